This design comes from an exercise in tuning for small area, a short achievable clock period and few clock cycles per item on the open sky130 flow, not from production work. The RTL was checked by simulation tests, not by an equivalence proof against the original design. Runs are listed by start time; runs that overlapped did not see each other's results, and the first one shown may already differ from the original design. The series may have gaps, and a smaller design here may also do less where the tests do not look.

===== config.mk =====
export PLATFORM = sky130hd
export DESIGN_NAME = zlt_coder
export DESIGN_NICKNAME = zlt_coder
export VERILOG_FILES = /design/flow/design.v
export SDC_FILE = /design/flow/constraint.sdc
export NUM_CORES = 4
export LEC_CHECK = 0
export CAP_MARGIN = 20
export CORE_MARGIN = 2
export CORE_UTILIZATION = 40
export SLEW_MARGIN = 20

===== constraint.sdc =====
create_clock -name core_clock -period 90.0 [get_ports {clk}]
set_input_delay 18.0000 -clock core_clock [delete_from_list [all_inputs] [get_ports {clk}]]
set_output_delay 18.0000 -clock core_clock [all_outputs]
set_load 0.01 [all_outputs]

===== design.v =====
module zlt_lane (
    input  wire [1:0]  pred,       
    input  wire        bounded,
    input  wire [3:0]  bound,
    input  wire [13:0] a,
    input  wire [13:0] b,
    input  wire [13:0] c,
    input  wire [13:0] x,
    input  wire        top_edge,
    input  wire        left_edge,
    output reg  [13:0] m,
    output reg  [13:0] r,
    output reg  [4:0]  d
);
    reg  [13:0] p, mx, mn;
    reg  signed [15:0] grad;
    always @* begin
        mx   = (a > b) ? a : b;
        mn   = (a > b) ? b : a;
        grad = $signed({2'b00, a}) + $signed({2'b00, b}) - $signed({2'b00, c});
        case (pred)
            2'd0: p = a;
            2'd1: p = b;
            2'd2: begin
                if (grad < 0)               p = 14'd0;
                else if (grad > 16'sd16383) p = 14'd16383;
                else                        p = grad[13:0];
            end
            default: begin
                if (c >= mx)      p = mn;
                else if (c <= mn) p = mx;
                else              p = grad[13:0];
            end
        endcase
        if (top_edge)       p = a;
        else if (left_edge) p = b;
    end
    reg  signed [14:0] e;
    reg         neg;
    reg  [14:0] ae;
    reg  [4:0]  step;
    reg  [4:0]  rem;
    reg  [5:0]  t6;
    reg  [12:0] q;
    reg  signed [5:0]  dd;
    reg  signed [15:0] ru;
    integer i;
    always @* begin
        e    = $signed({1'b0, x}) - $signed({1'b0, p});
        neg  = e[14];
        step = {bound, 1'b1};
        ae   = (neg ? -e : e) + {11'd0, bound};
        rem  = 5'd0;
        q    = 13'd0;
        for (i = 14; i >= 0; i = i - 1) begin
            t6 = {rem, ae[i]};
            if (t6 >= {1'b0, step}) begin
                rem = t6[4:0] - step;
                if (i < 13) q[i] = 1'b1;
            end else begin
                rem = t6[4:0];
            end
        end
        if (!bounded) begin
            m = {e[12:0], 1'b0} ^ {14{e[13]}};
            r = x;
            d = 5'd0;
        end else begin
            dd = neg ? ($signed({1'b0, rem}) - $signed({2'b00, bound}))
                     : ($signed({2'b00, bound}) - $signed({1'b0, rem}));
            ru = $signed({2'b00, x}) + dd;
            if (ru < 0)                 r = 14'd0;
            else if (ru > 16'sd16383)   r = 14'd16383;
            else                        r = ru[13:0];
            d = r[4:0] - x[4:0];
            m = {q, 1'b0} - {13'd0, (neg && q != 13'd0)};
        end
    end
endmodule
module zlt_coder (
    input  wire        clk,
    input  wire        rst,
    input  wire        start,
    input  wire        cfg_bounded,
    input  wire [3:0]  cfg_bound,
    input  wire        cfg_cfa,
    output wire        idle,
    input  wire        s_valid,
    output wire        s_ready,
    input  wire [13:0] s_data,
    output reg         o_valid,
    output reg  [63:0] o_data,
    output reg         done,
    output wire [15:0] o_bytes,
    output wire [31:0] o_crc
);
    reg         run, idle_r, rdy;
    reg         c_bnd, c_cfa;
    reg  [3:0]  c_B;
    reg  [5:0]  in_cnt, in_blk;
    reg  [13:0] xin;
    reg         xv;
    wire        take = s_valid & rdy;
    assign idle    = idle_r;
    assign s_ready = rdy;
    always @(posedge clk) begin
        xin <= s_data;
        if (rst) begin
            run <= 1'b0; idle_r <= 1'b1; rdy <= 1'b0; xv <= 1'b0;
            in_cnt <= 6'd0; in_blk <= 6'd0;
        end else begin
            xv <= take;
            if (idle_r && start) begin
                run <= 1'b1; idle_r <= 1'b0; rdy <= 1'b1;
                c_bnd <= cfg_bounded; c_B <= cfg_bound; c_cfa <= cfg_cfa;
                in_cnt <= 6'd0; in_blk <= 6'd0;
            end else if (take) begin
                in_cnt <= in_cnt + 6'd1;
                if (in_cnt == 6'd63) begin
                    in_blk <= in_blk + 6'd1;
                    rdy    <= 1'b0;
                    if (in_blk == 6'd63) begin
                        run <= 1'b0; idle_r <= 1'b1;
                    end
                end
            end else if (run && !rdy) begin
                rdy <= 1'b1;
            end
        end
    end
    reg         blk_end;
    reg  [6:0]  pend;
    wire        mid   = run && (in_cnt != 6'd0 || in_blk != 6'd0);
    wire        drain = (pend != 7'd0) && !mid;
    wire        adv   = xv | blk_end | drain;
    wire        advv  = adv & xv;           
    wire        pick_adv = adv & blk_end;   
    reg  [5:0]  l_pos;
    reg  [2:0]  l_bx, l_by;
    reg  [1:0]  l_plane;
    wire [2:0]  lu = l_pos[2:0];
    wire [2:0]  lv = l_pos[5:3];
    wire [2:0]  c_blast = c_cfa ? 3'd3 : 3'd7;
    wire [1:0]  c_plast = c_cfa ? 2'd3 : 2'd0;
    wire        l_lastblk = (l_bx == c_blast) && (l_by == c_blast) && (l_plane == c_plast);
    wire        l_top  = (l_by == 3'd0) && (lv == 3'd0);
    wire        l_left = (l_bx == 3'd0) && (lu == 3'd0);
    wire        l_verb = l_top && l_left;
    wire [5:0]  n_pos = advv ? l_pos + 6'd1 : l_pos;
    wire [2:0]  nu = n_pos[2:0];
    wire [2:0]  nv = n_pos[5:3];
    reg  [2:0]  f_bx, f_by;
    reg         f_last, f_bnd, f_cfa;
    reg  [3:0]  f_B;
    always @(posedge clk) begin
        if (rst) begin
            l_pos <= 6'd0; l_bx <= 3'd0; l_by <= 3'd0; l_plane <= 2'd0;
            blk_end <= 1'b0;
        end else begin
            if (adv) blk_end <= 1'b0;
            if (advv) begin
                l_pos <= l_pos + 6'd1;
                if (l_pos == 6'd63) begin
                    blk_end <= 1'b1;
                    f_bx <= l_bx; f_by <= l_by; f_last <= l_lastblk;
                    f_bnd <= c_bnd; f_B <= c_B; f_cfa <= c_cfa;
                    if (l_bx == c_blast) begin
                        l_bx <= 3'd0;
                        if (l_by == c_blast) begin
                            l_by <= 3'd0;
                            l_plane <= (l_plane == c_plast) ? 2'd0 : l_plane + 2'd1;
                        end else l_by <= l_by + 3'd1;
                    end else l_bx <= l_bx + 3'd1;
                end
            end
        end
    end
    reg  [13:0] D [0:64];           
    reg  [13:0] E [0:63];           
    integer k;
    reg  [19:0] cost [0:3];
    reg  [1:0]  best;
    reg  [1:0]  pick;
    reg  [19:0] pick_cost;
    integer j;
    always @* begin
        pick = 2'd0; pick_cost = cost[0];
        for (j = 1; j < 4; j = j + 1)
            if (cost[j] < pick_cost) begin pick = j[1:0]; pick_cost = cost[j]; end
    end
    wire [1:0]  w_sel = pick_adv ? pick : best;
    wire [4:0]  sv_all [0:3];
    wire [4:0]  sv_w = sv_all[w_sel];
    wire [13:0] lc_val = D[56] + {{9{sv_w[4]}}, sv_w};
    reg  [13:0] a_col0;
    genvar g;
    generate
        for (g = 0; g < 4; g = g + 1) begin : cl
            reg  [13:0] a, b, c;
            reg  [4:0]  dh [0:6];
            reg  [4:0]  sv [0:7];
            wire [13:0] m, r;
            wire [4:0]  d;
            zlt_lane u_lane (
                .pred(g[1:0]), .bounded(c_bnd), .bound(c_B),
                .a(a), .b(b), .c(c), .x(xin),
                .top_edge(l_top), .left_edge(l_left),
                .m(m), .r(r), .d(d));
            wire [13:0] rf = l_verb ? xin : r;
            wire [4:0]  df = l_verb ? 5'd0 : d;
            assign sv_all[g] = sv[nv];
            integer h;
            always @(posedge clk) begin
                if (rst) cost[g] <= 20'd0;
                else if (pick_adv) cost[g] <= 20'd0;
                else if (advv && !l_verb) cost[g] <= cost[g] + {6'd0, m};
                if (adv) begin
                    dh[0] <= df;
                    for (h = 1; h < 7; h = h + 1) dh[h] <= dh[h-1];
                    if (advv && lu == 3'd7) sv[lv] <= df;
                    b <= (nv == 3'd0) ? E[8 + nu] : D[6] + {{9{dh[6][4]}}, dh[6]};
                    c <= (nu == 3'd0) ? ((nv == 3'd0) ? E[7] : a_col0) : b;
                    a <= (nu == 3'd0) ? lc_val : rf;
                end
            end
        end
    endgenerate
    always @(posedge clk) begin
        if (adv) begin
            D[0] <= xin;
            for (k = 1; k < 65; k = k + 1) D[k] <= D[k-1];
            if (nu == 3'd0) a_col0 <= lc_val;
        end
        if (pick_adv) best <= pick;
    end
    reg         k_act, k_last, k_bnd, k_cfa;
    reg  [3:0]  k_B;
    reg  [2:0]  k_bx, k_by;
    reg  [6:0]  k_i;
    reg  [1:0]  k_pred;
    wire        k_proc = adv && k_act && !k_i[6];
    wire [2:0]  ku = k_i[2:0];
    wire [2:0]  kv = k_i[5:3];
    wire        k_top  = (k_by == 3'd0) && (kv == 3'd0);
    wire        k_left = (k_bx == 3'd0) && (ku == 3'd0);
    wire        k_verb = k_top && k_left;
    wire [5:0]  kn = pick_adv ? 6'd0 : k_i[5:0] + 6'd1;
    wire [2:0]  knu = kn[2:0];
    wire [2:0]  knv = kn[5:3];
    reg  [13:0] ka, kb, kc, k_corner;
    reg  [13:0] rh [0:6];
    reg  [13:0] cs [0:7];
    wire [13:0] kx = D[64];
    wire [13:0] km, kr;
    wire [4:0]  kd;
    zlt_lane u_code (
        .pred(k_pred), .bounded(k_bnd), .bound(k_B),
        .a(ka), .b(kb), .c(kc), .x(kx),
        .top_edge(k_top), .left_edge(k_left),
        .m(km), .r(kr), .d(kd));
    wire [13:0] krf = k_verb ? kx : kr;
    always @(posedge clk) begin
        if (rst) begin
            k_act <= 1'b0; k_i <= 7'd0;
        end else if (pick_adv) begin
            k_act <= 1'b1; k_i <= 7'd0;
            k_last <= f_last; k_bnd <= f_bnd; k_B <= f_B; k_cfa <= f_cfa;
            k_bx <= f_bx; k_by <= f_by; k_pred <= pick;
        end else if (adv && k_act) begin
            if (k_i[6]) k_act <= 1'b0;
            else        k_i <= k_i + 7'd1;
        end
        if (adv) begin
            rh[0] <= krf;
            for (k = 1; k < 7; k = k + 1) rh[k] <= rh[k-1];
        end
        if (k_proc && ku == 3'd7) cs[kv] <= krf;
        if (k_proc && ku == 3'd7 && kv == 3'd0) k_corner <= kb;
        if (pick_adv || k_proc) begin
            kb <= (knv == 3'd0) ? E[knu] : rh[6];
            kc <= (knu == 3'd0) ? ((knv == 3'd0) ? k_corner : cs[knv - 3'd1]) : kb;
            ka <= (knu == 3'd0) ? cs[knv] : krf;
        end
        if (k_proc && kv == 3'd7) begin
            for (k = 0; k < 63; k = k + 1) E[k] <= E[k+1];
            E[63] <= krf;
            if (k_cfa) E[31] <= krf;
        end
    end
    reg         c1_v, c1_verb, c1_pos0, c1_flush;
    reg  [13:0] c1_m;
    reg  [1:0]  c1_pred;
    always @(posedge clk) begin
        if (rst) begin
            c1_v <= 1'b0; c1_flush <= 1'b0;
        end else if (adv) begin
            c1_v     <= k_proc;
            c1_flush <= k_act && k_i[6] && k_last;
            c1_m     <= k_verb ? kx : km;
            c1_verb  <= k_verb;
            c1_pos0  <= (k_i[5:0] == 6'd0);
            c1_pred  <= k_pred;
        end
    end
    reg  [19:0] acc_a;
    reg  [4:0]  cnt_n;
    reg  [3:0]  kk;
    integer q;
    always @* begin
        kk = 4'd13;
        for (q = 12; q >= 0; q = q - 1)
            if (({20'd0, cnt_n} << q) >= {5'd0, acc_a}) kk = q[3:0];
    end
    wire [13:0] u_f = c1_m >> kk;
    reg  [39:0] fval;
    reg  [5:0]  flen;
    always @* begin
        if (c1_verb) begin
            fval = {26'd0, c1_m};
            flen = 6'd14;
        end else if (u_f < 14'd24) begin
            fval = (((40'd1 << u_f) - 40'd1) << (kk + 4'd1)) |
                   ({26'd0, c1_m} & ((40'd1 << kk) - 40'd1));
            flen = u_f[5:0] + 6'd1 + {2'd0, kk};
        end else begin
            fval = {2'd0, 24'hFFFFFF, c1_m};
            flen = 6'd38;
        end
        if (c1_pos0) begin
            fval = fval | ({38'd0, c1_pred} << flen);
            flen = flen + 6'd2;
        end
    end
    reg         c2_v, c2_flush;
    reg  [39:0] c2_f;
    reg  [5:0]  c2_len;
    always @(posedge clk) begin
        if (rst) begin
            c2_v <= 1'b0; c2_flush <= 1'b0;
        end else if (adv) begin
            c2_v     <= c1_v;
            c2_flush <= c1_flush;
            c2_f     <= fval;
            c2_len   <= flen;
            if (c1_v) begin
                if (c1_verb) begin
                    acc_a <= 20'd64;
                    cnt_n <= 5'd1;
                end else if (cnt_n == 5'd31) begin
                    acc_a <= (acc_a + {6'd0, c1_m}) >> 1;
                    cnt_n <= 5'd16;
                end else begin
                    acc_a <= acc_a + {6'd0, c1_m};
                    cnt_n <= cnt_n + 5'd1;
                end
            end
        end
    end
    reg  [103:0] pbuf;
    reg  [6:0]   pcnt;
    reg  [12:0]  wcount;
    reg  [31:0]  crc;
    reg          done_d;
    wire [103:0] pbuf_add = pbuf | ({64'd0, c2_f} << (7'd104 - pcnt - {1'b0, c2_len}));
    wire [7:0]   pcnt_add = {1'b0, pcnt} + {2'd0, c2_len};
    function [63:0] byte_order(input [63:0] w);
        integer b;
        begin
            for (b = 0; b < 8; b = b + 1)
                byte_order[8*b +: 8] = w[63 - 8*b -: 8];
        end
    endfunction
    function [31:0] crc_next(input [31:0] c, input [63:0] d);
        integer i;
        reg [31:0] r;
        begin
            r = c;
            for (i = 0; i < 64; i = i + 1)
                r = (r[0] ^ d[i]) ? ((r >> 1) ^ 32'hEDB88320) : (r >> 1);
            crc_next = r;
        end
    endfunction
    assign o_bytes = {wcount, 3'b000};
    assign o_crc   = ~crc;
    always @(posedge clk) begin
        if (rst) begin
            o_valid <= 1'b0; done <= 1'b0; done_d <= 1'b0;
            pbuf <= 104'd0; pcnt <= 7'd0; wcount <= 13'd0; crc <= 32'hFFFFFFFF;
        end else begin
            o_valid <= 1'b0;
            done_d  <= adv && c2_flush;
            done    <= done_d;
            if (o_valid) crc <= crc_next(crc, o_data);
            if (done) begin
                crc <= 32'hFFFFFFFF;
                wcount <= 13'd0;
            end
            if (adv && c2_flush) begin
                if (pcnt != 7'd0) begin
                    o_valid <= 1'b1;
                    o_data  <= byte_order(pbuf[103:40]);
                    wcount  <= wcount + 13'd1;
                end
                pbuf <= 104'd0;
                pcnt <= 7'd0;
            end else if (adv && c2_v) begin
                if (pcnt_add >= 8'd64) begin
                    o_valid <= 1'b1;
                    o_data  <= byte_order(pbuf_add[103:40]);
                    wcount  <= wcount + 13'd1;
                    pbuf    <= {pbuf_add[39:0], 64'd0};
                    pcnt    <= pcnt_add[6:0] - 7'd64;
                end else begin
                    pbuf <= pbuf_add;
                    pcnt <= pcnt_add[6:0];
                end
            end
        end
    end
    always @(posedge clk) begin
        if (rst) pend <= 7'd0;
        else if (pick_adv && f_last) pend <= 7'd67;
        else if (adv && pend != 7'd0) pend <= pend - 7'd1;
    end
endmodule

===== run.sh =====
#!/bin/bash
# synth_recipe.tcl (not shown) runs the flow's synth.tcl, then flattens the netlist and writes it again
# the make line also repeats each setting of config.mk as NAME=value (left out here)
make -C /OpenROAD-flow-scripts/flow DESIGN_CONFIG=/design/flow/config.mk WORK_HOME=/design/flow/orfs CLKGATE_MAP_FILE= SYNTH_SCRIPT=/design/flow/synth_recipe.tcl finish

==> results of run 1 <==
## cell usage after synthesis (32+ instances only)
library cell / count
clkbuf_1: 391
a31o_2: 37
mux2i_1: 289
a21oi_1: 1069
xnor2_2: 35
fa_1: 127
o211ai_1: 151
a22oi_1: 136
mux2_2: 90
ha_1: 1060
buf_1: 56
nor2_1: 935
inv_1: 772
o31ai_1: 87
a21o_1: 418
nor3_1: 234
a22o_1: 34
o21a_1: 108
dfxtp_1: 305
a21boi_0: 43
xnor2_1: 1038
a211oi_1: 145
nand2_1: 1080
a211o_1: 34
or3_1: 65
o21ai_0: 796
nand3_1: 234
nor4_1: 78
o21ai_1: 34
nand4_1: 95
edfxtp_1: 2713
o21bai_1: 169
a31oi_1: 95
and3_1: 97
mux4_2: 98
buf_2: 32
xor2_1: 335
or2_2: 48
and2_1: 74
nor2b_1: 138
o22ai_1: 58
nand2b_1: 180
## metrics by stage
stage / setup WS (ps) / util
2_1_floorplan: 33860 / -
3_3_place_gp: 42300 / 0.421
3_5_place_dp: 41530 / 0.421
4_1_cts: 41380 / 0.446
5_1_grt: 36760 / 0.446
6_report: 41080 / 0.446
## cells by family (layout without fill, tap and decap cells)
kind of cell,after synthesis,after routing,share of synthesized area
compound gates,3829,3829,0.148
xor+xnor,1413,1413,0.0753
fa+ha+maj,1187,1187,0.0938
buf+inv,1293,1705,0.0301
flops,3018,3018,0.520
mux,491,491,0.0376
other cells,1,15,0.0000223
simple gates,3418,3418,0.0956
## final cells by class
class | count | share of cell area
sequential | 3018 | 0.468
multi-input combinational | 10300 | 0.408
clock buffer | 377 | 0.0434
tap | 5520 | 0.0369
timing repair buffer | 361 | 0.0167
inverter | 782 | 0.0157
clock inverter | 185 | 0.0112
antenna | 12 | 0.000160
## state kept, by name (all words and copies together), names as in the netlist, 20 cells and up
signal / count
c2_f: 40
o_data: 64
acc_a: 20
cl.dh: 140
cl.b: 56
cl.sv: 160
rh: 98
E: 896
cl.a: 56
cost: 80
pbuf: 104
crc: 32
D: 910
cs: 112
cl.c: 28
## worst paths after layout
check                    to  slack, ps  depth (start not counted)
max          cl[3].sv[2][4]      41080                        229
max reg2reg  cl[3].sv[2][4]      41080                        229
min                D[41][9]        370                          0
min reg2reg        D[41][9]        370                          0
## routing by layer
layer / wire, um / vias to the layer above / part of all wire / global-route usage
met5: 41 / - / 0.000092 / 0
met4: 17500 / 6 / 0.039 / 0.0720
met3: 25000 / 752 / 0.056 / 0.0241
met2: 200000 / 3411 / 0.45 / 0.320
met1: 203000 / 55700 / 0.46 / 0.288
li1: - / 54700 / - / -
==> flow_summary.toml, run 1 <==
[critical_path]
slowest_delay_ps = 710
crit_path_start_kind = "flop"
cp_top_family = "compound AO/OA/AOI/OAI gates"
slowest_stage = "nand2_1"
cp_num_buf_inv = 20
cp.arrival_ps = 49600
crit_type = "reg -> reg"
required_ps = 90680
worst_path_most_repeated_cell = "ha_1"
end_kind = "flop"
cp_max_fo = 26
r2r_start = "cl[3].b[1]"
critPathLaunch = "cl[3].b[1]"

[cts]
postCtsHoldBufs = 0
clockRootBuffer = "clkbuf_16"
clkLatencyLatePin_ps = 990
ctsLongestPathBuffers = 4
cts_tree = "done"
cts-htree-levels = 5
cts_setup_buffers = 0
cts_resized = 0
cts.clk_slew.worst_paths_ps = 70
cts.sinks = 3018
cts_buffers = 312

[logic_synthesis]
async_flop_share = 0
syn_area_sq_mm = 0.169
yosysSeqAreaShare = 0.520
syn_area_per_cell_sq_um = 11.5
yosys_warnings = 10
synth_area_leader_cell = "edfxtp_1"
ys_top_cells_by_area = "edfxtp_1 (48%), ha_1 (7.9%), xnor2_1 (5.4%)"
synth_seq_cells = 3018
yosysTopAreaCellShare = 0.483
postSynthCellCount = 14700
synth_ff_type = "edfxtp_1"
synth-edff-count = 2713
synth_cell_types = 142

[placement]
dp_hpwl_um = 320000
dp_cells = 20000
place_congestion = 0.931
io_buffer_count = 136
place_area_sq_mm = 0.177

[timing]
period_needed_ps = 48920
finalSetupTns_ps = 0
final-setup-viol-count = 0
worstMarginPinSlew_ps = 1190
clock_skew_ps = 118
fin_hold_ws_ps = 369
grt_setup_unrepaired = "no"
hold_viol_final = 0
finalMaxSlewViolations = 0
period_share = 0.544
maxSlewHeadroom = 0.205
max_freq_mhz = 20.4

[final_layout]
seq_area_sq_mm = 0.0876
layoutNonFillerInstCount = 20600
fin_area_sq_mm = 0.187
drive_gt1_frac = 0.0790
nets = 16000
mostFrequentLayoutCell = "edfxtp_1"
multiInputGateArea_sq_mm = 0.0764
fillers = 38700
area_growth_pct = 11.1
layout.cells.most_common_list = "edfxtp_1 (2713), nand2_1 (1078), a21oi_1 (1069), ha_1 (1059), xnor2_1 (1030)"

[grt]
grtUsageTotal = 0.203
grt_pass1_vias = 109000
overflow = 0
antenna_found_initial = 21
grt_pass1_wl_um = 674000
grt_max_degree = 200

[die]
ioPinCount = 140
core_area_sq_mm = 0.420
die_h_um = 653
die_area_sq_mm = 0.427
start_util = 0.401
die_w_um = 653
num_rows = 238

[job]
drv_cap = 0

[status]
outcome = "finished clean"

[detailed_routing]
vias_per_cell = 5.56
wl_um = 446000
drtPass1Iterations = 6
drc = 0
drtIter0Drc = 11400
vias = 114000
final_antenna_net_count = 0
wl_per_cell_um = 21.7

[min_path]
holdCritStartpoint = "D[40][9]"
hp-class = "reg -> reg"
Testbench counts, summed over its fixed seeds: cycles 200,248, sorts 48.
Power of run 1 is left out: the tool's default activity adds up to more than one toggle a clock period on the data nets, which glitch-free logic cannot reach.
==> run 2: changes to the inputs <==
==> design.v (replaced) <==
module zlt_lane (
    input  wire [1:0]  pred,       
    input  wire        bounded,
    input  wire [3:0]  bound,
    input  wire [13:0] a,
    input  wire [4:0]  ra,
    input  wire [13:0] b,
    input  wire [4:0]  rb,
    input  wire [13:0] c,
    input  wire [4:0]  rc,
    input  wire [13:0] x,
    input  wire [4:0]  rx,
    input  wire        top_edge,
    input  wire        left_edge,
    output reg  [13:0] r,          
    output reg  [4:0]  rr,         
    output reg  [4:0]  d,          
    output reg  [15:0] cst,        
    output reg  [15:0] mv          
);
    wire [4:0] step = {bound, 1'b1};
    wire [4:0] r_top;              
    zlt_rtop u_top (.bound(bound), .r(r_top));
    reg  [13:0] p, mx, mn;
    reg  [4:0]  rp, rmx, rmn, rg;
    reg  signed [15:0] grad;
    reg  signed [6:0]  sg;
    always @* begin
        if (a > b) begin mx = a; rmx = ra; mn = b; rmn = rb; end
        else       begin mx = b; rmx = rb; mn = a; rmn = ra; end
        grad = $signed({2'b00, a}) + $signed({2'b00, b}) - $signed({2'b00, c});
        sg   = $signed({2'b00, ra}) + $signed({2'b00, rb}) - $signed({2'b00, rc});
        if (sg < 0)                          sg = sg + $signed({2'b00, step});
        else if (sg >= $signed({2'b00, step})) sg = sg - $signed({2'b00, step});
        rg   = sg[4:0];
        case (pred)
            2'd0: begin p = a; rp = ra; end
            2'd1: begin p = b; rp = rb; end
            2'd2: begin
                if (grad < 0)               begin p = 14'd0;     rp = 5'd0;  end
                else if (grad > 16'sd16383) begin p = 14'd16383; rp = r_top; end
                else                        begin p = grad[13:0]; rp = rg;   end
            end
            default: begin
                if (c >= mx)      begin p = mn; rp = rmn; end
                else if (c <= mn) begin p = mx; rp = rmx; end
                else              begin p = grad[13:0]; rp = rg; end
            end
        endcase
        if (top_edge)       begin p = a; rp = ra; end
        else if (left_edge) begin p = b; rp = rb; end
    end
    reg  signed [6:0]  df;
    reg  signed [15:0] ru, v, e;
    reg  signed [6:0]  lo;
    reg  [10:0] hi;
    wire [10:0] xp1 = {2'b00, x[13:5]} + 11'd1;
    wire [10:0] xm1 = {2'b00, x[13:5]} - 11'd1;
    always @* begin
        e  = $signed({2'b00, x}) - $signed({2'b00, p});
        df = $signed({2'b00, rp}) - $signed({2'b00, rx});
        if (df > $signed({3'b000, bound}))       df = df - $signed({2'b00, step});
        else if (df < -$signed({3'b000, bound})) df = df + $signed({2'b00, step});
        lo = $signed({2'b00, x[4:0]}) + df;
        hi = lo[6] ? xm1 : (lo[5] ? xp1 : {2'b00, x[13:5]});
        ru = {hi[10], hi, lo[4:0]};
        v  = e + df;
        if (!bounded) begin
            r   = x;
            rr  = rx;
            d   = 5'd0;
            mv  = {2'b00, {e[12:0], 1'b0} ^ {14{e[13]}}};
            cst = mv;
        end else begin
            if (ru < 0)                 begin r = 14'd0;     rr = 5'd0;  end
            else if (ru > 16'sd16383)   begin r = 14'd16383; rr = r_top; end
            else                        begin r = ru[13:0];  rr = rp;    end
            d   = r[4:0] - x[4:0];
            mv  = v;
            cst = v[15] ? (-(v <<< 1) - {11'd0, step}) : (v << 1);
        end
    end
endmodule
module zlt_rtop (
    input  wire [3:0]  bound,
    output reg  [4:0]  r
);
    always @* begin
        case (bound)
            4'd2:    r = 5'd3;
            4'd3:    r = 5'd3;
            4'd4:    r = 5'd3;
            4'd5:    r = 5'd4;
            4'd6:    r = 5'd3;
            4'd7:    r = 5'd3;
            4'd8:    r = 5'd12;
            4'd9:    r = 5'd5;
            4'd10:   r = 5'd3;
            4'd11:   r = 5'd7;
            4'd12:   r = 5'd8;
            4'd13:   r = 5'd21;
            4'd14:   r = 5'd27;
            4'd15:   r = 5'd15;
            default: r = 5'd0;
        endcase
    end
endmodule
module zlt_modh (
    input  wire [6:0]  xh,
    input  wire [3:0]  bound,
    output reg  [4:0]  r
);
    reg [4:0] step;
    reg [5:0] t6;
    integer i;
    always @* begin
        step = {bound, 1'b1};
        r = 5'd0;
        for (i = 6; i >= 0; i = i - 1) begin
            t6 = {r, xh[i]};
            if (t6 >= {1'b0, step}) r = t6[4:0] - step;
            else                    r = t6[4:0];
        end
    end
endmodule
module zlt_modl (
    input  wire [4:0]  rh,
    input  wire [6:0]  xl,
    input  wire [3:0]  bound,
    output reg  [4:0]  r
);
    reg [4:0] step;
    reg [5:0] t6;
    integer i;
    always @* begin
        step = {bound, 1'b1};
        r = rh;
        for (i = 6; i >= 0; i = i - 1) begin
            t6 = {r, xl[i]};
            if (t6 >= {1'b0, step}) r = t6[4:0] - step;
            else                    r = t6[4:0];
        end
    end
endmodule
module zlt_coder (
    input  wire        clk,
    input  wire        rst,
    input  wire        start,
    input  wire        cfg_bounded,
    input  wire [3:0]  cfg_bound,
    input  wire        cfg_cfa,
    output wire        idle,
    input  wire        s_valid,
    output wire        s_ready,
    input  wire [13:0] s_data,
    output reg         o_valid,
    output reg  [63:0] o_data,
    output reg         done,
    output wire [15:0] o_bytes,
    output wire [31:0] o_crc
);
    reg         run, idle_r, rdy;
    reg         c_bnd, c_cfa;
    reg  [3:0]  c_B;
    reg  [5:0]  in_cnt, in_blk;
    reg  [13:0] xin, x1, x2;
    reg  [4:0]  rh1, rx1;
    reg         xv, v1, v2;
    wire        take = s_valid & rdy;
    wire [4:0]  c_step = {c_B, 1'b1};
    wire [4:0]  rh0, rx0;
    assign idle    = idle_r;
    assign s_ready = rdy;
    zlt_modh u_mxh (.xh(xin[13:7]), .bound(c_B), .r(rh0));
    zlt_modl u_mxl (.rh(rh1), .xl(x1[6:0]), .bound(c_B), .r(rx0));
    reg         blk_end;
    reg         f_last;
    wire        pick_adv;
    always @(posedge clk) begin
        xin <= s_data;
        x1  <= xin;
        rh1 <= rh0;
        x2  <= x1;
        rx1 <= rx0;
        if (rst) begin
            run <= 1'b0; idle_r <= 1'b1; rdy <= 1'b0; xv <= 1'b0; v1 <= 1'b0; v2 <= 1'b0;
            in_cnt <= 6'd0; in_blk <= 6'd0;
        end else begin
            xv <= take;
            v1 <= xv;
            v2 <= v1;
            if (idle_r && start) begin
                run <= 1'b1; idle_r <= 1'b0; rdy <= 1'b1;
                c_bnd <= cfg_bounded; c_B <= cfg_bound; c_cfa <= cfg_cfa;
                in_cnt <= 6'd0; in_blk <= 6'd0;
            end else begin
                if (take) begin
                    in_cnt <= in_cnt + 6'd1;
                    if (in_cnt == 6'd63) begin
                        in_blk <= in_blk + 6'd1;
                        rdy    <= 1'b0;
                        if (in_blk == 6'd63) run <= 1'b0;
                    end
                end else if (run && !rdy) begin
                    rdy <= 1'b1;
                end
                if (pick_adv && f_last) idle_r <= 1'b1;
            end
        end
    end
    reg  [6:0]  pend;
    wire        mid   = run && (in_cnt != 6'd0 || in_blk != 6'd0);
    wire        drain = (pend != 7'd0) && !mid;
    wire        adv   = v2 | blk_end | drain;
    assign      pick_adv = adv & blk_end;
    reg  [5:0]  l_pos;
    reg  [2:0]  l_bx, l_by;
    reg  [1:0]  l_plane;
    wire [2:0]  lu = l_pos[2:0];
    wire [2:0]  lv = l_pos[5:3];
    wire [2:0]  c_blast = c_cfa ? 3'd3 : 3'd7;
    wire [1:0]  c_plast = c_cfa ? 2'd3 : 2'd0;
    wire        l_lastblk = (l_bx == c_blast) && (l_by == c_blast) && (l_plane == c_plast);
    wire        l_top  = (l_by == 3'd0) && (lv == 3'd0);
    wire        l_left = (l_bx == 3'd0) && (lu == 3'd0);
    wire        l_verb = l_top && l_left;
    wire [5:0]  n_pos = l_pos + {5'd0, v2};
    wire [2:0]  nu = n_pos[2:0];
    wire [2:0]  nv = n_pos[5:3];
    reg  [2:0]  f_bx, f_by;
    reg         f_bnd, f_cfa;
    reg  [3:0]  f_B;
    always @(posedge clk) begin
        if (rst) begin
            l_pos <= 6'd0; l_bx <= 3'd0; l_by <= 3'd0; l_plane <= 2'd0;
            blk_end <= 1'b0;
        end else begin
            if (adv) blk_end <= 1'b0;
            if (v2) begin
                l_pos <= l_pos + 6'd1;
                if (l_pos == 6'd63) begin
                    blk_end <= 1'b1;
                    f_bx <= l_bx; f_by <= l_by; f_last <= l_lastblk;
                    f_bnd <= c_bnd; f_B <= c_B; f_cfa <= c_cfa;
                    if (l_bx == c_blast) begin
                        l_bx <= 3'd0;
                        if (l_by == c_blast) begin
                            l_by <= 3'd0;
                            l_plane <= (l_plane == c_plast) ? 2'd0 : l_plane + 2'd1;
                        end else l_by <= l_by + 3'd1;
                    end else l_bx <= l_bx + 3'd1;
                end
            end
        end
    end
    reg  [13:0] D  [0:64];          
    reg  [4:0]  RD [0:6];           
    reg  [13:0] E  [0:63];          
    reg  [4:0]  lbr [0:7];          
    reg  [4:0]  crx [0:7];          
    wire        row0_adv;
    integer k;
    function [4:0] radd(input [4:0] rv, input [4:0] dv, input [4:0] st);
        reg signed [6:0] s;
        begin
            s = $signed({2'b00, rv}) + $signed({{2{dv[4]}}, dv});
            if (s < 0)                            s = s + $signed({2'b00, st});
            else if (s >= $signed({2'b00, st}))   s = s - $signed({2'b00, st});
            radd = s[4:0];
        end
    endfunction
    function [16:0] cst(input [15:0] mv, input bnd, input [4:0] st);
        begin
            if (!bnd)        cst = {3'd0, mv[13:0]};
            else if (mv[15]) cst = {1'b0, ~mv} + {1'b0, ~mv} + 17'd2 - {12'd0, st};
            else             cst = {mv, 1'b0};
        end
    endfunction
    reg  [20:0] cost [0:3];
    reg  [15:0] cmv  [0:3];         
    reg         cvalid;
    reg  [20:0] tot  [0:3];
    reg  [1:0]  best;
    reg  [1:0]  pick;
    reg  [20:0] pick_cost;
    integer j;
    always @* begin
        for (j = 0; j < 4; j = j + 1)
            tot[j] = cost[j] + (cvalid ? {4'd0, cst(cmv[j], c_bnd, c_step)} : 21'd0);
        pick = 2'd0; pick_cost = tot[0];
        for (j = 1; j < 4; j = j + 1)
            if (tot[j] < pick_cost) begin pick = j[1:0]; pick_cost = tot[j]; end
    end
    wire [1:0]  w_sel = pick_adv ? pick : best;
    wire [4:0]  sv_all [0:3];
    wire [4:0]  sv_w  = sv_all[w_sel];
    wire [13:0] lc_val = D[56] + {{9{sv_w[4]}}, sv_w};
    wire [4:0]  lc_res = radd(pick_adv ? crx[0] : crx[1], sv_w, c_step);
    reg  [13:0] a_col0, corner;
    reg  [4:0]  ra_col0, rcorner;
    wire [13:0] lb_val = E[8];
    reg  [4:0]  nb [0:7];
    reg  [2:0]  nb_j, nb_j1;
    reg  [4:0]  nb_h;
    reg  [6:0]  nb_l;
    reg         nb_v1;
    wire        in_row0;
    wire [4:0]  nb_h0, nb_r0;
    wire [13:0] nb_x = E[8 + nb_j];
    zlt_modh u_mbh (.xh(nb_x[13:7]), .bound(c_B), .r(nb_h0));
    zlt_modl u_mbl (.rh(nb_h), .xl(nb_l), .bound(c_B), .r(nb_r0));
    always @(posedge clk) begin
        nb_j  <= rst ? 3'd0 : nb_j + 3'd1;
        nb_j1 <= nb_j;
        nb_h  <= nb_h0;
        nb_l  <= nb_x[6:0];
        nb_v1 <= !in_row0;
        if (nb_v1 && !in_row0) nb[nb_j1] <= nb_r0;
    end
    wire [4:0]  lb_res = nb[nu];
    genvar g;
    generate
        for (g = 0; g < 4; g = g + 1) begin : cl
            reg  [13:0] a, b, c;
            reg  [4:0]  ra, rb, rc;
            reg  [4:0]  dh [0:6];
            reg  [4:0]  sv [0:7];
            wire [13:0] r;
            wire [4:0]  rr, d;
            wire [15:0] cs_unused, mv;
            zlt_lane u_lane (
                .pred(g[1:0]), .bounded(c_bnd), .bound(c_B),
                .a(a), .ra(ra), .b(b), .rb(rb), .c(c), .rc(rc), .x(x2), .rx(rx1),
                .top_edge(l_top), .left_edge(l_left),
                .r(r), .rr(rr), .d(d), .cst(cs_unused), .mv(mv));
            wire [13:0] rf  = l_verb ? x2  : r;
            wire [4:0]  rrf = l_verb ? rx1 : rr;
            wire [4:0]  df  = l_verb ? 5'd0 : d;
            assign sv_all[g] = pick_adv ? sv[0] : sv[1];
            integer h;
            always @(posedge clk) begin
                if (rst || pick_adv) cost[g] <= 21'd0;
                else if (adv) cost[g] <= tot[g];
                if (adv) begin
                    cmv[g] <= mv;
                    dh[0] <= df;
                    for (h = 1; h < 7; h = h + 1) dh[h] <= dh[h-1];
                    if (v2 && lu == 3'd7) begin
                        for (h = 0; h < 7; h = h + 1) sv[h] <= sv[h+1];
                        sv[7] <= df;
                    end
                    if (nv == 3'd0) begin
                        b <= lb_val; rb <= lb_res;
                    end else begin
                        b  <= D[6] + {{9{dh[6][4]}}, dh[6]};
                        rb <= radd(RD[6], dh[6], c_step);
                    end
                    if (nu != 3'd0) begin
                        c <= b; rc <= rb;
                        a <= rf; ra <= rrf;
                    end else begin
                        if (nv == 3'd0) begin c <= corner; rc <= rcorner; end
                        else            begin c <= a_col0; rc <= ra_col0; end
                        a <= lc_val; ra <= lc_res;
                    end
                end
            end
        end
    endgenerate
    always @(posedge clk) begin
        if (rst) cvalid <= 1'b0;
        else if (adv) cvalid <= v2 && !l_verb;
        if (adv) begin
            D[0] <= x2;
            for (k = 1; k < 65; k = k + 1) D[k] <= D[k-1];
            RD[0] <= rx1;
            for (k = 1; k < 7; k = k + 1) RD[k] <= RD[k-1];
            if (v2 && lu == 3'd7) begin
                for (k = 0; k < 7; k = k + 1) crx[k] <= crx[k+1];
                crx[7] <= rx1;
            end
            if (nu == 3'd0) begin a_col0 <= lc_val; ra_col0 <= lc_res; end
            if (nv == 3'd0 && nu == 3'd7) begin corner <= lb_val; rcorner <= lb_res; end
            if (row0_adv) begin
                for (k = 0; k < 7; k = k + 1) lbr[k] <= lbr[k+1];
                lbr[7] <= lb_res;
            end
        end
        if (pick_adv) best <= pick;
    end
    reg         k_act, k_last, k_bnd, k_cfa;
    reg  [3:0]  k_B;
    reg  [2:0]  k_bx, k_by;
    reg  [6:0]  k_i;
    reg  [1:0]  k_pred;
    wire        k_proc = adv && k_act && !k_i[6];
    assign      row0_adv = pick_adv || (k_proc && kv == 3'd0 && ku != 3'd7);
    wire        k_tsh = k_proc && kv == 3'd7;
    wire        e_cfa = pick_adv ? f_cfa : k_cfa;
    assign      in_row0 = blk_end || (k_act && k_i[6:3] == 4'd0);
    wire [2:0]  ku = k_i[2:0];
    wire [2:0]  kv = k_i[5:3];
    wire        k_top  = (k_by == 3'd0) && (kv == 3'd0);
    wire        k_left = (k_bx == 3'd0) && (ku == 3'd0);
    wire        k_verb = k_top && k_left;
    wire [5:0]  kn = pick_adv ? 6'd0 : k_i[5:0] + 6'd1;
    wire [2:0]  knu = kn[2:0];
    wire [2:0]  knv = kn[5:3];
    reg  [13:0] ka, kb, kc, k_corner;
    reg  [4:0]  kra, krb, krc, kr_corner;
    reg  [13:0] rh  [0:6];
    reg  [4:0]  rrh [0:6];
    reg  [13:0] cs  [0:7];
    reg  [4:0]  crs [0:7];
    reg  [4:0]  krx;
    wire [13:0] kx = D[64];
    wire [4:0]  krh0, krx0;
    reg  [4:0]  krh;
    zlt_modh u_mkh (.xh(D[62][13:7]), .bound((v2 && l_pos == 6'd63) ? c_B : (pick_adv ? f_B : k_B)), .r(krh0));
    zlt_modl u_mkl (.rh(krh), .xl(D[63][6:0]), .bound(pick_adv ? f_B : k_B), .r(krx0));
    wire [13:0] kr;
    wire [4:0]  krr, kd;
    wire [15:0] kcs_unused, kmv;
    zlt_lane u_code (
        .pred(k_pred), .bounded(k_bnd), .bound(k_B),
        .a(ka), .ra(kra), .b(kb), .rb(krb), .c(kc), .rc(krc), .x(kx), .rx(krx),
        .top_edge(k_top), .left_edge(k_left),
        .r(kr), .rr(krr), .d(kd), .cst(kcs_unused), .mv(kmv));
    wire [13:0] krf  = k_verb ? kx  : kr;
    wire [4:0]  krrf = k_verb ? krx : krr;
    always @(posedge clk) begin
        if (rst) begin
            k_act <= 1'b0; k_i <= 7'd0;
        end else if (pick_adv) begin
            k_act <= 1'b1; k_i <= 7'd0;
            k_last <= f_last; k_bnd <= f_bnd; k_B <= f_B; k_cfa <= f_cfa;
            k_bx <= f_bx; k_by <= f_by; k_pred <= pick;
        end else if (adv && k_act) begin
            if (k_i[6]) k_act <= 1'b0;
            else        k_i <= k_i + 7'd1;
        end
        if (adv) begin
            krx <= krx0;
            krh <= krh0;
            rh[0] <= krf; rrh[0] <= krrf;
            for (k = 1; k < 7; k = k + 1) begin rh[k] <= rh[k-1]; rrh[k] <= rrh[k-1]; end
        end
        if (k_proc && ku == 3'd7) begin
            for (k = 0; k < 7; k = k + 1) begin cs[k] <= cs[k+1]; crs[k] <= crs[k+1]; end
            cs[7] <= krf; crs[7] <= krrf;
        end
        if (k_proc && ku == 3'd7 && kv == 3'd0) begin k_corner <= kb; kr_corner <= krb; end
        if (pick_adv || k_proc) begin
            if (knv == 3'd0) begin kb <= E[0]; krb <= lbr[0]; end
            else             begin kb <= rh[6];  krb <= rrh[6];   end
            if (knu != 3'd0) begin
                kc <= kb; krc <= krb;
                ka <= krf; kra <= krrf;
            end else begin
                if (knv == 3'd0) begin kc <= k_corner; krc <= kr_corner; end
                else begin kc <= cs[0]; krc <= crs[0]; end
                if (pick_adv) begin ka <= cs[0]; kra <= crs[0]; end
                else          begin ka <= cs[1]; kra <= crs[1]; end
            end
        end
        for (k = 0; k < 63; k = k + 1)
            if (row0_adv || (k_tsh && (e_cfa ? (k >= 24 && k < 32) : (k >= 56))))
                E[k] <= (k == 31 && e_cfa) ? (row0_adv ? E[0] : krf) : E[k+1];
        if (row0_adv || k_tsh) E[63] <= row0_adv ? E[0] : krf;
    end
    reg         c1_v, c1_verb, c1_pos0, c1_flush, c1_bnd;
    reg  [15:0] c1_mv;
    reg  [3:0]  c1_B;
    reg  [1:0]  c1_pred;
    always @(posedge clk) begin
        if (rst) begin
            c1_v <= 1'b0; c1_flush <= 1'b0;
        end else if (adv) begin
            c1_v     <= k_proc;
            c1_flush <= k_act && k_i[6] && k_last;
            c1_mv    <= k_verb ? {2'b00, kx} : kmv;
            c1_verb  <= k_verb;
            c1_pos0  <= (k_i[5:0] == 6'd0);
            c1_pred  <= k_pred;
            c1_bnd   <= k_bnd;
            c1_B     <= k_B;
        end
    end
    reg  [14:0] av;
    reg  [4:0]  dstep, drem, drem2;
    reg  [5:0]  d6;
    reg  [12:0] dq, dq2;
    reg  [13:0] m1;
    integer i;
    always @* begin
        av    = c1_mv[15] ? -c1_mv[14:0] : c1_mv[14:0];
        dstep = {c1_B, 1'b1};
        drem  = 5'd0;
        dq    = 13'd0;
        for (i = 14; i >= 7; i = i - 1) begin
            d6 = {drem, av[i]};
            if (d6 >= {1'b0, dstep}) begin
                drem = d6[4:0] - dstep;
                if (i < 13) dq[i] = 1'b1;
            end else begin
                drem = d6[4:0];
            end
        end
    end
    reg         cx_v, cx_verb, cx_pos0, cx_flush, cx_bnd, cx_neg;
    reg  [13:0] cx_m;               
    reg  [4:0]  cx_rem;
    reg  [5:0]  cx_q;
    reg  [3:0]  cx_B;
    reg  [1:0]  cx_pred;
    always @(posedge clk) begin
        if (rst) begin
            cx_v <= 1'b0; cx_flush <= 1'b0;
        end else if (adv) begin
            cx_v     <= c1_v;
            cx_flush <= c1_flush;
            cx_m     <= (c1_verb || !c1_bnd) ? c1_mv[13:0] : av[13:0];
            cx_rem   <= drem;
            cx_q     <= dq[12:7];
            cx_neg   <= c1_mv[15];
            cx_verb  <= c1_verb;
            cx_bnd   <= c1_bnd;
            cx_B     <= c1_B;
            cx_pos0  <= c1_pos0;
            cx_pred  <= c1_pred;
        end
    end
    reg  [4:0]  dstep2;
    reg  [5:0]  d62;
    integer i2;
    always @* begin
        dstep2 = {cx_B, 1'b1};
        drem2 = cx_rem;
        dq2   = {cx_q, 7'd0};
        for (i2 = 6; i2 >= 0; i2 = i2 - 1) begin
            d62 = {drem2, cx_m[i2]};
            if (d62 >= {1'b0, dstep2}) begin
                drem2 = d62[4:0] - dstep2;
                dq2[i2] = 1'b1;
            end else begin
                drem2 = d62[4:0];
            end
        end
        if (cx_verb || !cx_bnd) m1 = cx_m;
        else                    m1 = {dq2, 1'b0} - {13'd0, cx_neg};
    end
    reg         cb_v, cb_verb, cb_pos0, cb_flush;
    reg  [13:0] cb_m;
    reg  [1:0]  cb_pred;
    always @(posedge clk) begin
        if (rst) begin
            cb_v <= 1'b0; cb_flush <= 1'b0;
        end else if (adv) begin
            cb_v     <= cx_v;
            cb_flush <= cx_flush;
            cb_m     <= m1;
            cb_verb  <= cx_verb;
            cb_pos0  <= cx_pos0;
            cb_pred  <= cx_pred;
        end
    end
    reg  [19:0] acc_a;
    reg  [4:0]  cnt_n;
    reg  [3:0]  kk;
    integer q;
    always @* begin
        kk = 4'd13;
        for (q = 12; q >= 0; q = q - 1)
            if (({20'd0, cnt_n} << q) >= {5'd0, acc_a}) kk = q[3:0];
    end
    wire [13:0] u_f = cb_m >> kk;
    wire        esc = (u_f > 14'd23);
    wire        lit = cb_verb || esc;           
    wire [3:0]  klow = lit ? 4'd14 : kk;
    wire [5:0]  fl0 = cb_verb ? 6'd14 : esc ? 6'd38 : (u_f[5:0] + 6'd1 + {2'd0, kk});
    reg  [39:0] fval;
    reg  [5:0]  flen;
    integer fi;
    always @* begin
        for (fi = 0; fi < 40; fi = fi + 1) begin
            if (fi < klow)                      fval[fi] = (fi < 14) ? cb_m[fi % 14] : 1'b0;
            else if (fi == klow && !lit)        fval[fi] = 1'b0;
            else if (fi < fl0)                  fval[fi] = 1'b1;
            else if (cb_pos0 && fi == fl0)      fval[fi] = cb_pred[0];
            else if (cb_pos0 && fi == fl0 + 1)  fval[fi] = cb_pred[1];
            else                                fval[fi] = 1'b0;
        end
        flen = fl0 + (cb_pos0 ? 6'd2 : 6'd0);
    end
    reg         c2_v, c2_flush;
    reg  [39:0] c2_f;
    reg  [5:0]  c2_len;
    always @(posedge clk) begin
        if (rst) begin
            c2_v <= 1'b0; c2_flush <= 1'b0;
        end else if (adv) begin
            c2_v     <= cb_v;
            c2_flush <= cb_flush;
            c2_f     <= fval;
            c2_len   <= flen;
            if (cb_v) begin
                if (cb_verb) begin
                    acc_a <= 20'd64;
                    cnt_n <= 5'd1;
                end else if (cnt_n == 5'd31) begin
                    acc_a <= (acc_a + {6'd0, cb_m}) >> 1;
                    cnt_n <= 5'd16;
                end else begin
                    acc_a <= acc_a + {6'd0, cb_m};
                    cnt_n <= cnt_n + 5'd1;
                end
            end
        end
    end
    reg  [103:0] pbuf;
    reg  [6:0]   pcnt;
    reg  [12:0]  wcount;
    reg  [31:0]  ncrc;              
    reg          done_d;
    wire [103:0] pbuf_add = pbuf | ({64'd0, c2_f} << (7'd104 - pcnt - {1'b0, c2_len}));
    wire [7:0]   pcnt_add = {1'b0, pcnt} + {2'd0, c2_len};
    function [63:0] byte_order(input [63:0] w);
        integer b;
        begin
            for (b = 0; b < 8; b = b + 1)
                byte_order[8*b +: 8] = w[63 - 8*b -: 8];
        end
    endfunction
    function [31:0] crc_next(input [31:0] c, input [63:0] d);
        integer i;
        reg [31:0] r;
        begin
            r = c;
            for (i = 0; i < 64; i = i + 1)
                r = (r[0] ^ d[i]) ? ((r >> 1) ^ 32'hEDB88320) : (r >> 1);
            crc_next = r;
        end
    endfunction
    assign o_bytes = {wcount, 3'b000};
    assign o_crc   = ncrc;
    always @(posedge clk) begin
        if (rst) begin
            o_valid <= 1'b0; done <= 1'b0; done_d <= 1'b0;
            pbuf <= 104'd0; pcnt <= 7'd0; wcount <= 13'd0; ncrc <= 32'd0;
        end else begin
            o_valid <= 1'b0;
            done_d  <= adv && c2_flush;
            done    <= done_d;
            if (o_valid) ncrc <= ~crc_next(~ncrc, o_data);
            if (done) begin
                ncrc <= 32'd0;
                wcount <= 13'd0;
            end
            if (adv && c2_flush) begin
                if (pcnt != 7'd0) begin
                    o_valid <= 1'b1;
                    o_data  <= byte_order(pbuf[103:40]);
                    wcount  <= wcount + 13'd1;
                end
                pbuf <= 104'd0;
                pcnt <= 7'd0;
            end else if (adv && c2_v) begin
                if (pcnt_add >= 8'd64) begin
                    o_valid <= 1'b1;
                    o_data  <= byte_order(pbuf_add[103:40]);
                    wcount  <= wcount + 13'd1;
                    pbuf    <= {pbuf_add[39:0], 64'd0};
                    pcnt    <= pcnt_add[6:0] - 7'd64;
                end else begin
                    pbuf <= pbuf_add;
                    pcnt <= pcnt_add[6:0];
                end
            end
        end
    end
    always @(posedge clk) begin
        if (rst) pend <= 7'd0;
        else if (pick_adv && f_last) pend <= 7'd69;
        else if (adv && pend != 7'd0) pend <= pend - 7'd1;
    end
endmodule
==> run 2 against run 1 <==
Still clean. Worst setup slack better by 28000 ps. Wire length is 3.5% lower. Non-clock buffer count is 7 lower. Via count is 3.2% lower. Synthesized cell count is 1.1% lower. Design area is 8.1% higher. Worst hold slack worse by 44 ps. Synthesized area is 7.4% higher. Sequential share of layout area is 4.1 points higher. Critical path type is now reg -> out.
==> flow_summary.toml, run 2 <==
[status]
outcome = "finished clean"

[cts]
clkLatencyLatePin_ps = 970
cts_tree = "done"
cts_buffers = 371
cts_resized = 0
ctsLongestPathBuffers = 4
cts.clk_slew.worst_paths_ps = 60
cts.sinks = 3554
cts_setup_buffers = 0
cts-htree-levels = 5
clockRootBuffer = "clkbuf_16"
postCtsHoldBufs = 0

[die]
num_rows = 247
ioPinCount = 140
die_area_sq_mm = 0.458
die_h_um = 677
start_util = 0.401
die_w_um = 677
core_area_sq_mm = 0.452

[grt]
grt_pass1_wl_um = 653000
grt_pass1_vias = 107000
grt_max_degree = 194
antenna_found_initial = 27
grtUsageTotal = 0.183
overflow = 0

[logic_synthesis]
synth_area_leader_cell = "edfxtp_1"
synth_ff_type = "edfxtp_1"
async_flop_share = 0
ys_top_cells_by_area = "edfxtp_1 (53%), ha_1 (8.7%), xnor2_1 (4.4%)"
yosysSeqAreaShare = 0.568
yosys_warnings = 45
syn_area_per_cell_sq_um = 12.5
ys_top_cells_by_count = "edfxtp_1 (3171), ha_1 (1258), a21oi_1 (1187)"
yosysTopAreaCellShare = 0.526
synth_cell_types = 94
synth-edff-count = 3171
syn_area_sq_mm = 0.181
postSynthCellCount = 14500
synth_most_common_cell = "edfxtp_1"
synth_seq_cells = 3554

[final_layout]
area_growth_pct = 11.8
nets = 16200
layout.cells.most_common_list = "edfxtp_1 (3171), ha_1 (1256), a21oi_1 (1182), nand2_1 (1055), nor2_1 (959)"
mostFrequentLayoutCell = "edfxtp_1"
regMostFlops = "D"
top_regs = "D (910), E (896), cl.sv (160)"
largest_reg_flops = 910
layoutNonFillerInstCount = 21100
drive_gt1_frac = 0.0808

[timing]
max_freq_mhz = 48.9
worstMarginPinSlew_ps = 1180
finalSetupTns_ps = 0
finalMaxSlewViolations = 0
maxSlewHeadroom = 0.215
grt_setup_unrepaired = "no"
period_needed_ps = 20430
period_share = 0.227
hold_viol_final = 0
clock_skew_ps = 56.4
final-setup-viol-count = 0

[detailed_routing]
final_antenna_net_count = 0
drc = 0
wl_um = 430000
wl_per_cell_um = 20.4
vias_per_cell = 5.26
drtPass1Iterations = 8
vias = 111000
drtIter0Drc = 9500

[critical_path]
slowest_delay_ps = 660
worst-path-stages = 2
r2r_start = "c_B[2]"
cp_num_buf_inv = 2
cp_top_family = "buffers and inverters"
r2r_slack_ps = 71670
cp.arrival_ps = 2430
reg2reg_depth = 84
slowest_stage = "clkdlybuf4s50_1"
crit_path_start_kind = "flop"
path_cells = "buf_4 -> clkdlybuf4s50_1"
end_kind = "output port"
required_ps = 72000
cp_max_fo = 44
r2r-end = "cl[3].ra[3]"
crit_type = "reg -> out"
critPathLaunch = "o_valid"

[min_path]
hp-class = "reg -> reg"
hold_depth = 0
min_to = "x1[3]"
holdCritStartpoint = "xin[3]"

[placement]
io_buffer_count = 136
dp_hpwl_um = 311000
place_congestion = 0.928
dp_cells = 20400

[job]
drv_cap = 0
-- run 2: cell count changes in the layout (fill, tap and decap cells not counted), sizes merged, moves of 100 or more --
cell    before   now
nor3       240   130
a21oi     1074  1187
a22oi      136    33
edfxtp    2713  3171
ha        1060  1258
clkbuf     378   478
-- run 2: area by class of cell --
type	instances	area (sq um)
Tap cell	5976	7480
Sequential cell	3554	103000
Fill cell	40800	249000
Clock inverter	191	2070
Timing Repair Buffer	354	3050
Inverter	792	2990
Antenna cell	8	20.0
Multi-Input combinational cell	9716	74000
Clock buffer	476	9880
-- run 2: routing by layer --
layer / GRT usage / routed length (um) / vias up
met3: 0.0241 / 24500 / 706
met4: 0.0659 / 16800 / 4
met5: 0 / 27 / -
li1: - / - / 53500
met2: 0.292 / 196000 / 2964
met1: 0.257 / 193000 / 53700
-- run 2: logic make-up after synthesis --
| logic type | after synthesis | synth area share |
|---|---|---|
| AND/OR/NAND/NOR | 2937 | 0.0722 |
| adder cells (fa/ha/maj) | 1415 | 0.104 |
| buffers and inverters | 1214 | 0.0252 |
| multiplexers | 548 | 0.0349 |
| AO/OA/AOI/OAI | 3384 | 0.116 |
| XOR/XNOR | 1429 | 0.0786 |
| other | 1 | 0.0000207 |
| flip-flops | 3554 | 0.568 |
-- run 2: through the flow --
| stage | setup WS, ps | cell area (sq um) | hold WS [ps] | util |
|---|---|---|---|---|
| final | 69570 | 202000 | 325 | 0.448 |
| after floorplan | 44090 | 181000 | 310 | - |
| after global routing | 69430 | 202000 | 331 | 0.448 |
| after CTS | 69450 | 202000 | 326 | 0.448 |
| after detailed placement | 69110 | 190000 | 312 | 0.421 |
| after global placement | 69110 | 190000 | 310 | 0.421 |
-- run 2: worst register-to-register path, delay by kind of cell (launching register included) --
family / cells / cell delay (ps)
and+or+nand+nor: 17 / 1880
buffers and inverters: 7 / 1540
adders and majority gates: 11 / 3560
xor gates and xnor gates: 2 / 480
muxes: 1 / 330
AOI/OAI and AO/OA: 46 / 9570
DFF: 1 / 640
-- run 2: how the worst max path moves through the flow --
stage	slack, ps	endpoint
final	69570	o_valid
after detailed placement	69110	o_data[60]
after global placement	69110	cl[3].u_lane.r_top[2]
after global routing	69430	o_valid
after CTS	69450	o_valid
after floorplan	44090	acc_a[0]
Testbench counts for the RTL of run 2, summed over its fixed seeds: cycles 200,440, sorts 48.
Power of run 2 is left out for the same reason.
==> run 3: changes to the inputs <==
--- a/design.v
+++ b/design.v
@@ -176,6 +176,10 @@
     reg         blk_end;
     reg         f_last;
     wire        pick_adv;
+    always @(posedge clk)
+        if (idle_r && start) begin
+            c_bnd <= cfg_bounded; c_B <= cfg_bound; c_cfa <= cfg_cfa;
+        end
     always @(posedge clk) begin
         xin <= s_data;
         x1  <= xin;
@@ -191,7 +195,6 @@
             v2 <= v1;
             if (idle_r && start) begin
                 run <= 1'b1; idle_r <= 1'b0; rdy <= 1'b1;
-                c_bnd <= cfg_bounded; c_B <= cfg_bound; c_cfa <= cfg_cfa;
                 in_cnt <= 6'd0; in_blk <= 6'd0;
             end else begin
                 if (take) begin
@@ -339,8 +342,7 @@
             assign sv_all[g] = pick_adv ? sv[0] : sv[1];
             integer h;
             always @(posedge clk) begin
-                if (rst || pick_adv) cost[g] <= 21'd0;
-                else if (adv) cost[g] <= tot[g];
+                if (adv) cost[g] <= (v2 && l_pos == 6'd0) ? 21'd0 : tot[g];
                 if (adv) begin
                     cmv[g] <= mv;
                     dh[0] <= df;
@@ -433,12 +435,14 @@
             k_act <= 1'b0; k_i <= 7'd0;
         end else if (pick_adv) begin
             k_act <= 1'b1; k_i <= 7'd0;
-            k_last <= f_last; k_bnd <= f_bnd; k_B <= f_B; k_cfa <= f_cfa;
-            k_bx <= f_bx; k_by <= f_by; k_pred <= pick;
         end else if (adv && k_act) begin
             if (k_i[6]) k_act <= 1'b0;
             else        k_i <= k_i + 7'd1;
         end
+        if (pick_adv) begin
+            k_last <= f_last; k_bnd <= f_bnd; k_B <= f_B; k_cfa <= f_cfa;
+            k_bx <= f_bx; k_by <= f_by; k_pred <= pick;
+        end
         if (adv) begin
             krx <= krx0;
             krh <= krh0;
@@ -478,6 +482,8 @@
         end else if (adv) begin
             c1_v     <= k_proc;
             c1_flush <= k_act && k_i[6] && k_last;
+        end
+        if (adv) begin
             c1_mv    <= k_verb ? {2'b00, kx} : kmv;
             c1_verb  <= k_verb;
             c1_pos0  <= (k_i[5:0] == 6'd0);
@@ -519,6 +525,8 @@
         end else if (adv) begin
             cx_v     <= c1_v;
             cx_flush <= c1_flush;
+        end
+        if (adv) begin
             cx_m     <= (c1_verb || !c1_bnd) ? c1_mv[13:0] : av[13:0];
             cx_rem   <= drem;
             cx_q     <= dq[12:7];
@@ -558,6 +566,8 @@
         end else if (adv) begin
             cb_v     <= cx_v;
             cb_flush <= cx_flush;
+        end
+        if (adv) begin
             cb_m     <= m1;
             cb_verb  <= cx_verb;
             cb_pos0  <= cx_pos0;
@@ -601,6 +611,8 @@
         end else if (adv) begin
             c2_v     <= cb_v;
             c2_flush <= cb_flush;
+        end
+        if (adv) begin
             c2_f     <= fval;
             c2_len   <= flen;
             if (cb_v) begin
@@ -622,7 +634,8 @@
     reg  [12:0]  wcount;
     reg  [31:0]  ncrc;              
     reg          done_d;
-    wire [103:0] pbuf_add = pbuf | ({64'd0, c2_f} << (7'd104 - pcnt - {1'b0, c2_len}));
+    wire [103:0] pbuf_add = ((pcnt == 7'd0) ? 104'd0 : pbuf) |
+                            ({64'd0, c2_f} << (7'd104 - pcnt - {1'b0, c2_len}));
     wire [7:0]   pcnt_add = {1'b0, pcnt} + {2'd0, c2_len};
     function [63:0] byte_order(input [63:0] w);
         integer b;
@@ -643,12 +656,14 @@
     endfunction
     assign o_bytes = {wcount, 3'b000};
     assign o_crc   = ncrc;
+    wire word_flush = adv && c2_flush && pcnt != 7'd0;
+    wire word_full  = adv && !c2_flush && c2_v && pcnt_add >= 8'd64;
     always @(posedge clk) begin
         if (rst) begin
             o_valid <= 1'b0; done <= 1'b0; done_d <= 1'b0;
-            pbuf <= 104'd0; pcnt <= 7'd0; wcount <= 13'd0; ncrc <= 32'd0;
+            pcnt <= 7'd0; wcount <= 13'd0; ncrc <= 32'd0;
         end else begin
-            o_valid <= 1'b0;
+            o_valid <= word_flush || word_full;
             done_d  <= adv && c2_flush;
             done    <= done_d;
             if (o_valid) ncrc <= ~crc_next(~ncrc, o_data);
@@ -656,29 +671,17 @@
                 ncrc <= 32'd0;
                 wcount <= 13'd0;
             end
-            if (adv && c2_flush) begin
-                if (pcnt != 7'd0) begin
-                    o_valid <= 1'b1;
-                    o_data  <= byte_order(pbuf[103:40]);
-                    wcount  <= wcount + 13'd1;
-                end
-                pbuf <= 104'd0;
-                pcnt <= 7'd0;
-            end else if (adv && c2_v) begin
-                if (pcnt_add >= 8'd64) begin
-                    o_valid <= 1'b1;
-                    o_data  <= byte_order(pbuf_add[103:40]);
-                    wcount  <= wcount + 13'd1;
-                    pbuf    <= {pbuf_add[39:0], 64'd0};
-                    pcnt    <= pcnt_add[6:0] - 7'd64;
-                end else begin
-                    pbuf <= pbuf_add;
-                    pcnt <= pcnt_add[6:0];
-                end
-            end
+            if (word_flush || word_full) wcount <= wcount + 13'd1;
+            if (adv && c2_flush)  pcnt <= 7'd0;
+            else if (adv && c2_v) pcnt <= word_full ? pcnt_add[6:0] - 7'd64 : pcnt_add[6:0];
         end
     end
     always @(posedge clk) begin
+        if (word_flush) o_data <= byte_order(pbuf[103:40]);
+        if (word_full)  o_data <= byte_order(pbuf_add[103:40]);
+        if (adv && c2_v && !c2_flush) pbuf <= word_full ? {pbuf_add[39:0], 64'd0} : pbuf_add;
+    end
+    always @(posedge clk) begin
         if (rst) pend <= 7'd0;
         else if (pick_adv && f_last) pend <= 7'd69;
         else if (adv && pend != 7'd0) pend <= pend - 7'd1;
==> run 3 against run 2 <==
Sequential cell count is the same. Wire length grew 4.2%. Critical endpoint unchanged. Highest routed layer unchanged. Synthesized cell count shrank 2.7%. Global-route usage grew 0.80 points. Utilization grew 0.25 points. Synthesized area is essentially flat. Fmax shrank 0.28%. Worst setup slack lost 57 ps. Via count shrank 1.1%. Die area is essentially flat. Sequential share of layout area grew 0.82 points. Count of clock-buffer cells in the layout shrank 3.
==> flow_summary.toml, run 3 <==
[die]
core_area_sq_mm = 0.450
die_area_sq_mm = 0.458
num_rows = 246
ioPinCount = 140
die_h_um = 676
die_w_um = 676
start_util = 0.402

[cts]
cts_tree = "done"
ctsLongestPathBuffers = 4
clockRootBuffer = "clkbuf_16"
clkLatencyLatePin_ps = 1020
cts.clk_slew.worst_paths_ps = 60
cts-htree-levels = 5
cts.sinks = 3554
cts_setup_buffers = 0
cts_resized = 0
cts_buffers = 376
postCtsHoldBufs = 0

[detailed_routing]
wl_per_cell_um = 21.7
final_antenna_net_count = 0
drtIter0Drc = 9406
wl_um = 449000
vias = 110000
drtPass1Iterations = 9
drc = 0
vias_per_cell = 5.29

[logic_synthesis]
synth-edff-count = 3354
ys_top_cells_by_count = "edfxtp_1 (3354), ha_1 (1257), nand2_1 (978)"
synth_area_leader_cell = "edfxtp_1"
postSynthCellCount = 14100
synth_ff_type = "edfxtp_1"
syn_area_per_cell_sq_um = 12.8
synth_most_common_cell = "edfxtp_1"
synth_seq_cells = 3554
syn_area_sq_mm = 0.181
yosys_warnings = 45
synth_cell_types = 90
yosysTopAreaCellShare = 0.557
ys_top_cells_by_area = "edfxtp_1 (56%), ha_1 (8.7%), xnor2_1 (4.3%)"
async_flop_share = 0
yosysSeqAreaShare = 0.579

[grt]
grt_max_degree = 193
grt_pass1_vias = 106000
antenna_found_initial = 16
grtUsageTotal = 0.191
grt_pass1_wl_um = 672000
overflow = 0

[timing]
finalMaxSlewViolations = 0
finalSetupTns_ps = 0
final-setup-viol-count = 0
maxSlewHeadroom = 0.136
hold_viol_final = 0
period_needed_ps = 20490
worstMarginPinSlew_ps = 1280
clock_skew_ps = 111
max_freq_mhz = 48.8
period_share = 0.228
grt_setup_unrepaired = "no"

[placement]
io_buffer_count = 136
place_congestion = 0.957
dp_cells = 20000
dp_hpwl_um = 327000

[critical_path]
slowest_stage = "clkdlybuf4s50_1"
end_kind = "output port"
required_ps = 72000
crit_path_start_kind = "flop"
path_cells = "buf_4 -> clkdlybuf4s50_1"
cp.arrival_ps = 2490
cp_max_fo = 44
r2r_slack_ps = 70620
crit_type = "reg -> out"
slowest_delay_ps = 650

[min_path]
hp-class = "reg -> reg"

[final_layout]
regMostFlops = "D"
mostFrequentLayoutCell = "edfxtp_1"
drive_gt1_frac = 0.0836
largest_reg_flops = 910
nets = 15900
fin_util = 0.451
top_regs = "D (910), E (896), cl.sv (160)"
layoutNonFillerInstCount = 20700
layout.cells.most_common_list = "edfxtp_1 (3354), ha_1 (1256), nand2_1 (976), a21oi_1 (969), xnor2_1 (878)"
area_growth_pct = 12.0

[job]
drv_cap = 0

[status]
outcome = "finished clean"
[run 3: changes by cell type in the layout (fill, tap and decap cells not counted), moves of 35 or more]
cell,before,now
nor2b_1,168,225
o21ai_0,723,814
nor2_1,959,869
mux2i_1,316,368
dfxtp_1,380,197
edfxtp_1,3171,3354
inv_1,777,742
a21o_1,415,375
a21oi_1,1182,969
o211ai_1,136,100
nor3_1,124,78
nand2_1,1055,976
[run 3: metal layers]
metal | global-route usage | share of wire | up-vias
li1 | - | - | 52500
met2 | 0.306 | 0.46 | 2926
met3 | 0.0241 | 0.051 | 794
met5 | 0 | 0.000069 | -
met1 | 0.263 | 0.44 | 53500
met4 | 0.0789 | 0.045 | 4
[run 3: final cells by class]
type	count	area, sq um
diodes	9	22.5
clock buffers	473	10100
clock inverters	223	2280
fillers	40500	247000
inverters	756	2850
multi-input cells	9391	72200
flip-flops and latches	3554	105000
well taps	5952	7450
repair buffers	356	3080
[run 3: cells by family (layout without fill, tap and decap cells)]
logic type / Yosys count / in the layout / share of synthesized area
AND/OR/NAND/NOR: 2802 / 2802 / 0.0701
buffers and inverters: 1152 / 1808 / 0.0242
XOR/XNOR: 1399 / 1399 / 0.0752
AO/OA/AOI/OAI: 3175 / 3175 / 0.110
multiplexers: 598 / 598 / 0.0378
other: 1 / 12 / 0.0000207
flip-flops: 3554 / 3554 / 0.579
adder cells (fa/ha/maj): 1414 / 1414 / 0.104
[run 3: final timing paths]
path,cells after the start,startpoint,end
worst max register to register,84,c_B[2],cl[0].ra[3]
worst min-delay path,0,x1[8],x2[8]
worst min register to register,0,x1[8],x2[8]
worst max-delay path,2,o_valid,o_valid
[run 3: worst max-delay path, delay by kind of cell (launching register included)]
family	cells	cell delay, ps
buf+inv	2	1120
flops	1	310
[run 3: stage by stage]
| step | hold WS [ps] | instance area [sq um] | worst slack (ps) |
|---|---|---|---|
| 2_1_floorplan | 310 | 181000 | 40480 |
| 3_3_place_gp | 311 | 190000 | 69980 |
| 4_1_cts | 306 | 203000 | 69410 |
| 3_5_place_dp | 312 | 190000 | 69950 |
| 6_report | 325 | 203000 | 69510 |
| 5_1_grt | 324 | 203000 | 69060 |
Testbench counts for the RTL of run 3, summed over its fixed seeds: cycles 200,440, sorts 48.
Power of run 3 is left out for the same reason.
==> run 4: changes to the inputs <==
--- a/design.v
+++ b/design.v
@@ -69,15 +69,15 @@
             r   = x;
             rr  = rx;
             d   = 5'd0;
-            mv  = {2'b00, {e[12:0], 1'b0} ^ {14{e[13]}}};
-            cst = mv;
+            mv  = {{2{e[13]}}, e[13:0]};         
+            cst = 16'd0;
         end else begin
             if (ru < 0)                 begin r = 14'd0;     rr = 5'd0;  end
             else if (ru > 16'sd16383)   begin r = 14'd16383; rr = r_top; end
             else                        begin r = ru[13:0];  rr = rp;    end
             d   = r[4:0] - x[4:0];
             mv  = v;
-            cst = v[15] ? (-(v <<< 1) - {11'd0, step}) : (v << 1);
+            cst = 16'd0;
         end
     end
 endmodule
@@ -176,10 +176,15 @@
     reg         blk_end;
     reg         f_last;
     wire        pick_adv;
-    always @(posedge clk)
-        if (idle_r && start) begin
-            c_bnd <= cfg_bounded; c_B <= cfg_bound; c_cfa <= cfg_cfa;
+    reg         cfg_bnd_r, cfg_cfa_r, st_r;
+    reg  [3:0]  cfg_B_r;
+    always @(posedge clk) begin
+        cfg_bnd_r <= cfg_bounded; cfg_B_r <= cfg_bound; cfg_cfa_r <= cfg_cfa;
+        st_r <= idle_r && start;
+        if (st_r) begin
+            c_bnd <= cfg_bnd_r; c_B <= cfg_B_r; c_cfa <= cfg_cfa_r;
         end
+    end
     always @(posedge clk) begin
         xin <= s_data;
         x1  <= xin;
@@ -193,22 +198,17 @@
             xv <= take;
             v1 <= xv;
             v2 <= v1;
-            if (idle_r && start) begin
-                run <= 1'b1; idle_r <= 1'b0; rdy <= 1'b1;
-                in_cnt <= 6'd0; in_blk <= 6'd0;
-            end else begin
-                if (take) begin
-                    in_cnt <= in_cnt + 6'd1;
-                    if (in_cnt == 6'd63) begin
-                        in_blk <= in_blk + 6'd1;
-                        rdy    <= 1'b0;
-                        if (in_blk == 6'd63) run <= 1'b0;
-                    end
-                end else if (run && !rdy) begin
-                    rdy <= 1'b1;
-                end
-                if (pick_adv && f_last) idle_r <= 1'b1;
+            if (take) begin
+                in_cnt <= in_cnt + 6'd1;
+                if (in_cnt == 6'd63) in_blk <= in_blk + 6'd1;
             end
+            if (idle_r && start)                 rdy <= 1'b1;
+            else if (take && in_cnt == 6'd63)    rdy <= 1'b0;
+            else if (run && !rdy)                rdy <= 1'b1;
+            if (idle_r && start)                 run <= 1'b1;
+            else if (take && in_cnt == 6'd63 && in_blk == 6'd63) run <= 1'b0;
+            if (idle_r && start)                 idle_r <= 1'b0;
+            else if (pick_adv && f_last)         idle_r <= 1'b1;
         end
     end
     reg  [6:0]  pend;
@@ -274,9 +274,7 @@
     endfunction
     function [16:0] cst(input [15:0] mv, input bnd, input [4:0] st);
         begin
-            if (!bnd)        cst = {3'd0, mv[13:0]};
-            else if (mv[15]) cst = {1'b0, ~mv} + {1'b0, ~mv} + 17'd2 - {12'd0, st};
-            else             cst = {mv, 1'b0};
+            cst = {mv ^ {16{mv[15]}}, 1'b0} + (mv[15] ? 17'd2 - {12'd0, st} : 17'd0);
         end
     endfunction
     reg  [20:0] cost [0:3];
@@ -495,19 +493,19 @@
     reg  [14:0] av;
     reg  [4:0]  dstep, drem, drem2;
     reg  [5:0]  d6;
-    reg  [12:0] dq, dq2;
+    reg  [13:0] dq, dq2;
     reg  [13:0] m1;
     integer i;
     always @* begin
         av    = c1_mv[15] ? -c1_mv[14:0] : c1_mv[14:0];
         dstep = {c1_B, 1'b1};
         drem  = 5'd0;
-        dq    = 13'd0;
+        dq    = 14'd0;
         for (i = 14; i >= 7; i = i - 1) begin
             d6 = {drem, av[i]};
             if (d6 >= {1'b0, dstep}) begin
                 drem = d6[4:0] - dstep;
-                if (i < 13) dq[i] = 1'b1;
+                if (i < 14) dq[i] = 1'b1;
             end else begin
                 drem = d6[4:0];
             end
@@ -516,7 +514,7 @@
     reg         cx_v, cx_verb, cx_pos0, cx_flush, cx_bnd, cx_neg;
     reg  [13:0] cx_m;               
     reg  [4:0]  cx_rem;
-    reg  [5:0]  cx_q;
+    reg  [6:0]  cx_q;
     reg  [3:0]  cx_B;
     reg  [1:0]  cx_pred;
     always @(posedge clk) begin
@@ -527,9 +525,9 @@
             cx_flush <= c1_flush;
         end
         if (adv) begin
-            cx_m     <= (c1_verb || !c1_bnd) ? c1_mv[13:0] : av[13:0];
+            cx_m     <= c1_verb ? c1_mv[13:0] : av[13:0];
             cx_rem   <= drem;
-            cx_q     <= dq[12:7];
+            cx_q     <= dq[13:7];
             cx_neg   <= c1_mv[15];
             cx_verb  <= c1_verb;
             cx_bnd   <= c1_bnd;
@@ -554,8 +552,8 @@
                 drem2 = d62[4:0];
             end
         end
-        if (cx_verb || !cx_bnd) m1 = cx_m;
-        else                    m1 = {dq2, 1'b0} - {13'd0, cx_neg};
+        if (cx_verb) m1 = cx_m;
+        else         m1 = {dq2[12:0], 1'b0} - {13'd0, cx_neg};
     end
     reg         cb_v, cb_verb, cb_pos0, cb_flush;
     reg  [13:0] cb_m;
==> run 4 against run 3 <==
Utilization is essentially flat. Fmax up 0.41%. Sequential share of layout area grew 0.22 points. Die area fell by 0.51%. Cell count down 1.4%. Sequential cell count increased by 5. Critical endpoint unchanged.
==> flow_summary.toml, run 4 <==
[status]
outcome = "finished clean"

[job]
drv_cap = 0

[grt]
grt_pass1_vias = 104000
antenna_found_initial = 17
grt_pass1_wl_um = 651000
overflow = 0
grt_max_degree = 209
grtUsageTotal = 0.187

[critical_path]
cp_num_buf_inv = 2
slowest_delay_ps = 650
end_kind = "output port"
crit_type = "reg -> out"
r2r_start = "c_B[0]"
crit_path_start_kind = "flop"
slowest_stage = "clkdlybuf4s50_1"
path_cells = "buf_4 -> clkdlybuf4s50_1"
required_ps = 72000
cp.arrival_ps = 2400
critPathLaunch = "o_valid"
cp_top_family = "buffers and inverters"
cp_max_fo = 43

[cts]
cts_resized = 0
cts_tree = "done"
cts_setup_buffers = 0
cts.clk_slew.worst_paths_ps = 60
ctsLongestPathBuffers = 4
cts.sinks = 3559
postCtsHoldBufs = 0
cts_buffers = 382
clkLatencyLatePin_ps = 1000
clockRootBuffer = "clkbuf_16"
cts-htree-levels = 5

[detailed_routing]
vias_per_cell = 5.25
vias = 107000
drtPass1Iterations = 6
drtIter0Drc = 9117
drc = 0
wl_per_cell_um = 21.2
final_antenna_net_count = 0
wl_um = 433000

[timing]
finalSetupTns_ps = 0
max_freq_mhz = 49.0
finalMaxSlewViolations = 0
period_share = 0.227
grt_setup_unrepaired = "no"
clock_skew_ps = 75.9
worstMarginPinSlew_ps = 1140
maxSlewHeadroom = 0.234
period_needed_ps = 20400
hold_viol_final = 0
final-setup-viol-count = 0
fin_hold_ws_ps = 324

[logic_synthesis]
synth_area_leader_cell = "edfxtp_1"
ys_top_cells_by_area = "edfxtp_1 (56%), ha_1 (8.7%), xnor2_1 (4.0%)"
async_flop_share = 0
syn_area_sq_mm = 0.180
ys_top_cells_by_count = "edfxtp_1 (3352), ha_1 (1247), a21oi_1 (1010)"
yosysTopAreaCellShare = 0.559
synth-edff-count = 3352
yosys_warnings = 45
synth_cell_types = 90
syn_area_per_cell_sq_um = 13.0
synth_ff_type = "edfxtp_1"
synth_seq_cells = 3559
synth_most_common_cell = "edfxtp_1"
yosysSeqAreaShare = 0.582
postSynthCellCount = 13800

[final_layout]
mostFrequentLayoutCell = "edfxtp_1"
nets = 15600
drive_gt1_frac = 0.0865
top_regs = "D (910), E (896), cl.sv (160)"
layout.cells.most_common_list = "edfxtp_1 (3352), ha_1 (1246), a21oi_1 (1005), nor2_1 (885), nand2_1 (848)"
regMostFlops = "D"
largest_reg_flops = 910
area_growth_pct = 12.2

[placement]
dp_hpwl_um = 311000
place_congestion = 0.888
io_buffer_count = 136

[die]
die_h_um = 675
core_area_sq_mm = 0.448
start_util = 0.401
die_area_sq_mm = 0.455
die_w_um = 675
num_rows = 246
ioPinCount = 140

[min_path]
holdCritStartpoint = "xin[5]"
hp-class = "reg -> reg"
==> run 4: cell types whose count changed after synthesis, moves of 36 or more <==
cell      before   now
a21oi_1      974  1010
and2_1        82   143
mux2_2       180   241
mux2i_1      368   408
nand2_1      978   850
nand2b_1     169   129
o211a_1       51     4
o21a_1        74   113
o21ai_0      818   685
xnor2_1      886   818
==> run 4: final cells by class <==
type | count | area, sq um
repair buffers | 337 | 2990
inverters | 731 | 2760
clock buffers | 469 | 10100
well taps | 5952 | 7450
diodes | 6 | 15.0
flip-flops and latches | 3559 | 105000
fillers | 40200 | 246000
multi-input cells | 9145 | 71400
clock inverters | 226 | 2520
==> run 4: logic make-up (layout without fill, tap and decap cells) <==
kind of cell	after synthesis	in the layout	synth area share
fa+ha+maj	1403	1403	0.104
simple gates	2648	2648	0.0670
compound gates	3012	3012	0.104
mux	697	697	0.0438
other cells	1	9	0.0000208
flops	3559	3559	0.582
xor+xnor	1382	1382	0.0763
buf+inv	1097	1763	0.0230
==> run 4: final timing paths <==
path	to	slack, ps	cells past startpoint
worst max-delay path	o_valid	69600	2
worst min-delay path	x1[5]	320	0
worst max register to register	cl[2].ra[2]	70540	80
worst min register to register	x1[5]	320	0
==> run 4: through the flow <==
stage	area [sq um]	std cells	setup WS, ps	utilization
finish	202000	20400	69600	0.450
global route	202000	20400	68860	0.450
CTS	202000	20400	69510	0.450
detailed placement	189000	19700	69960	0.422
global placement	189000	19700	69960	0.422
floorplan	180000	13800	40090	-
==> run 4: per-layer routing <==
metal / GRT usage / up-vias / wire length [um]
met1: 0.260 / 52300 / 195000
met5: 0 / - / 0
met2: 0.306 / 2782 / 202000
met4: 0.0560 / 0 / 13100
met3: 0.0229 / 632 / 22900
li1: - / 51500 / -
==> run 4: worst reg2reg max path, delay by kind of cell, from the launching register on <==
family          cells  cell delay, ps
compound gates     35            7320
xor+xnor            2             410
fa+ha+maj          10            3330
buf+inv             9            2100
flops               1             500
mux                 4            1260
simple gates       20            4230
Testbench counts for the RTL of run 4, summed over its fixed seeds: cycles 200,440, sorts 48.
Power of run 4 is left out for the same reason.
==> run 5: changes to the inputs <==
--- a/config.mk
+++ b/config.mk
@@ -8,4 +8,6 @@
 export CAP_MARGIN = 20
 export CORE_MARGIN = 2
 export CORE_UTILIZATION = 40
+export CTS_CLUSTER_DIAMETER = 100
+export CTS_CLUSTER_SIZE = 30
 export SLEW_MARGIN = 20
==> run 5 against run 4 <==
Still clean. Die area unchanged. Fmax down 0.16%. Via count down 1.5%. Highest routed layer unchanged.
==> flow_summary.toml, run 5 <==
[final_layout]
drive_gt1_frac = 0.0663
top_regs = "D (910), E (896), cl.sv (160)"
mostFrequentLayoutCell = "edfxtp_1"
largest_reg_flops = 910
layout.cells.most_common_list = "edfxtp_1 (3352), ha_1 (1246), a21oi_1 (1005), nor2_1 (885), nand2_1 (848)"
area_growth_pct = 8.26
nets = 15400
regMostFlops = "D"

[critical_path]
cp.arrival_ps = 2430
cp_top_family = "buffers and inverters"
r2r_slack_ps = 70450
slowest_delay_ps = 650
cp_num_buf_inv = 2
end_kind = "output port"
crit_type = "reg -> out"
path_cells = "buf_4 -> clkdlybuf4s50_1"
cp_max_fo = 43
required_ps = 72000
slowest_stage = "clkdlybuf4s50_1"
crit_path_start_kind = "flop"

[die]
num_rows = 246
core_area_sq_mm = 0.448
die_h_um = 675
ioPinCount = 140
die_w_um = 675
start_util = 0.401
die_area_sq_mm = 0.455

[placement]
preCtsSetupSlack_ps = 69960
dp_hpwl_um = 311000
place_congestion = 0.888
io_buffer_count = 136

[timing]
max_freq_mhz = 48.9
finalSetupTns_ps = 0
finalMaxSlewViolations = 0
setup_ws_ps = 69570
hold_viol_final = 0
clock_skew_ps = 81.2
period_needed_ps = 20430
worstMarginPinSlew_ps = 1180
maxSlewHeadroom = 0.204
period_share = 0.227
final-setup-viol-count = 0
grt_setup_unrepaired = "no"

[logic_synthesis]
synth_seq_cells = 3559
syn_area_per_cell_sq_um = 13.0
ys_top_cells_by_count = "edfxtp_1 (3352), ha_1 (1247), a21oi_1 (1010)"
async_flop_share = 0
postSynthCellCount = 13800
yosysSeqAreaShare = 0.582
yosysTopAreaCellShare = 0.559
synth-edff-count = 3352
synth_cell_types = 90
syn_area_sq_mm = 0.180
synth_most_common_cell = "edfxtp_1"
synth_area_leader_cell = "edfxtp_1"
synth_ff_type = "edfxtp_1"
ys_top_cells_by_area = "edfxtp_1 (56%), ha_1 (8.7%), xnor2_1 (4.0%)"
yosys_warnings = 45

[cts]
cts_tree = "done"
cts.sinks = 3559
postCtsHoldBufs = 0
ctsLongestPathBuffers = 4
cts-htree-levels = 4
cts_setup_buffers = 0
cts_buffers = 167
clockRootBuffer = "clkbuf_16"
clkLatencyLatePin_ps = 970
cts_resized = 0
cts.clk_slew.worst_paths_ps = 120

[status]
outcome = "finished clean"

[grt]
grt_pass1_vias = 102000
grtUsageTotal = 0.184
grt_max_degree = 209
grt_pass1_wl_um = 641000
antenna_found_initial = 17
overflow = 0

[detailed_routing]
drtIter0Drc = 9663
final_antenna_net_count = 0
vias = 106000
vias_per_cell = 5.28
wl_per_cell_um = 21.4
wl_um = 427000
drc = 0
drtPass1Iterations = 7

[min_path]
hp-class = "reg -> reg"

[job]
drv_cap = 0
## run 5: logic make-up after synthesis
kind of cell / after synthesis / synth area share
other: 1 / 0.0000208
and+or+nand+nor: 2648 / 0.0670
buffers and inverters: 1097 / 0.0230
xor gates and xnor gates: 1382 / 0.0763
DFF: 3559 / 0.582
adders and majority gates: 1403 / 0.104
muxes: 697 / 0.0438
AOI/OAI and AO/OA: 3012 / 0.104
## run 5: through the flow
step	area [sq um]	hold WS, ps	utilization	std cells
floorplan	180000	310	-	13800
global placement	189000	311	0.422	19700
detailed placement	189000	313	0.422	19700
CTS	195000	337	0.434	20000
global route	195000	345	0.434	20000
finish	195000	335	0.434	20000
## run 5: routing by layer
metal | vias to the layer above | share of wire | track usage
li1 | 50700 | - | -
met1 | 51800 | 0.45 | 0.258
met2 | 2501 | 0.47 | 0.304
met3 | 490 | 0.049 | 0.0188
met4 | 0 | 0.028 | 0.0493
met5 | - | 0 | 0
## run 5: worst paths after layout
check	from	end	cells after the start
min reg2reg	xin[5]	x1[5]	0
min	xin[5]	x1[5]	0
max reg2reg	c_B[0]	cl[2].ra[2]	80
max	o_valid	o_valid	2
## run 5: worst reg2reg max path, delay by kind of cell (launching register included)
family	cells	cell delay (ps)
adders and majority gates	10	3320
AOI/OAI and AO/OA	35	7390
buffers and inverters	9	2110
DFF	1	510
muxes	4	1280
xor gates and xnor gates	2	400
and+or+nand+nor	20	4260
## run 5: layout make-up
type,instances,area [sq um]
diodes,2,5.00
clock buffers,196,4390
clock inverters,62,1040
fillers,40800,254000
inverters,731,2760
multi-input cells,9145,71400
flip-flops and latches,3559,105000
well taps,5952,7450
repair buffers,337,2990
Power of run 5 is left out for the same reason.
==> run 6: changes to the inputs <==
--- a/config.mk
+++ b/config.mk
@@ -9,5 +9,5 @@
 export CORE_MARGIN = 2
 export CORE_UTILIZATION = 40
 export CTS_CLUSTER_DIAMETER = 100
-export CTS_CLUSTER_SIZE = 30
+export CTS_CLUSTER_SIZE = 25
 export SLEW_MARGIN = 20
==> run 6 against run 5 <==
Register-to-register slack better by 30 ps. Design area rose by 0.20%. Utilization up 0.087 points. Critical path type unchanged. Critical endpoint unchanged. Largest cell class unchanged.
==> flow_summary.toml, run 6 <==
[cts]
clockRootBuffer = "clkbuf_16"
cts_resized = 0
cts.sinks = 3559
postCtsHoldBufs = 0
ctsLongestPathBuffers = 4
cts-htree-levels = 4
cts.clk_slew.worst_paths_ps = 110
cts_setup_buffers = 0
cts_buffers = 189
clkLatencyLatePin_ps = 980
cts_tree = "done"

[logic_synthesis]
synth_ff_type = "edfxtp_1"
synth_seq_cells = 3559
yosysSeqAreaShare = 0.582
postSynthCellCount = 13800
async_flop_share = 0
syn_area_sq_mm = 0.180
yosys_warnings = 45
yosysTopAreaCellShare = 0.559
synth_most_common_cell = "edfxtp_1"
synth_area_leader_cell = "edfxtp_1"
ys_top_cells_by_area = "edfxtp_1 (56%), ha_1 (8.7%), xnor2_1 (4.0%)"
synth-edff-count = 3352
syn_area_per_cell_sq_um = 13.0
synth_cell_types = 90
ys_top_cells_by_count = "edfxtp_1 (3352), ha_1 (1247), a21oi_1 (1010)"

[timing]
fin_hold_ws_ps = 334
finalSetupTns_ps = 0
max_freq_mhz = 49.0
hold_viol_final = 0
grt_setup_unrepaired = "no"
final-setup-viol-count = 0
maxSlewHeadroom = 0.213
clock_skew_ps = 89.6
period_share = 0.227
worstMarginPinSlew_ps = 1170
period_needed_ps = 20430
finalMaxSlewViolations = 0

[min_path]
hp-class = "reg -> reg"

[grt]
grt_pass1_wl_um = 642000
overflow = 0
grt_max_degree = 209
antenna_found_initial = 17
grt_pass1_vias = 102000
grtUsageTotal = 0.184

[detailed_routing]
wl_um = 428000
vias_per_cell = 5.28
vias = 106000
drc = 0
drtIter0Drc = 9706
m1WireLength_um = 195000
wl_per_cell_um = 21.4
top_layer = "met4"
final_antenna_net_count = 0
dr_wl_met3_um = 19900
wl_met2_um = 200000
drtPass1Iterations = 7

[final_layout]
area_growth_pct = 8.48
drive_gt1_frac = 0.0673
nets = 15400
layout.cells.most_common_list = "edfxtp_1 (3352), ha_1 (1246), a21oi_1 (1005), nor2_1 (885), nand2_1 (848)"
mostFrequentLayoutCell = "edfxtp_1"
top_regs = "D (910), E (896), cl.sv (160)"
largest_reg_flops = 910
regMostFlops = "D"

[die]
num_rows = 246
die_h_um = 675
core_area_sq_mm = 0.448
die_w_um = 675
ioPinCount = 140
die_area_sq_mm = 0.455
start_util = 0.401

[critical_path]
end_kind = "output port"
cp_max_fo = 43
crit_type = "reg -> out"
crit_path_start_kind = "flop"
required_ps = 72000
cp.arrival_ps = 2430

[placement]
io_buffer_count = 136
place_congestion = 0.888
dp_hpwl_um = 311000

[status]
outcome = "finished clean"

[job]
drv_cap = 0
-- run 6: kinds of logic after synthesis --
kind of cell	after synthesis	share of synthesized area
flops	3559	0.582
compound gates	3012	0.104
simple gates	2648	0.0670
fa+ha+maj	1403	0.104
xor+xnor	1382	0.0763
buf+inv	1097	0.0230
mux	697	0.0438
other cells	1	0.0000208
-- run 6: critical path: stages, from the launching register on --
cell and delay (ps):
dfxtp_2 330, buf_4 460, clkdlybuf4s50_1 650
-- run 6: area by class of cell --
type                    instances  area, sq um
multi-input cells            9145        71400
flip-flops and latches       3559       105000
fillers                     40800       253000
clock buffers                 227         4890
well taps                    5952         7450
diodes                          7         17.5
inverters                     731         2760
repair buffers                337         3000
clock inverters                62          913
-- run 6: stage by stage --
stage	cell area, sq um	instances	setup WS, ps	utilization
after global placement	189000	19700	69960	0.422
after CTS	195000	20000	69480	0.435
after floorplan	180000	13800	40090	-
final	195000	20000	69570	0.435
after detailed placement	189000	19700	69960	0.422
after global routing	195000	20000	68860	0.435
-- run 6: layer usage --
layer / up-vias / track usage
met5: - / 0
li1: 50800 / -
met2: 2468 / 0.303
met1: 51900 / 0.258
met3: 508 / 0.0182
met4: 0 / 0.0544
-- run 6: path summary, 6_finish.rpt --
kind           start           to  slack, ps  cells after the start
max          o_valid      o_valid      69570                      2
min           xin[5]        x1[5]        330                      0
max reg2reg   c_B[0]  cl[2].ra[2]      70480                     80
min reg2reg   xin[5]        x1[5]        330                      0
Power of run 6 is left out for the same reason.
==> run 7: changes to the inputs <==
--- a/config.mk
+++ b/config.mk
@@ -7,7 +7,7 @@
 export LEC_CHECK = 0
 export CAP_MARGIN = 20
 export CORE_MARGIN = 2
-export CORE_UTILIZATION = 40
+export CORE_UTILIZATION = 55
 export CTS_CLUSTER_DIAMETER = 100
-export CTS_CLUSTER_SIZE = 25
+export CTS_CLUSTER_SIZE = 30
 export SLEW_MARGIN = 20
==> run 7 against run 6 <==
Cell count shrank 8.0%. Synthesized area unchanged. Largest cell class unchanged. Sequential cell count is the same. Critical endpoint unchanged. Via count up 2.4%. Die area shrank 27%.
==> flow_summary.toml, run 7 <==
[status]
outcome = "finished clean"

[die]
die_h_um = 576
core_area_sq_mm = 0.326
start_util = 0.551
num_rows = 210
die_w_um = 576
die_area_sq_mm = 0.332
ioPinCount = 140

[job]
drv_cap = 0

[detailed_routing]
drc = 0
wl_um = 448000
drtIter0Drc = 9828
vias = 108000
vias_per_cell = 5.88
wl_per_cell_um = 24.4
drtPass1Iterations = 7
final_antenna_net_count = 0

[grt]
grt_pass1_wl_um = 672000
grt_max_degree = 196
antenna_found_initial = 24
grtUsageTotal = 0.267
grt_pass1_vias = 106000
overflow = 0

[final_layout]
top_regs = "D (910), E (896), cl.sv (160)"
fillers = 25800
largest_reg_flops = 910
fin_area_sq_mm = 0.193
layout.cells.most_common_list = "edfxtp_1 (3352), ha_1 (1246), a21oi_1 (1005), nor2_1 (883), nand2_1 (848)"
layoutNonFillerInstCount = 18400
nets = 15400
regMostFlops = "D"
mostFrequentLayoutCell = "edfxtp_1"
area_growth_pct = 7.11
drive_gt1_frac = 0.0660

[cts]
cts.clk_slew.worst_paths_ps = 110
cts_tree = "done"
cts-htree-levels = 4
clkLatencyLatePin_ps = 930
ctsLongestPathBuffers = 4
cts_resized = 0
cts.sinks = 3559
cts_setup_buffers = 0
postCtsHoldBufs = 0
cts_buffers = 165
clockRootBuffer = "clkbuf_16"

[logic_synthesis]
postSynthCellCount = 13800
synth_ff_type = "edfxtp_1"
ys_top_cells_by_count = "edfxtp_1 (3352), ha_1 (1247), a21oi_1 (1010)"
synth-edff-count = 3352
async_flop_share = 0
yosysSeqAreaShare = 0.582
syn_area_sq_mm = 0.180
yosysTopAreaCellShare = 0.559
synth_area_leader_cell = "edfxtp_1"
synth_seq_cells = 3559
yosys_warnings = 45
syn_area_per_cell_sq_um = 13.0
synth_cell_types = 90
ys_top_cells_by_area = "edfxtp_1 (56%), ha_1 (8.7%), xnor2_1 (4.0%)"
synth_most_common_cell = "edfxtp_1"

[critical_path]
crit_type = "reg -> out"
slowest_stage = "dfxtp_2"
required_ps = 72000
cp.arrival_ps = 2640
cp_num_buf_inv = 1
cp_top_family = "flip-flops"
cp_max_fo = 43
r2r_start = "c_B[0]"
critPathLaunch = "o_valid"
reg2reg_depth = 78
end_kind = "output port"
path_cells = "clkdlybuf4s50_1"
slowest_delay_ps = 1030
r2r-end = "cl[3].ra[2]"
crit_path_start_kind = "flop"
r2r_slack_ps = 71200

[timing]
finalSetupTns_ps = 0
grt_setup_unrepaired = "no"
max_freq_mhz = 48.4
hold_viol_final = 0
finalMaxSlewViolations = 0
fin_hold_ws_ps = 336
period_share = 0.229
maxSlewHeadroom = 0.216
period_needed_ps = 20640
clock_skew_ps = 89.5
worstMarginPinSlew_ps = 1170
final-setup-viol-count = 0

[min_path]
hp-class = "reg -> reg"
hold_depth = 0
min_to = "x1[4]"
holdCritStartpoint = "xin[4]"

[placement]
place_congestion = 0.973
io_buffer_count = 136
place_area_sq_mm = 0.187
dp_hpwl_um = 331000
dp_cells = 18100
run 7: cell families (layout without fill, tap and decap cells):
family | Yosys count | after routing | share of synthesized area
and+or+nand+nor | 2648 | 2648 | 0.0670
DFF | 3559 | 3559 | 0.582
other | 1 | 16 | 0.0000208
buffers and inverters | 1097 | 1352 | 0.0230
xor gates and xnor gates | 1382 | 1382 | 0.0763
adders and majority gates | 1403 | 1403 | 0.104
muxes | 697 | 697 | 0.0438
AOI/OAI and AO/OA | 3012 | 3012 | 0.104
run 7: per-layer routing:
layer  vias up  part of all wire  global-route usage
met1     53600              0.44               0.375
met4        12             0.045               0.107
met3       731             0.049              0.0270
met5         -           0.00022                   0
met2      3037              0.46               0.430
li1      50800                 -                   -
run 7: per-stage QoR:
stage	setup slack, ps	utilization
floorplan	40090	-
global placement	69900	0.574
detailed placement	69930	0.574
CTS	69250	0.590
global route	69210	0.591
finish	69360	0.591
run 7: worst max path at each step:
stage           endpoint  slack, ps  cells after the start
2_1_floorplan     k_i[6]      40090                     10
3_3_place_gp   in_blk[5]      69900                      8
3_5_place_dp   in_blk[5]      69930                      8
4_1_cts          o_valid      69250                      1
5_1_grt          o_valid      69210                      1
6_report         o_valid      69360                      1
run 7: cell type report:
cell class / count / area, sq um / area share
diodes: 13 / 32.5 / 0.000169
clock buffers: 226 / 4460 / 0.0232
clock inverters: 57 / 927 / 0.00481
inverters: 731 / 2760 / 0.0143
multi-input cells: 9145 / 71400 / 0.370
flip-flops and latches: 3559 / 105000 / 0.544
well taps: 4346 / 5440 / 0.0282
repair buffers: 338 / 2970 / 0.0154
Power of run 7 is left out for the same reason.

==> re-timing with driven ports <==
No port has a modelled driver above. Below, the same layouts with a new extraction and two added sets of constraints.
Step 1 (the two cells are an assumption about what drives the block):
set clk [get_ports {clk}]
set_driving_cell -lib_cell sky130_fd_sc_hd__clkbuf_16 $clk
set_driving_cell -lib_cell sky130_fd_sc_hd__buf_2 [delete_from_list [all_inputs] $clk]
Step 2 times the ports against the registers' clock, not the clock port: input delays grow and output delays shrink by t, the midpoint of the rising clock arrivals with the driver on.
Slacks: ideal ports / drivers / drivers and shift; pairs: ideal ports / drivers.
run	shift t [ns]	setup slack, ns	slew at the worst register clock pin (ns)
run 1	1.035	41.082 / 41.082 / 41.082	0.07 / 0.07
run 2	1.051	69.571 / 69.465 / 69.005	0.07 / 0.07
run 3	1.083	69.514 / 69.395 / 69.916	0.07 / 0.07
run 4	1.075	69.598 / 69.481 / 69.941	0.07 / 0.07
run 5	1.043	69.565 / 69.451 / 69.931	0.12 / 0.12
run 6	1.054	69.575 / 69.460 / 69.932	0.11 / 0.11
run 7	0.989	69.357 / 69.252 / 69.938	0.12 / 0.12
After both steps every run listed still meets setup and hold. For run 2, which loses most, drivers alone change the setup slack by -0.106 ns; drivers and shift together by -0.566 ns.
